Background: an optimization exercise with open tools, aiming at small area, a short achievable clock period and few clock cycles per item. Do not read the settings as production practice.
RTL that was checked went through simulation tests only; none was proved equivalent to the original.
Runs are listed by start time; runs that overlapped did not see each other's results, and the first one shown may already differ from the original design.
The series may have gaps, and a smaller design here may also do less where the tests do not look.
The RTL of run 1 was laid out without a check of its function.
No activity file was given, so power comes from the tool's default toggle rates.

## flow/run.sh

```bash
#!/bin/bash
# synth_recipe.tcl (not shown) runs the flow's synth.tcl, then flattens the netlist and writes it again
# the make line also repeats each setting of config.mk as NAME=value (left out here)
make -C /OpenROAD-flow-scripts/flow DESIGN_CONFIG=/design/flow/config.mk WORK_HOME=/design/flow/orfs CLKGATE_MAP_FILE= SYNTH_SCRIPT=/design/flow/synth_recipe.tcl finish
```

## flow/config.mk

```make
export PLATFORM = sky130hd
export DESIGN_NAME = mf_median
export DESIGN_NICKNAME = mf_median
export VERILOG_FILES = /design/flow/design.v
export SDC_FILE = /design/flow/constraint.sdc
export NUM_CORES = 4
export LEC_CHECK = 0
export CAP_MARGIN = 20
export CORE_MARGIN = 2
export CORE_UTILIZATION = 25
export PLACE_DENSITY = 0.45
export SLEW_MARGIN = 20
```

## flow/constraint.sdc

```tcl
create_clock -name core_clock -period 25.0 [get_ports {clk}]
set_input_delay 5.0000 -clock core_clock [delete_from_list [all_inputs] [get_ports {clk}]]
set_output_delay 5.0000 -clock core_clock [all_outputs]
set_load 0.01 [all_outputs]
```

## flow/design.v

```verilog
module mf_median (
    input  wire               clk,
    input  wire               rst,         
    input  wire               in_valid,
    output wire               in_ready,
    input  wire signed [31:0] in_value,
    input  wire               in_missing,
    input  wire               in_clear,    
    input  wire        [3:0]  in_m,        
    output reg                out_valid,
    output reg                out_missing,
    output reg  signed [32:0] out_med2     
);
    localparam L = 15;
    reg signed [31:0] hist_v [0:L-1];
    reg               hist_p [0:L-1];    
    wire take = in_valid & in_ready;
    assign in_ready = 1'b1;
    reg signed [31:0] win_v [0:L-1];
    reg               win_p [0:L-1];
    reg        [3:0]  m_eff;
    integer i, j;
    always @* begin
        m_eff = (in_m < 4'd1) ? 4'd1 : in_m;
        win_v[0] = in_value;
        win_p[0] = ~in_missing;
        for (i = 1; i < L; i = i + 1) begin
            win_v[i] = hist_v[i-1];
            win_p[i] = hist_p[i-1] & ~in_clear & (i < m_eff);
        end
    end
    reg [3:0] n_present;
    reg [3:0] rank [0:L-1];
    always @* begin
        n_present = 4'd0;
        for (i = 0; i < L; i = i + 1)
            n_present = n_present + {3'd0, win_p[i]};
        for (i = 0; i < L; i = i + 1) begin
            rank[i] = 4'd0;
            for (j = 0; j < L; j = j + 1)
                if (j != i && win_p[j] &&
                    ((win_v[j] < win_v[i]) || (win_v[j] == win_v[i] && j < i)))
                    rank[i] = rank[i] + 4'd1;
        end
    end
    wire [3:0] lo_rank = (n_present - 4'd1) >> 1;
    wire [3:0] hi_rank = n_present >> 1;
    reg signed [31:0] lo_v, hi_v;
    always @* begin
        lo_v = 32'sd0;
        hi_v = 32'sd0;
        for (i = 0; i < L; i = i + 1) begin
            if (win_p[i] && rank[i] == lo_rank) lo_v = win_v[i];
            if (win_p[i] && rank[i] == hi_rank) hi_v = win_v[i];
        end
    end
    wire signed [32:0] med2 = {lo_v[31], lo_v} + {hi_v[31], hi_v};
    always @(posedge clk) begin
        if (rst) begin
            out_valid   <= 1'b0;
            out_missing <= 1'b0;
            out_med2    <= 33'sd0;
            for (i = 0; i < L; i = i + 1)
                hist_p[i] <= 1'b0;
        end else begin
            out_valid <= take;
            if (take) begin
                out_missing <= in_missing;
                out_med2    <= in_missing ? 33'sd0 : med2;
                hist_p[0] <= ~in_missing;
                for (i = 1; i < L; i = i + 1)
                    hist_p[i] <= hist_p[i-1] & ~in_clear;
            end
        end
    end
    always @(posedge clk) begin
        if (take) begin
            hist_v[0] <= in_value;
            for (i = 1; i < L; i = i + 1)
                hist_v[i] <= hist_v[i-1];
        end
    end
endmodule
```

==> flow_summary.ini, run 1 <==
[worst_setup_path]
cp.arrival_ps = 24530
r2r_slack_ps = 4570
end_kind = flip-flop
worst_path_most_repeated_cell = ha_1
cpPeakStageDelay_ps = 590
r2r-start = hist_v[9][28]$_DFFE_PP_
slowest_stage = or4_1
startpoint_type = input pin
path_class = input pin to flip-flop
rr_worst_depth = 82
crit_required_ps = 25750
r2r-end = out_med2[30]$_SDFFE_PP0P_
cp_max_fo = 7

[pwr]
pwr-share-comb_pct = 52.7
clkPwrFrac_pct = 27.3
power_leakage_uw = 0.06442
seqPwrFrac_pct = 20.0
swShare_pct = 50.22
ir_worst_vdd_mv = 0.05024
p_per_area_nw_per_um2 = 36.47
netSwitchingPower_uw = 2601
intPower_uw = 2578

[synth]
synth_edf_count = 448
yosysMostFrequentCell = ha_1
synthTopCellsByCount = ha_1, a21oi_1, nand2_1
synth-seq-cells = 497
netlist_instances = 14620
synth_ff_type = edfxtp_1
synth_cell_types = 118
synth_top_area_share_pct = 36.67
synthesis.area_um2 = 122500
ys_seq_area_share_pct = 11.78
yosysWarnings = 6
async_flop_share_pct = 0
synth_nets = 18260
synth.area.top_cells = ha_1, edfxtp_1, a21oi_1, nand4_1, nand2_1
synth_top_cell_by_area = ha_1
avgSynthCellArea_um2 = 8.381

[die]
die_y_um = 704.0
coreArea_um2 = 489100
rows = 257
fp.dieArea_um2 = 495600
initial_utilization_pct = 25.04
fp.dieW_um = 704.0
ios = 77

[global_route]
grt_util_all_layers_pct = 38.29
grt_max_degree = 122
grt_pass1_wl_um = 1258000
grt_antenna_before_repair = 206
overflow = 0
grt_pass1_vias = 127100

[drt]
drt_wl_total_um = 991700
vias = 139200
viasPerCell = 6.286
drt-initial-drc-count = 21700
antenna_left = 0
first_pass_iters = 9
wl_per_cell_um = 44.78
drc = 0

[sta]
period_needed_ps = 23780
setup-violations-final = 0
relSlewSlack_pct = 2.632
layout_setup_ws_ps = 1223
finalHoldViolCount = 0
rsz0062_at_grt = no
final_max_slew_viol_count = 0
tightest_slew_ps = 1461
fmax_mhz = 42.06
fin_skew_ps = 147.9
whs_ps = 445.5
setup_tns_ps = 0
fin_crit_sh_pct = 95.11

[clocking]
clk_pin_slew_ps = 60
cts-buffers-inserted = 88
clock-sinks = 497
cts_setup_buffers = 0
clk_path_buf_depth = 4
post_cts_resized = 0
ctsHoldBuffers = 0
root_buffer = clkbuf_16
insertion_delay_ps = 990
cts_tree = done
cts.htree.levels = 3

[place]
place_ws_ps = 748.9
hpwl_um = 799900
port_buffers = 75
gp_congestion = 1.079

[worst_hold_path]
min_path_cells = 0
hold_path_class = flip-flop to flip-flop
hold_path_end = hist_v[2][15]$_DFFE_PP_
min_from = hist_v[1][15]$_DFFE_PP_

[final_layout]
nets = 19190
fillers = 52390
drive_gt1_share_pct = 9.928
area_delta_synth_final_pct = 15.95

[run]
maxCapViolCount = 0

[status]
status = finished clean
layout make-up:
class | instances | area, um^2 | area share (%)
sequential | 497 | 14430 | 10.16
clock buffer | 103 | 2364 | 1.664
antenna | 56 | 140.1 | 0.09867
inverter | 848 | 3183 | 2.241
multi-input combinational | 13020 | 104600 | 73.68
clock inverter | 52 | 604.3 | 0.4255
timing repair buffer | 1096 | 8561 | 6.028
tap | 6475 | 8102 | 5.704
critical path, delay by kind of cell:
| family | cells | cell delay (ps) |
|---|---|---|
| muxes | 5 | 1010 |
| and+or+nand+nor | 23 | 3220 |
| AOI/OAI and AO/OA | 39 | 8580 |
| adders and majority gates | 14 | 4080 |
| xor gates and xnor gates | 4 | 740 |
| buffers and inverters | 10 | 1830 |
stage by stage:
| step | power, uW | cells | utilization [%] | instance area (um^2) |
|---|---|---|---|---|
| 2_1_floorplan | 2357 | 14620 | - | 122500 |
| 3_3_place_gp | 3636 | 21920 | 28.36 | 138700 |
| 3_5_place_dp | 3633 | 21930 | 28.37 | 138800 |
| 4_1_cts | 5047 | 22080 | 28.98 | 141700 |
| 5_1_grt | 5317 | 22100 | 29.02 | 141900 |
| 6_report | 5179 | 22140 | 29.04 | 142000 |
routing by layer:
| layer | up-vias | wire length (um) | GRT usage, % |
|---|---|---|---|
| li1 | 58960 | - | - |
| met1 | 68720 | 389300 | 48.01 |
| met2 | 9312 | 376300 | 52.23 |
| met3 | 2186 | 104000 | 9.349 |
| met4 | 22 | 122000 | 38.10 |
| met5 | - | 161 | 0 |
state kept, by name, indices dropped and copies added, names as in the netlist:
register,count
out_valid,1
out_missing,1
hist_p,14
out_med2,33
hist_v,448
cells by family (layout without fill, tap and decap cells):
logic type                 count (synthesis)  in the layout  share of synthesized area, %
muxes                                    174            174                         1.493
adders and majority gates               3601           3601                         36.85
DFF                                      497            497                         11.78
other                                      1             57                      0.003061
xor gates and xnor gates                 616            616                         5.454
buffers and inverters                   1101           2099                         3.468
and+or+nand+nor                         4636           4636                         19.32
AOI/OAI and AO/OA                       3989           3989                         21.63
how the worst max path moves through the flow:
stage / startpoint / to / slack [ps] / cells past startpoint
after CTS: in_value[0] / out_med2[30]$_SDFFE_PP0P_ / 1590 / 95
final: in_value[0] / out_med2[30]$_SDFFE_PP0P_ / 1220 / 95
after detailed placement: in_value[0] / out_med2[30]$_SDFFE_PP0P_ / 750 / 95
after global routing: in_value[0] / out_med2[30]$_SDFFE_PP0P_ / 250 / 94
after floorplan: in_value[0] / out_med2[30]$_SDFFE_PP0P_ / 5060 / 91
after global placement: in_value[10] / out_med2[30]$_SDFFE_PP0P_ / 400 / 78
power groups by stage:
stage	Sequential, uW	Combinational [uW]	Clock, uW
after CTS	1030	2600	1420
after floorplan	1070	1280	0
final	1040	2730	1410
after global placement	1050	2590	0
after global routing	1030	2850	1430
after detailed placement	1050	2590	0
cell usage in the layout (no fill, tap or decap), drive strengths merged, types with 87 or more instances in the layout:
cell       n
xor2     171
or3       87
nor3     373
clkbuf   103
nor4     149
o211ai   199
nor2b    147
o21ai    734
inv      844
nand2b   155
a21o     345
o21a     170
a211oi   260
and3     126
a22oi     96
edfxtp   448
a31oi    156
nand4    679
nand3    506
nor2     938
buf     1024
a21oi   1042
mux2i    110
nand2   1041
xnor2    371
ha      3590
and2      88
==> run 2: changes to the inputs <==
==> flow/design.v (replaced) <==
module mf_median (
    input  wire               clk,
    input  wire               rst,         
    input  wire               in_valid,
    output wire               in_ready,
    input  wire signed [31:0] in_value,
    input  wire               in_missing,
    input  wire               in_clear,    
    input  wire        [3:0]  in_m,        
    output reg                out_valid,
    output reg                out_missing,
    output reg  signed [32:0] out_med2     
);
    localparam L = 15;
    integer i;
    assign in_ready = 1'b1;
    reg               a_valid;
    reg signed [31:0] a_value;
    reg               a_missing, a_clear;
    reg        [3:0]  a_m;
    always @(posedge clk) begin
        a_valid   <= in_valid & ~rst;
        a_value   <= in_value;
        a_missing <= in_missing;
        a_clear   <= in_clear;
        a_m       <= in_m;
    end
    reg signed [31:0] hv [0:L-1];    
    reg        [L-1:0] hp;            
    reg        [3:0]  pos [0:L-1];    
    reg        [3:0]  np;             
    reg [3:0] cnt;
    always @* begin
        cnt = 4'd0;
        for (i = 0; i < L-1; i = i + 1)
            cnt = cnt + {3'd0, hp[i] & (hv[i] <= a_value)};
    end
    wire [3:0] r_new = a_missing ? 4'd14 : (a_clear ? 4'd0 : cnt);
    reg [L-1:0] ge_d;
    always @* begin
        ge_d[0] = (pos[0] == 4'd14);
        for (i = 1; i < L; i = i + 1)
            ge_d[i] = ge_d[i-1] | (pos[i] == 4'd14);
    end
    reg [3:0] q [0:L-2];
    reg [3:0] pos_n [0:L-1];
    always @* begin
        for (i = 0; i < L-1; i = i + 1)
            q[i] = ge_d[i] ? pos[i+1] : pos[i];
        for (i = 0; i < L; i = i + 1) begin
            if (i < r_new)
                pos_n[i] = q[i] + 4'd1;
            else if (i == r_new)
                pos_n[i] = 4'd0;
            else
                pos_n[i] = q[i-1] + 4'd1;
        end
    end
    wire [3:0] np_kept = a_clear ? 4'd0 : np - {3'd0, hp[L-1]};
    reg               b_valid, b_missing;
    reg        [3:0]  b_m;
    always @(posedge clk) begin
        if (rst) begin
            b_valid <= 1'b0;
            hp      <= {L{1'b0}};
            np      <= 4'd0;
        end else begin
            b_valid <= a_valid;
            if (a_valid) begin
                hp <= {hp[L-2:0] & {(L-1){~a_clear}}, ~a_missing};
                np <= np_kept + {3'd0, ~a_missing};
            end
        end
    end
    always @(posedge clk) begin
        if (a_valid) begin
            hv[0] <= a_value;
            for (i = 1; i < L; i = i + 1)
                hv[i] <= hv[i-1];
            for (i = 0; i < L; i = i + 1)
                pos[i] <= pos_n[i];
        end
        b_missing <= a_missing;
        b_m       <= (a_m == 4'd0) ? 4'd1 : a_m;
    end
    reg [L-1:0] mem;            
    reg [3:0]   pre [0:L];      
    always @* begin
        for (i = 0; i < L; i = i + 1)
            mem[i] = (i < np) && (pos[i] < b_m);
        pre[0] = 4'd0;
        for (i = 0; i < L; i = i + 1)
            pre[i+1] = pre[i] + {3'd0, mem[i]};
    end
    wire [3:0] n_win = pre[L];
    wire [3:0] k_lo  = (n_win - 4'd1) >> 1;
    wire [3:0] k_hi  = n_win >> 1;
    reg [3:0] s_lo, s_hi;       
    always @* begin
        s_lo = 4'd0;
        s_hi = 4'd0;
        for (i = 0; i < L; i = i + 1) begin
            if (mem[i] && pre[i] == k_lo) s_lo = s_lo | pos[i];
            if (mem[i] && pre[i] == k_hi) s_hi = s_hi | pos[i];
        end
    end
    reg signed [31:0] lo_v, hi_v;
    always @* begin
        lo_v = 32'sd0;
        hi_v = 32'sd0;
        for (i = 0; i < L; i = i + 1) begin
            if (s_lo == i) lo_v = lo_v | hv[i];
            if (s_hi == i) hi_v = hi_v | hv[i];
        end
    end
    reg               c_valid, c_missing;
    reg signed [31:0] c_lo, c_hi;
    always @(posedge clk) begin
        if (rst) c_valid <= 1'b0;
        else     c_valid <= b_valid;
        c_missing <= b_missing;
        c_lo      <= lo_v;
        c_hi      <= hi_v;
    end
    always @(posedge clk) begin
        if (rst) begin
            out_valid   <= 1'b0;
            out_missing <= 1'b0;
            out_med2    <= 33'sd0;
        end else begin
            out_valid   <= c_valid;
            out_missing <= c_missing;
            out_med2    <= c_missing ? 33'sd0 : {c_lo[31], c_lo} + {c_hi[31], c_hi};
        end
    end
endmodule
==> run 2 against run 1 <==
Compared with the run above:
- still clean
- clock skew shrank 94 ps
- synthesized cell count shrank 72%
- clock power shrank 6%
- critical endpoint is now c_lo[13]$_DFF_P_
- cell area shrank 63%
- fmax grew 70%
- global-route usage shrank 17 points
==> flow_summary.ini, run 2 <==
[status]
status = finished clean

[clocking]
insertion_delay_ps = 740
cts_setup_buffers = 0
cts.htree.levels = 3
clk_pin_slew_ps = 70
ctsHoldBuffers = 0
root_buffer = clkbuf_16
clk_path_buf_depth = 3
cts-buffers-inserted = 84
post_cts_resized = 0
clock-sinks = 705
cts_tree = done

[synth]
synthTopCellsByCount = ha_1, edfxtp_1, a22oi_1
async_flop_share_pct = 0
synth_edf_count = 540
synth_top_cell_by_area = edfxtp_1
synth_cell_types = 89
synth_ff_type = edfxtp_1
synth.area.top_cells = edfxtp_1, ha_1, dfxtp_1, a22oi_1, a21oi_1
avgSynthCellArea_um2 = 11.03
synthesis.area_um2 = 45260
netlist_instances = 4105
ys_seq_area_share_pct = 43.13
yosysWarnings = 6
synth_top_area_share_pct = 35.83
synth_nets = 4731
synth-seq-cells = 705
yosysMostFrequentCell = ha_1

[drt]
route.met3.wl_um = 17920
wl_per_cell_um = 31.04
routed.top_layer = met5
wl_met2_um = 91200
drc = 0
first_pass_iters = 9
vias = 37740
wl_met1_um = 87210
antenna_left = 0
drt-initial-drc-count = 5435
viasPerCell = 5.690
drt_wl_total_um = 205900

[global_route]
grt_pass1_wl_um = 285500
grt_pass1_vias = 36040
grt_util_all_layers_pct = 21.56
grt_antenna_before_repair = 11
grt_max_degree = 160
overflow = 0

[worst_hold_path]
hold_path_class = flip-flop to flip-flop
min_path_cells = 0
hold_path_end = b_m[2]$_SDFF_PN0_
min_from = a_m[2]$_DFF_P_

[place]
dp.cells = 6470
gp_congestion = 0.9717
port_buffers = 75
hpwl_um = 145300

[die]
ios = 77
fp.dieW_um = 429.5
coreArea_um2 = 180400
fp.dieArea_um2 = 184500
die_y_um = 429.5
initial_utilization_pct = 25.09
rows = 156

[final_layout]
regMostFlops = hv
final_core_util_pct = 28.79
final_cell_mix = ha_1, edfxtp_1, a22oi_1
largest_reg_flops = 480
drive_gt1_share_pct = 6.883
area_delta_synth_final_pct = 14.74
final_common_cell = ha_1
largest_registers = hv x480, pos x60, out_med2 x33
nets = 4813
stdcell_count = 6633

[sta]
tightest_slew_ps = 1182
fmax_mhz = 71.31
whs_ps = 351.7
setup_tns_ps = 0
period_needed_ps = 14020
setup-violations-final = 0
final_max_slew_viol_count = 0
relSlewSlack_pct = 20.39
finalHoldViolCount = 0
rsz0062_at_grt = no
fin_crit_sh_pct = 56.10
fin_skew_ps = 54.21

[pwr]
p_per_area_nw_per_um2 = 62.46
ir_worst_vdd_mv = 0.04587
power_leakage_uw = 0.01937

[worst_setup_path]
path_class = flip-flop to flip-flop
startpoint_type = flip-flop
r2r_slack_ps = 10980
rr_worst_depth = 37
r2r-end = c_lo[13]$_DFF_P_
r2r-start = b_m[1]$_SDFF_PN0_
cp_max_fo = 28
slowest_stage = xnor3_1
worst_path_most_repeated_cell = ha_1
cpPeakStageDelay_ps = 940
cp.arrival_ps = 14620
crit_required_ps = 25590
end_kind = flip-flop

[run]
maxCapViolCount = 0
run 2: cell types whose count changed after synthesis, sizes merged, moves of 191 or more:
cell and delta:
ha -3017, nand2 -855, a21oi -822, nor2 -769, inv -727, o21ai -541
nand4 -502, nand3 -422, nor3 -314, xnor2 -275, a21o -274, a211oi -248
o211ai -191
run 2: cell families after synthesis:
kind of cell,share of synthesized area [%]
fa+ha+maj,16.37
xor+xnor,4.097
flops,43.13
simple gates,14.26
compound gates,17.64
buf+inv,2.726
mux,1.775
other cells,0.008286
run 2: cell type report:
class                   instances  area, um^2
clock buffers                 115        2404
multi-input cells            3124       24680
well taps                    2370        2965
repair buffers                158        1386
inverters                     114       427.9
fillers                     18740      128400
flip-flops and latches        705       19520
clock inverters                41       524.3
diodes                          6       15.01
run 2: worst max-delay path: cells and delay by family (launching register included):
kind	cells	cell delay, ps
simple gates	5	2270
flops	1	300
xor+xnor	2	1120
fa+ha+maj	16	6200
buf+inv	7	1960
compound gates	7	2000
run 2: power by group:
group	total [uW]	leakage [uW]	switching (uW)	internal [uW]
sequential	1430	0.00645	95.5	1340
clock	1320	0.00143	553	765
combinational	493	0.0115	299	194
total	3240	0.0194	948	2300
run 2: worst max-delay path by stage:
stage | start | end | slack [ps] | cells after the start
4_1_cts | b_m[1]$_SDFF_PN0_ | c_lo[20]$_DFF_P_ | 10890 | 38
2_1_floorplan | a_valid$_DFF_P_ | np[1]$_SDFFE_PP0P_ | 11660 | 4
6_report | b_m[1]$_SDFF_PN0_ | c_lo[13]$_DFF_P_ | 10980 | 37
3_3_place_gp | b_m[1]$_SDFF_PN0_ | c_lo[20]$_DFF_P_ | 10940 | 40
3_5_place_dp | b_m[1]$_SDFF_PN0_ | c_lo[20]$_DFF_P_ | 10900 | 38
5_1_grt | b_m[1]$_SDFF_PN0_ | c_lo[26]$_DFF_P_ | 10390 | 39
run 2: metal layers:
layer / vias to the layer above / GRT usage (%)
met2: 2148 / 33.33
met1: 18720 / 29.15
met4: 6 / 9.259
met5: - / 0.07806
li1: 16410 / -
met3: 459 / 4.223
run 2: per-stage QoR:
| step | area [um^2] | setup slack, ps | total power, uW |
|---|---|---|---|
| 3_5_place_dp | 48980 | 10900 | 1938 |
| 4_1_cts | 51910 | 10890 | 3264 |
| 2_1_floorplan | 45260 | 11660 | 1732 |
| 6_report | 51930 | 10980 | 3244 |
| 5_1_grt | 51920 | 10390 | 3364 |
| 3_3_place_gp | 48970 | 10940 | 1936 |
Testbench counts for the RTL of run 2, summed over its fixed seeds: cycles 32,032, items 32,000.
==> run 3: changes to the inputs <==
==> flow/design.v (replaced) <==
module mf_median (
    input  wire               clk,
    input  wire               rst,         
    input  wire               in_valid,
    output wire               in_ready,
    input  wire signed [31:0] in_value,
    input  wire               in_missing,
    input  wire               in_clear,    
    input  wire        [3:0]  in_m,        
    output reg                out_valid,
    output reg                out_missing,
    output reg  signed [32:0] out_med2     
);
    localparam L = 15;
    integer i, w;
    assign in_ready = 1'b1;
    function le_s(input [31:0] a, input [31:0] b);
        reg [31:0] lt, gt;
        integer w, k;
        begin
            lt = ~a & b;
            gt = a & ~b;
            lt[31] = a[31] & ~b[31];
            gt[31] = ~a[31] & b[31];
            for (w = 1; w < 32; w = w * 2)
                for (k = 0; k + w < 32; k = k + 2 * w) begin
                    lt[k] = lt[k+w] | (~gt[k+w] & lt[k]);
                    gt[k] = gt[k+w] | (~lt[k+w] & gt[k]);
                end
            le_s = ~gt[0];
        end
    endfunction
    function lt4(input [3:0] a, input [3:0] b);
        begin
            lt4 = (~a[3] & b[3]) |
                  (~(a[3] ^ b[3]) & ((~a[2] & b[2]) |
                  (~(a[2] ^ b[2]) & ((~a[1] & b[1]) |
                  (~(a[1] ^ b[1]) & ~a[0] & b[0])))));
        end
    endfunction
    function [15:0] therm16(input [15:0] x);
        reg [15:0] s;
        reg        t;
        begin
            s = x;
            t = s[0]; s[0] = t | s[1]; s[1] = t & s[1];
            t = s[2]; s[2] = t | s[3]; s[3] = t & s[3];
            t = s[0]; s[0] = t | s[2]; s[2] = t & s[2];
            t = s[1]; s[1] = t | s[3]; s[3] = t & s[3];
            t = s[1]; s[1] = t | s[2]; s[2] = t & s[2];
            t = s[4]; s[4] = t | s[5]; s[5] = t & s[5];
            t = s[6]; s[6] = t | s[7]; s[7] = t & s[7];
            t = s[4]; s[4] = t | s[6]; s[6] = t & s[6];
            t = s[5]; s[5] = t | s[7]; s[7] = t & s[7];
            t = s[5]; s[5] = t | s[6]; s[6] = t & s[6];
            t = s[0]; s[0] = t | s[4]; s[4] = t & s[4];
            t = s[2]; s[2] = t | s[6]; s[6] = t & s[6];
            t = s[2]; s[2] = t | s[4]; s[4] = t & s[4];
            t = s[1]; s[1] = t | s[5]; s[5] = t & s[5];
            t = s[3]; s[3] = t | s[7]; s[7] = t & s[7];
            t = s[3]; s[3] = t | s[5]; s[5] = t & s[5];
            t = s[1]; s[1] = t | s[2]; s[2] = t & s[2];
            t = s[3]; s[3] = t | s[4]; s[4] = t & s[4];
            t = s[5]; s[5] = t | s[6]; s[6] = t & s[6];
            t = s[8]; s[8] = t | s[9]; s[9] = t & s[9];
            t = s[10]; s[10] = t | s[11]; s[11] = t & s[11];
            t = s[8]; s[8] = t | s[10]; s[10] = t & s[10];
            t = s[9]; s[9] = t | s[11]; s[11] = t & s[11];
            t = s[9]; s[9] = t | s[10]; s[10] = t & s[10];
            t = s[12]; s[12] = t | s[13]; s[13] = t & s[13];
            t = s[14]; s[14] = t | s[15]; s[15] = t & s[15];
            t = s[12]; s[12] = t | s[14]; s[14] = t & s[14];
            t = s[13]; s[13] = t | s[15]; s[15] = t & s[15];
            t = s[13]; s[13] = t | s[14]; s[14] = t & s[14];
            t = s[8]; s[8] = t | s[12]; s[12] = t & s[12];
            t = s[10]; s[10] = t | s[14]; s[14] = t & s[14];
            t = s[10]; s[10] = t | s[12]; s[12] = t & s[12];
            t = s[9]; s[9] = t | s[13]; s[13] = t & s[13];
            t = s[11]; s[11] = t | s[15]; s[15] = t & s[15];
            t = s[11]; s[11] = t | s[13]; s[13] = t & s[13];
            t = s[9]; s[9] = t | s[10]; s[10] = t & s[10];
            t = s[11]; s[11] = t | s[12]; s[12] = t & s[12];
            t = s[13]; s[13] = t | s[14]; s[14] = t & s[14];
            t = s[0]; s[0] = t | s[8]; s[8] = t & s[8];
            t = s[4]; s[4] = t | s[12]; s[12] = t & s[12];
            t = s[4]; s[4] = t | s[8]; s[8] = t & s[8];
            t = s[2]; s[2] = t | s[10]; s[10] = t & s[10];
            t = s[6]; s[6] = t | s[14]; s[14] = t & s[14];
            t = s[6]; s[6] = t | s[10]; s[10] = t & s[10];
            t = s[2]; s[2] = t | s[4]; s[4] = t & s[4];
            t = s[6]; s[6] = t | s[8]; s[8] = t & s[8];
            t = s[10]; s[10] = t | s[12]; s[12] = t & s[12];
            t = s[1]; s[1] = t | s[9]; s[9] = t & s[9];
            t = s[5]; s[5] = t | s[13]; s[13] = t & s[13];
            t = s[5]; s[5] = t | s[9]; s[9] = t & s[9];
            t = s[3]; s[3] = t | s[11]; s[11] = t & s[11];
            t = s[7]; s[7] = t | s[15]; s[15] = t & s[15];
            t = s[7]; s[7] = t | s[11]; s[11] = t & s[11];
            t = s[3]; s[3] = t | s[5]; s[5] = t & s[5];
            t = s[7]; s[7] = t | s[9]; s[9] = t & s[9];
            t = s[11]; s[11] = t | s[13]; s[13] = t & s[13];
            t = s[1]; s[1] = t | s[2]; s[2] = t & s[2];
            t = s[3]; s[3] = t | s[4]; s[4] = t & s[4];
            t = s[5]; s[5] = t | s[6]; s[6] = t & s[6];
            t = s[7]; s[7] = t | s[8]; s[8] = t & s[8];
            t = s[9]; s[9] = t | s[10]; s[10] = t & s[10];
            t = s[11]; s[11] = t | s[12]; s[12] = t & s[12];
            t = s[13]; s[13] = t | s[14]; s[14] = t & s[14];
            therm16 = s;
        end
    endfunction
    reg               a_valid;
    reg signed [31:0] a_value;
    reg               a_missing, a_clear;
    reg        [3:0]  a_m;
    always @(posedge clk) begin
        a_valid   <= in_valid & ~rst;
        a_value   <= in_value;
        a_missing <= in_missing;
        a_clear   <= in_clear;
        a_m       <= in_m;
    end
    reg signed [31:0] hv [0:L];       
    reg        [L-1:0] hp;            
    reg        [3:0]  pos [0:L-1];    
    reg        [3:0]  np;             
    reg        [L-1:0] mem;           
    wire [3:0] m_eff = (a_m == 4'd0) ? 4'd1 : a_m;
    reg [15:0] le_v;
    always @* begin
        le_v = 16'd0;
        for (i = 0; i < L-1; i = i + 1)
            le_v[i] = hp[i] & le_s(hv[i], a_value);
    end
    wire [15:0] th = therm16(le_v);
    reg  [L-1:0] lt_new, eq_new;
    always @* begin
        for (i = 0; i < L; i = i + 1) begin
            if (a_missing) begin
                lt_new[i] = (i < L-1);
                eq_new[i] = (i == L-1);
            end else if (a_clear) begin
                lt_new[i] = 1'b0;
                eq_new[i] = (i == 0);
            end else begin
                lt_new[i] = th[i];
                eq_new[i] = ((i == 0) ? 1'b1 : th[i-1]) & ~th[i];
            end
        end
    end
    reg [L-1:0] ge_d;
    always @* begin
        ge_d[0] = (pos[0] == 4'd14);
        for (i = 1; i < L; i = i + 1)
            ge_d[i] = ge_d[i-1] | (pos[i] == 4'd14);
    end
    wire [3:0] np_kept = a_clear ? 4'd0 : np - {3'd0, hp[L-1]};
    wire [3:0] np_n    = np_kept + {3'd0, ~a_missing};
    reg [3:0]   q  [0:L-2];
    reg [L-2:0] uq;
    reg [L-1:0] u;
    reg [3:0]   pos_n [0:L-1];
    reg [L-1:0] mem_n;
    always @* begin
        for (i = 0; i < L; i = i + 1)
            u[i] = lt4(pos[i], m_eff - 4'd1);
        for (i = 0; i < L-1; i = i + 1) begin
            q[i]  = ge_d[i] ? pos[i+1] : pos[i];
            uq[i] = ge_d[i] ? u[i+1] : u[i];
        end
        for (i = 0; i < L; i = i + 1) begin
            if (lt_new[i]) begin
                pos_n[i] = q[i] + 4'd1;
                mem_n[i] = uq[i];
            end else if (eq_new[i]) begin
                pos_n[i] = 4'd0;
                mem_n[i] = 1'b1;
            end else begin
                pos_n[i] = q[i-1] + 4'd1;
                mem_n[i] = uq[i-1];
            end
            mem_n[i] = mem_n[i] & (i < np_n);
        end
    end
    wire [L-1:0] hp_n = {hp[L-2:0] & {(L-1){~a_clear}}, ~a_missing};
    reg  [3:0]   n_next;
    always @* begin
        n_next = 4'd0;
        for (i = 0; i < L; i = i + 1)
            n_next = n_next + {3'd0, hp_n[i] & (i < m_eff)};
    end
    reg               b_valid, b_missing;
    reg        [3:0]  b_klo, b_khi;     
    always @(posedge clk) begin
        if (rst) begin
            b_valid <= 1'b0;
            hp      <= {L{1'b0}};
            np      <= 4'd0;
        end else begin
            b_valid <= a_valid;
            if (a_valid) begin
                hp <= hp_n;
                np <= np_n;
            end
        end
    end
    always @(posedge clk) begin
        if (a_valid) begin
            hv[0] <= a_value;
            for (i = 1; i <= L; i = i + 1)
                hv[i] <= hv[i-1];
            for (i = 0; i < L; i = i + 1)
                pos[i] <= pos_n[i];
        end
        mem       <= mem_n;
        b_missing <= a_missing;
        b_klo     <= (n_next - 4'd1) >> 1;
        b_khi     <= n_next >> 1;
    end
    reg [3:0] inc [0:L-1];      
    always @* begin
        for (i = 0; i < L; i = i + 1)
            inc[i] = {3'd0, mem[i]};
        for (w = 1; w < 16; w = w * 2)
            for (i = 0; i < L; i = i + 1)
                if ((i / w) % 2 == 1)
                    inc[i] = inc[i] + inc[(i / w) * w - 1];
    end
    reg [3:0] s_lo, s_hi;
    always @* begin
        s_lo = 4'd0;
        s_hi = 4'd0;
        for (i = 0; i < L; i = i + 1) begin
            if (mem[i] && ((i == 0) ? 4'd0 : inc[i-1]) == b_klo) s_lo = s_lo | pos[i];
            if (mem[i] && ((i == 0) ? 4'd0 : inc[i-1]) == b_khi) s_hi = s_hi | pos[i];
        end
    end
    reg       c_valid, c_missing, c_sh;
    reg [3:0] c_lo, c_hi;
    always @(posedge clk) begin
        if (rst) c_valid <= 1'b0;
        else     c_valid <= b_valid;
        c_missing <= b_missing;
        c_sh      <= a_valid;         
        c_lo      <= s_lo;
        c_hi      <= s_hi;
    end
    wire [3:0] i_lo = c_lo + {3'd0, c_sh};
    wire [3:0] i_hi = c_hi + {3'd0, c_sh};
    reg signed [31:0] lo_v, hi_v;
    always @* begin
        lo_v = 32'sd0;
        hi_v = 32'sd0;
        for (i = 0; i <= L; i = i + 1) begin
            if (i_lo == i) lo_v = lo_v | hv[i];
            if (i_hi == i) hi_v = hi_v | hv[i];
        end
    end
    always @(posedge clk) begin
        if (rst) out_valid <= 1'b0;
        else     out_valid <= c_valid;
        out_missing <= c_missing;
        out_med2    <= {lo_v[31], lo_v} + {hi_v[31], hi_v};
    end
endmodule
==> run 3 against run 2 <==
Compared with the run above:
- die area decreased by 1.0%
- critical path depth decreased by 13
- sequential power is essentially flat
- sequential share of layout area grew 0.89 points
- largest cell class unchanged
- critical path type unchanged
- total power up 11%
- cell area is 1.3% lower
- first-iteration DRC count fell by 6.2%
- still clean
==> flow_summary.ini, run 3 <==
[place]
place_ws_ps = 18270
hpwl_um = 141100
placed_area_um2 = 48240
gp_congestion = 0.9495
port_buffers = 75

[drt]
first_pass_iters = 9
vias = 39590
wl_per_cell_um = 29.17
antenna_left = 0
drt-initial-drc-count = 5100
drt_wl_total_um = 199100
drc = 0
viasPerCell = 5.801

[synth]
yosysMostFrequentCell = edfxtp_1
netlist_instances = 4389
synth_top_cell_by_area = edfxtp_1
yosysWarnings = 8
synth.area.top_cells = edfxtp_1, dfxtp_1, a221oi_1, a22o_1, ha_1
synth_ff_type = edfxtp_1
ys_seq_area_share_pct = 44.02
synth_top_area_share_pct = 38.35
synthTopCellsByCount = edfxtp_1, a221oi_1, a22o_1
synth_cell_types = 117
synth-seq-cells = 699
async_flop_share_pct = 0
synth_edf_count = 572
avgSynthCellArea_um2 = 10.21
synth_nets = 4600
synthesis.area_um2 = 44790

[die]
die_y_um = 427.3
coreArea_um2 = 178200
rows = 155
ios = 77
fp.dieArea_um2 = 182600
initial_utilization_pct = 25.13
fp.dieW_um = 427.3

[worst_hold_path]
hold_path_class = flip-flop to flip-flop
min_from = b_missing$_DFF_P_
min_path_cells = 0
hold_path_end = c_missing$_DFF_P_

[final_layout]
design_area_um2 = 51240
final_common_cell = edfxtp_1
largest_reg_flops = 512
multi_input_comb_area_um2 = 23240
regArea_um2 = 19720
regMostFlops = hv
nets = 4602
fillers = 18450
final_cell_mix = edfxtp_1, a221oi_1, a22o_1
largest_registers = hv x512, pos x60, out_med2 x33
area_delta_synth_final_pct = 14.40
drive_gt1_share_pct = 7.482

[sta]
tightest_slew_ps = 1270
fin_skew_ps = 46.30
fmax_mhz = 144.5
final_max_slew_viol_count = 0
setup_tns_ps = 0
layout_setup_ws_ps = 18080
setup-violations-final = 0
relSlewSlack_pct = 14.16
finalHoldViolCount = 0
whs_ps = 323.6
fin_crit_sh_pct = 27.68
period_needed_ps = 6921
rsz0062_at_grt = no

[global_route]
overflow = 0
grt_util_all_layers_pct = 21.09
grt_pass1_vias = 37100
grt_antenna_before_repair = 13
grt_pass1_wl_um = 280100
grt_max_degree = 171

[status]
status = finished clean

[pwr]
ir_worst_vdd_mv = 0.05359
p_per_area_nw_per_um2 = 69.98
power_leakage_uw = 0.01789

[worst_setup_path]
r2r-end = out_med2[32]$_DFF_P_
path_class = flip-flop to flip-flop
rr_worst_depth = 24
startpoint_type = flip-flop
r2r_slack_ps = 18080
cp_max_fo = 23
end_kind = flip-flop
r2r-start = c_sh$_DFF_P_
cp.arrival_ps = 7500
crit_required_ps = 25580
cp-startpoint = c_sh$_DFF_P_

[clocking]
ctsHoldBuffers = 0
root_buffer = clkbuf_16
insertion_delay_ps = 730
cts_tree = done
cts.htree.levels = 3
clock-sinks = 699
clk_path_buf_depth = 3
cts_setup_buffers = 0
cts-buffers-inserted = 87
post_cts_resized = 0
clk_pin_slew_ps = 70

[run]
maxCapViolCount = 0
-- run 3: changes by cell type in the layout (fill, tap and decap cells not counted), sizes merged, moves of 81 or more --
cell / delta
a221oi: +209
a22o: +187
a22oi: -196
ha: -433
inv: +156
maj3: +152
nand2b: +81
nand4: -92
-- run 3: cell type report --
| class | instances | area share, % |
|---|---|---|
| repair buffers | 147 | 2.544 |
| inverters | 273 | 2.000 |
| clock buffers | 117 | 4.913 |
| clock inverters | 45 | 0.9278 |
| well taps | 2355 | 5.750 |
| diodes | 5 | 0.02442 |
| multi-input cells | 3183 | 45.35 |
| flip-flops and latches | 699 | 38.49 |
-- run 3: worst max-delay path by stage --
| stage | to | cells past startpoint |
|---|---|---|
| global route | out_med2[32]$_DFF_P_ | 24 |
| floorplan | c_sh$_DFF_P_ | 0 |
| global placement | out_med2[32]$_DFF_P_ | 24 |
| detailed placement | out_med2[32]$_DFF_P_ | 24 |
| CTS | out_med2[32]$_DFF_P_ | 24 |
| finish | out_med2[32]$_DFF_P_ | 24 |
-- run 3: routing by layer --
layer	GRT usage, %	part of all wire [%]
met2	31.33	42
met1	28.68	42
met3	4.748	9.6
met4	10.40	5.5
met5	0	0.039
-- run 3: critical path: stages (launching register included) --
cell and delay [ps]:
dfxtp_1 320, ha_1 210, ha_1 230, nor3_1 190, a21oi_1 180, nor3_2 820, buf_4 630, a221oi_1 160
nand4_1 150, ha_1 170, inv_1 60, fa_1 460, nor2b_1 120, o21ai_0 100, a21boi_0 400, o2111ai_1 260
a2111oi_0 740, o2111ai_1 420, nand4_1 210, and2_1 240, a41o_1 260, o21a_1 130, nor2_1 60, o211ai_1 160
o21ai_0 100
-- run 3: cell families (layout without fill, tap and decap cells) --
logic type	count (synthesis)	count (layout)	share of synthesized area, %
buffers and inverters	507	582	4.589
muxes	26	26	0.6061
AOI/OAI and AO/OA	1530	1530	25.43
adders and majority gates	322	322	8.712
xor gates and xnor gates	150	150	2.933
other	1	6	0.008372
DFF	699	699	44.02
and+or+nand+nor	1154	1154	13.70
-- run 3: power by group --
| part | leakage [uW] | total, uW | internal, uW | switching, uW |
|---|---|---|---|---|
| clock | 0.00146 | 1340 | 784 | 555 |
| combinational | 0.0100 | 788 | 297 | 492 |
| sequential | 0.00643 | 1460 | 1350 | 107 |
-- run 3: through the flow --
step | instances | util (%) | total power [uW]
5_1_grt | 6821 | 28.75 | 3718
3_3_place_gp | 6657 | 27.07 | 2260
2_1_floorplan | 4389 | - | 1921
4_1_cts | 6819 | 28.74 | 3607
3_5_place_dp | 6657 | 27.07 | 2256
6_report | 6824 | 28.75 | 3586
Testbench counts for the RTL of run 3, summed over its fixed seeds: cycles 32,032, items 32,000.
==> run 4: changes to the inputs <==
--- a/flow/design.v
+++ b/flow/design.v
@@ -16,17 +16,18 @@
     assign in_ready = 1'b1;
     function le_s(input [31:0] a, input [31:0] b);
-        reg [31:0] lt, gt;
+        reg [31:0] g, p, na;
         integer w, k;
         begin
-            lt = ~a & b;
-            gt = a & ~b;
-            lt[31] = a[31] & ~b[31];
-            gt[31] = ~a[31] & b[31];
+            na = ~a;
+            g  = b & na;
+            p  = b | na;
+            g[31] = ~b[31] & a[31];
+            p[31] = ~b[31] | a[31];
             for (w = 1; w < 32; w = w * 2)
                 for (k = 0; k + w < 32; k = k + 2 * w) begin
-                    lt[k] = lt[k+w] | (~gt[k+w] & lt[k]);
-                    gt[k] = gt[k+w] | (~lt[k+w] & gt[k]);
+                    g[k] = g[k+w] | (p[k+w] & g[k]);
+                    p[k] = p[k+w] & p[k];
                 end
-            le_s = ~gt[0];
+            le_s = g[0] | p[0];
         end
     endfunction
@@ -227,14 +228,17 @@
                     inc[i] = inc[i] + inc[(i / w) * w - 1];
     end
+    reg [3:0] pos_e [0:L-1];
     reg [3:0] s_lo, s_hi;
     always @* begin
+        for (i = 0; i < L; i = i + 1)
+            pos_e[i] = pos[i] + {3'd0, a_valid};
         s_lo = 4'd0;
         s_hi = 4'd0;
         for (i = 0; i < L; i = i + 1) begin
-            if (mem[i] && ((i == 0) ? 4'd0 : inc[i-1]) == b_klo) s_lo = s_lo | pos[i];
-            if (mem[i] && ((i == 0) ? 4'd0 : inc[i-1]) == b_khi) s_hi = s_hi | pos[i];
-        end
-    end
-    reg       c_valid, c_missing, c_sh;
+            if (mem[i] && ((i == 0) ? 4'd0 : inc[i-1]) == b_klo) s_lo = s_lo | pos_e[i];
+            if (mem[i] && ((i == 0) ? 4'd0 : inc[i-1]) == b_khi) s_hi = s_hi | pos_e[i];
+        end
+    end
+    reg       c_valid, c_missing;
     reg [3:0] c_lo, c_hi;
     always @(posedge clk) begin
@@ -242,10 +246,9 @@
         else     c_valid <= b_valid;
         c_missing <= b_missing;
-        c_sh      <= a_valid;         
         c_lo      <= s_lo;
         c_hi      <= s_hi;
     end
-    wire [3:0] i_lo = c_lo + {3'd0, c_sh};
-    wire [3:0] i_hi = c_hi + {3'd0, c_sh};
+    wire [3:0] i_lo = c_lo;
+    wire [3:0] i_hi = c_hi;
     reg signed [31:0] lo_v, hi_v;
     always @* begin
--- a/flow/config.mk
+++ b/flow/config.mk
@@ -8,5 +8,5 @@
 export CAP_MARGIN = 20
 export CORE_MARGIN = 2
-export CORE_UTILIZATION = 25
-export PLACE_DENSITY = 0.45
+export CORE_UTILIZATION = 55
+export PLACE_DENSITY = 0.65
 export SLEW_MARGIN = 20
==> run 4 against run 3 <==
Compared with the run above:
- still clean on timing, DRC and antenna
- worst setup slack gained 200 ps
- clock power shrank 7%
- clock skew grew 17 ps
- first-iteration DRC count grew 36%
- hold slack gained 2.3 ps
- count of clock-buffer cells in the layout shrank 6
- critical path depth shrank 5
- critical endpoint is now out_med2[22]$_DFF_P_
- largest cell class unchanged
==> flow_summary.ini, run 4 <==
[drt]
viasPerCell = 7.483
antenna_left = 0
first_pass_iters = 11
drt-initial-drc-count = 6921
drc = 0
wl_per_cell_um = 33.15
drt_wl_total_um = 170400
vias = 38460

[synth]
synth_cell_types = 109
async_flop_share_pct = 0
netlist_instances = 4027
synth-seq-cells = 698
synthTopCellsByCount = edfxtp_1, a221oi_1, a22o_1
synth_edf_count = 572
synth_top_cell_by_area = edfxtp_1
ys_seq_area_share_pct = 46.11
synthesis.area_um2 = 42720
synth_ff_type = edfxtp_1
synth_top_area_share_pct = 40.20
synth.area.top_cells = edfxtp_1, a221oi_1, dfxtp_1, a22o_1, ha_1
yosysMostFrequentCell = edfxtp_1
synth_nets = 4264
avgSynthCellArea_um2 = 10.61
yosysWarnings = 9

[clocking]
cts_setup_buffers = 0
cts.htree.levels = 3
cts_tree = done
clock-sinks = 698
insertion_delay_ps = 660
clk_pin_slew_ps = 60
clk_path_buf_depth = 3
cts-buffers-inserted = 80
post_cts_resized = 0
ctsHoldBuffers = 0
root_buffer = clkbuf_16

[final_layout]
area_delta_synth_final_pct = 10.70
largest_reg_flops = 512
final_common_cell = edfxtp_1
regArea_um2 = 19700
regMostFlops = hv
nets = 4267
final_core_util_pct = 61.25
multi_input_comb_area_um2 = 21360
final_cell_mix = edfxtp_1, a221oi_1, a22o_1
drive_gt1_share_pct = 7.125
fillers = 6314
largest_registers = hv x512, pos x60, out_med2 x33

[worst_setup_path]
startpoint_type = flip-flop
crit_required_ps = 25540
path_class = flip-flop to flip-flop
cp.arrival_ps = 7270
end_kind = flip-flop
cp_max_fo = 22

[sta]
period_needed_ps = 6724
finalHoldViolCount = 0
tightest_slew_ps = 1386
fin_crit_sh_pct = 26.90
whs_ps = 325.9
fin_skew_ps = 63.21
setup-violations-final = 0
final_max_slew_viol_count = 0
rsz0062_at_grt = no
fmax_mhz = 148.7
setup_tns_ps = 0
relSlewSlack_pct = 7.591

[die]
fp.dieArea_um2 = 79920
ios = 77
initial_utilization_pct = 55.33
die_y_um = 282.7
rows = 102
fp.dieW_um = 282.7
coreArea_um2 = 77210

[global_route]
grt_pass1_wl_um = 245000
grt_pass1_vias = 35380
grt_max_degree = 162
grt_antenna_before_repair = 6
grt_util_all_layers_pct = 41.81
overflow = 0

[worst_hold_path]
hold_path_class = flip-flop to flip-flop

[place]
hpwl_um = 114800
gp_congestion = 0.9980
port_buffers = 75

[pwr]
power_leakage_uw = 0.01708
power.total_uw = 3419
p_per_area_nw_per_um2 = 72.30
ir_worst_vdd_mv = 0.08358

[run]
maxCapViolCount = 0

[status]
status = finished clean
==> run 4: cell count changes after synthesis, sizes merged, moves of 30 or more <==
cell	delta
o22ai	+55
a22oi	-32
o21a	+30
maj3	-94
nand2	-40
nand2b	-66
o21ai	-30
a21oi	-66
xnor2	+30
a222oi	+34
nor2b	-58
==> run 4: metal layers <==
metal,part of all wire [%],routed length [um],GRT usage [%],vias to the layer above
met2,40,67860,57.73,3304
met5,0.036,61,0,-
met4,6.5,11010,21.46,10
met3,15,26120,14.16,742
li1,-,-,-,16040
met1,38,65360,58.03,18370
==> run 4: where the power goes <==
| part | total [uW] | switching (uW) | internal (uW) |
|---|---|---|---|
| logic | 724 | 438 | 286 |
| registers | 1450 | 98.7 | 1350 |
| clock network | 1250 | 516 | 731 |
==> run 4: area by class of cell <==
| cell class | instances | area share, % |
|---|---|---|
| repair buffers | 134 | 2.550 |
| clock buffers | 111 | 4.767 |
| well taps | 1040 | 2.751 |
| diodes | 2 | 0.01058 |
| multi-input cells | 2862 | 45.17 |
| flip-flops and latches | 698 | 41.66 |
| clock inverters | 39 | 1.071 |
| inverters | 254 | 2.016 |
==> run 4: worst paths after layout <==
check	from	to	slack, ps	cells past startpoint
worst max-delay path	c_hi[3]$_DFF_P_	out_med2[22]$_DFF_P_	18280	19
worst min-delay path	c_missing$_DFF_P_	out_missing$_DFF_P_	330	0
worst max register to register	c_hi[3]$_DFF_P_	out_med2[22]$_DFF_P_	18280	19
worst min register to register	c_missing$_DFF_P_	out_missing$_DFF_P_	330	0
==> run 4: kinds of logic after synthesis <==
| group | count (synthesis) | share of synthesized area, % |
|---|---|---|
| compound gates | 1441 | 25.70 |
| mux | 26 | 0.6179 |
| simple gates | 961 | 11.87 |
| xor+xnor | 179 | 3.670 |
| buf+inv | 467 | 4.384 |
| fa+ha+maj | 254 | 7.647 |
| other cells | 1 | 0.008777 |
| flops | 698 | 46.11 |
==> run 4: critical path, cell delays in order (launching register included) <==
cell and delay, ps:
dfxtp_1 500, nand2_1 310, nor2_4 570, buf_4 600, a22o_1 220, a221oi_1 50, nand4_1 160, ha_1 270
fa_1 270, a21o_1 190, a21oi_1 120, o21bai_1 160, a21oi_1 120, o21bai_1 320, a21oi_1 190, o21ai_0 930
o21ai_0 380, o21ai_0 900, a31oi_1 220, xnor2_1 170
==> run 4: metrics by stage <==
step                      area (um^2)  setup WS (ps)  instances
after CTS                       47290          18410       5138
final                           47290          18280       5140
after global routing            47290          18320       5138
after floorplan                 42720           9135       4027
after global placement          44520          18670       4988
after detailed placement        44520          18630       4988
Testbench counts for the RTL of run 4, summed over its fixed seeds: cycles 32,032, items 32,000.
==> run 5: changes to the inputs <==
==> flow/flow/run.sh (new file) <==
#!/bin/bash
# The standard layout (standard.sh: ORFS synthesis through finish), with
# ORFS's repair_timing asked to leave a setup margin, so that it sizes and
# buffers the layout for a shorter achieved period than the 25 ns clock asks for.
# The clock, the I/O delays and every other constraint are the design's own.
set -euo pipefail
export SETUP_SLACK_MARGIN="${MARGIN:-19.0}"
bash standard.sh > standard.log 2>&1
==> flow/standard.sh (new file) <==
#!/bin/bash
# synth_recipe.tcl (not shown) runs the flow's synth.tcl, then flattens the netlist and writes it again
# the make line also repeats each setting of config.mk as NAME=value (left out here)
make -C /OpenROAD-flow-scripts/flow DESIGN_CONFIG=/design/flow/config.mk WORK_HOME=/design/flow/orfs CLKGATE_MAP_FILE= SYNTH_SCRIPT=/design/flow/synth_recipe.tcl "${@:-finish}"
removed: flow/run.sh
==> run 5 against run 4 <==
Compared with the run above:
- still clean on timing, DRC and antenna
- non-clock buffer count rose by 9
- area after synthesis did not move
- cell area rose by 0.17%
- final cell count rose by 0.19%
- utilization rose by 0.10 points
- count of clock-buffer cells in the layout fell by 3
- fmax rose by 9.8%
- clock skew fell by 19 ps
- register-to-register slack improved by 660 ps
- sequential share of layout area barely moved
- critical path type is now flip-flop to output pin
==> flow_summary.ini, run 5 <==
[pwr]
p_per_area_nw_per_um2 = 71.63
power_leakage_uw = 0.01714
ir_worst_vdd_mv = 0.06833

[drt]
drt_wl_total_um = 163400
first_pass_iters = 10
antenna_left = 0
drt-initial-drc-count = 7053
vias = 38220
wl_per_cell_um = 31.72
viasPerCell = 7.422
drc = 0

[run]
maxCapViolCount = 0

[sta]
fin_crit_sh_pct = 24.50
setup-violations-final = 0
finalHoldViolCount = 0
setup_tns_ps = 0
final_max_slew_viol_count = 0
relSlewSlack_pct = 16.76
fmax_mhz = 163.3
layout_setup_ws_ps = 18880
tightest_slew_ps = 1249
period_needed_ps = 6124
rsz0062_at_grt = yes
fin_skew_ps = 44.19

[die]
fp.dieArea_um2 = 79920
die_y_um = 282.7
rows = 102
ios = 77
initial_utilization_pct = 55.33
fp.dieW_um = 282.7
coreArea_um2 = 77210

[synth]
synthTopCellsByCount = edfxtp_1, a221oi_1, a22o_1
synth-xor-area-share_pct = 3.670
synth_cell_types = 109
synth.area.top_cells = edfxtp_1, a221oi_1, dfxtp_1, a22o_1, ha_1
synth_ff_type = edfxtp_1
synth_comb_area_leader = compound AO/OA/AOI/OAI gates
synthesis.area_um2 = 42720
synth-seq-cells = 698
yosysWarnings = 9
synth-compound-area-share_pct = 25.70
synth-simple-area-share_pct = 11.87
synth_edf_count = 572
synth_nets = 4264
async_flop_share_pct = 0
synth_top_cell_by_area = edfxtp_1
ys_seq_area_share_pct = 46.11
netlist_instances = 4027
synth_fa_ha_area_share_pct = 7.647
avgSynthCellArea_um2 = 10.61
synth_top_area_share_pct = 40.20
muxShareOfSynthArea_pct = 0.6179
yosysMostFrequentCell = edfxtp_1

[final_layout]
final_cell_mix = edfxtp_1, a221oi_1, a22o_1
design_area_um2 = 47370
multi_input_comb_area_um2 = 21410
nets = 4278
drive_gt1_share_pct = 9.033
final_core_util_pct = 61.35
area_delta_synth_final_pct = 10.88
final_common_cell = edfxtp_1
regMostFlops = hv
fillers = 6396
largest_registers = hv x512, pos x60, out_med2 x33
regArea_um2 = 19730
largest_reg_flops = 512

[worst_setup_path]
r2r_slack_ps = 18940
path_class = flip-flop to output pin
cp.arrival_ps = 1120
cp-startpoint = out_med2[20]$_DFF_P_
startpoint_type = flip-flop
slowest_stage = dfxtp_4
end_kind = output pin
crit_required_ps = 20000
r2r-start = a_value[15]$_DFF_P_
cpLargestDelayFamily = flip-flops
cp_max_fo = 1
worstPathCellList = buf_6
crit_buf_inv = 1
cpPeakStageDelay_ps = 370

[clocking]
clk_path_buf_depth = 3
cts.htree.levels = 3
insertion_delay_ps = 660
ctsHoldBuffers = 0
cts_tree = done
root_buffer = clkbuf_16
clock-sinks = 698
cts-buffers-inserted = 80
clk_pin_slew_ps = 70

[global_route]
grt_max_degree = 166
grt_antenna_before_repair = 4
grt_util_all_layers_pct = 39.87
grt_pass1_vias = 34710
grt_pass1_wl_um = 233800
overflow = 0

[status]
status = finished clean

[place]
place_ws_ps = 18680
placed_area_um2 = 44560
port_buffers = 75
hpwl_um = 109800
gp_congestion = 0.9750

[worst_hold_path]
hold_path_class = flip-flop to flip-flop
min_from = c_missing$_DFF_P_
run 5: cell types whose count changed in the layout (fill, tap and decap cells not counted), moves of 4 or more:
cell             delta
buf_6              +15
clkinv_1            -4
dfxtp_2            +15
clkinvlp_4         +12
dfxtp_1            -17
buf_4               +8
buf_2              +20
clkdlybuf4s50_1    -35
clkbuf_16           +6
clkbuf_1            -6
run 5: what timing repair did:
item                                    CTS  global route
pin swaps                                 0             2
gates cloned                              0             2
resized for setup                       152            36
setup buffers                             0             5
hold endpoints to repair                  0             0
endpoints found under the setup margin   40            69
run 5: metrics by stage:
| stage | std cells | total power [uW] | hold WS (ps) |
|---|---|---|---|
| 2_1_floorplan | 4027 | 1876 | 309.6 |
| 3_5_place_dp | 4992 | 2150 | 315.7 |
| 3_3_place_gp | 4992 | 2147 | 311.3 |
| 6_report | 5150 | 3393 | 326.6 |
| 4_1_cts | 5140 | 3356 | 329.5 |
| 5_1_grt | 5147 | 3503 | 334.0 |
run 5: final cells by class:
class | count | area share [%]
diodes | 3 | 0.01585
clock buffers | 108 | 4.955
clock inverters | 40 | 0.8505
inverters | 254 | 2.036
multi-input cells | 2863 | 45.20
flip-flops and latches | 698 | 41.65
well taps | 1040 | 2.747
repair buffers | 143 | 2.543
repair inverters | 1 | 0.01056
run 5: power by group:
part / internal [uW] / switching (uW)
Clock: 726 / 512
Sequential: 1350 / 100
Combinational: 275 / 428
run 5: worst paths after layout:
kind         cells after the start                   to
min                              0  out_missing$_DFF_P_
max reg2reg                     18       mem[2]$_DFF_P_
max                              1         out_med2[20]
min reg2reg                      0  out_missing$_DFF_P_
run 5: worst register-to-register path, stage by stage, from the launching register on:
cell and delay [ps]:
dfxtp_1 670, inv_2 290, a222oi_1 680, o2111ai_1 420, a41oi_1 500, o211ai_1 200, and3_1 210, or3_1 490
a211o_1 350, a31o_1 230, nor2_2 190, or3_4 180, or3_1 170, ha_1 200, nor2b_1 230, nor2_1 130
nand2_1 180, inv_1 90, a222oi_1 490
run 5: kinds of logic after synthesis:
family	Yosys count
AO/OA/AOI/OAI	1441
XOR/XNOR	179
adder cells (fa/ha/maj)	254
buffers and inverters	467
flip-flops	698
multiplexers	26
other	1
AND/OR/NAND/NOR	961
run 5: per-layer routing:
metal | track usage (%) | part of all wire (%) | up-vias | wire length, um
li1 | - | - | 16050 | -
met1 | 55.98 | 39 | 18170 | 63150
met2 | 54.12 | 39 | 3230 | 64480
met3 | 12.64 | 15 | 763 | 24520
met4 | 22.41 | 6.8 | 4 | 11180
met5 | 0 | 0.017 | - | 27
==> run 6: changes to the inputs <==
==> flow/flow/run.sh (replaced) <==
#!/bin/bash
# The standard layout (standard.sh: ORFS synthesis through finish), with
# ORFS's repair_timing asked to leave a setup margin, so that it sizes and
# buffers the layout for a shorter achieved period than the 25 ns clock asks for,
# and allowed to resize cells to other footprints. The clock, the I/O delays and
# every other constraint are the design's own. make's output goes to standard.log,
# each ORFS step's to its own log under orfs/logs.
set -euo pipefail
bash standard.sh SETUP_SLACK_MARGIN=19.3 MATCH_CELL_FOOTPRINT=0 finish > standard.log 2>&1
==> run 6 against run 5 <==
Compared with the run above:
- critical endpoint unchanged
- still clean
- global-route usage grew 0.66 points
- via count grew 0.18%
- routed wire length grew 0.96%
- sequential share of layout area is essentially flat
==> flow_summary.ini, run 6 <==
[global_route]
grt_util_all_layers_pct = 40.53
grt_max_degree = 83
grt_antenna_before_repair = 8
overflow = 0
grt_pass1_wl_um = 237700
grt_pass1_vias = 35050

[synth]
synth_nets = 4264
synth_top_area_share_pct = 40.20
yosysWarnings = 9
async_flop_share_pct = 0
synth_top_cell_by_area = edfxtp_1
synth_ff_type = edfxtp_1
yosysMostFrequentCell = edfxtp_1
synth.area.top_cells = edfxtp_1, a221oi_1, dfxtp_1, a22o_1, ha_1
ys_seq_area_share_pct = 46.11
netlist_instances = 4027
synth_cell_types = 109
synthTopCellsByCount = edfxtp_1, a221oi_1, a22o_1
avgSynthCellArea_um2 = 10.61
synthesis.area_um2 = 42720
synth_edf_count = 572
synth-seq-cells = 698

[clocking]
ctsHoldBuffers = 0
clock-sinks = 698
root_buffer = clkbuf_16
clk_pin_slew_ps = 70
cts.htree.levels = 3
cts_tree = done
clk_path_buf_depth = 3
insertion_delay_ps = 660
cts-buffers-inserted = 79

[worst_setup_path]
cpLargestDelayFamily = flip-flops
slowest_stage = dfxtp_4
cp.depth = 1
worstPathCellList = buf_6
cpPeakStageDelay_ps = 370
crit_required_ps = 20000
cp_max_fo = 1
r2r_slack_ps = 19360
path_class = flip-flop to output pin
end_kind = output pin
startpoint_type = flip-flop
rr_worst_depth = 20
r2r-end = out_med2[31]$_DFF_P_
r2r-start = c_hi[1]$_DFF_P_
cp.arrival_ps = 1140
crit_buf_inv = 1

[drt]
drt_wl_total_um = 164900
drc = 0
antenna_left = 0
viasPerCell = 7.415
wl_per_cell_um = 31.94
first_pass_iters = 11
drt-initial-drc-count = 7145
vias = 38290

[die]
rows = 102
die_y_um = 282.7
ios = 77
fp.dieArea_um2 = 79920
coreArea_um2 = 77210
initial_utilization_pct = 55.33
fp.dieW_um = 282.7

[sta]
fin_crit_sh_pct = 24.55
period_needed_ps = 6137
final_max_slew_viol_count = 0
rsz0062_at_grt = yes
setup_tns_ps = 0
tightest_slew_ps = 1272
relSlewSlack_pct = 15.23
fmax_mhz = 162.9
setup-violations-final = 0
fin_skew_ps = 38.87
finalHoldViolCount = 0
layout_setup_ws_ps = 18860

[worst_hold_path]
hold_path_end = c_missing$_DFF_P_
hold_path_class = flip-flop to flip-flop
min_path_cells = 0
min_from = b_missing$_DFF_P_

[final_layout]
final_cell_mix = edfxtp_1, a221oi_1, a22o_1
stdcell_count = 5164
final_common_cell = edfxtp_1
drive_gt1_share_pct = 10.07
largest_registers = hv x512, pos x60, out_med2 x33
design_area_um2 = 47470
nets = 4290
area_delta_synth_final_pct = 11.11
regMostFlops = hv
largest_reg_flops = 512

[place]
place_ws_ps = 18530
hpwl_um = 111600
placed_area_um2 = 44570
port_buffers = 75
dp.cells = 4992
gp_congestion = 1.004

[pwr]
power.total_uw = 3310
ir_worst_vdd_mv = 0.05838
power_leakage_uw = 0.01713
p_per_area_nw_per_um2 = 69.73

[status]
status = finished clean

[run]
maxCapViolCount = 0
## run 6: cell counts after synthesis
No cell type changed its count.
## run 6: per-layer routing
| metal | wire (um) | up-vias | global-route usage, % | part of all wire (%) |
|---|---|---|---|---|
| met2 | 65840 | 3260 | 55.96 | 40 |
| met5 | 13 | - | 0 | 0.0079 |
| li1 | - | 16080 | - | - |
| met4 | 10750 | 2 | 22.05 | 6.5 |
| met1 | 62850 | 18160 | 55.85 | 38 |
| met3 | 25450 | 784 | 13.67 | 15 |
## run 6: through the flow
stage	util, %	hold WS (ps)
after global routing	61.47	338.5
after global placement	57.72	311.8
final	61.48	330.0
after detailed placement	57.72	313.2
after floorplan	-	309.6
after CTS	60.85	326.0
## run 6: cells by family after synthesis
family                     after synthesis  share of synthesized area, %
other                                    1                      0.008777
adders and majority gates              254                         7.647
xor gates and xnor gates               179                         3.670
and+or+nand+nor                        961                         11.87
AOI/OAI and AO/OA                     1441                         25.70
muxes                                   26                        0.6179
DFF                                    698                         46.11
buffers and inverters                  467                         4.384
## run 6: how the worst max path moves through the flow
stage | start | end
final | out_med2[20]$_DFF_P_ | out_med2[20]
after CTS | out_med2[20]$_DFF_P_ | out_med2[20]
after global placement | c_hi[1]$_DFF_P_ | out_med2[32]$_DFF_P_
after detailed placement | c_hi[0]$_DFF_P_ | out_med2[32]$_DFF_P_
after floorplan | a_valid$_DFF_P_ | c_lo[1]$_DFF_P_
after global routing | out_med2[20]$_DFF_P_ | out_med2[20]
## run 6: final cells by class
type / instances / area, um^2
Antenna cell: 4 / 10.01
Clock buffer: 115 / 2215
Fill cell: 6399 / 29740
Clock inverter: 33 / 281.5
Multi-Input combinational cell: 2862 / 21600
Timing Repair Buffer: 156 / 1328
Tap cell: 1040 / 1301
Sequential cell: 698 / 19750
Timing Repair inverter: 2 / 10.01
Inverter: 254 / 980.9
## run 6: what timing repair did
action | in CTS | in global routing
pin swaps | 0 | 5
resized for setup | 131 | 90
setup buffers | 0 | 18
gates cloned | 1 | 1
endpoints found under the setup margin | 65 | 120
## run 6: where the power goes
group          internal [uW]  leakage [uW]  total (uW)  switching (uW)
Combinational            281       0.00949         712             432
Clock                    642       0.00121        1140             499
Sequential              1350       0.00642        1460             103
Total                   2280        0.0171        3310            1030
==> run 7: changes to the inputs <==
--- a/flow/design.v
+++ b/flow/design.v
@@ -122,5 +122,6 @@
         a_m       <= in_m;
     end
-    reg signed [31:0] hv [0:L];       
+    reg signed [31:0] hv [0:L-1];     
+    reg signed [31:0] hv_last;        
     reg        [L-1:0] hp;            
     reg        [3:0]  pos [0:L-1];    
@@ -209,9 +210,10 @@
         if (a_valid) begin
             hv[0] <= a_value;
-            for (i = 1; i <= L; i = i + 1)
+            for (i = 1; i < L; i = i + 1)
                 hv[i] <= hv[i-1];
             for (i = 0; i < L; i = i + 1)
                 pos[i] <= pos_n[i];
         end
+        hv_last   <= hv[L-1];
         mem       <= mem_n;
         b_missing <= a_missing;
@@ -228,16 +230,15 @@
                     inc[i] = inc[i] + inc[(i / w) * w - 1];
     end
-    reg [3:0] pos_e [0:L-1];
-    reg [3:0] s_lo, s_hi;
-    always @* begin
-        for (i = 0; i < L; i = i + 1)
-            pos_e[i] = pos[i] + {3'd0, a_valid};
-        s_lo = 4'd0;
-        s_hi = 4'd0;
-        for (i = 0; i < L; i = i + 1) begin
-            if (mem[i] && ((i == 0) ? 4'd0 : inc[i-1]) == b_klo) s_lo = s_lo | pos_e[i];
-            if (mem[i] && ((i == 0) ? 4'd0 : inc[i-1]) == b_khi) s_hi = s_hi | pos_e[i];
-        end
-    end
+    reg [3:0] p_lo, p_hi;
+    always @* begin
+        p_lo = 4'd0;
+        p_hi = 4'd0;
+        for (i = 0; i < L; i = i + 1) begin
+            if (mem[i] && ((i == 0) ? 4'd0 : inc[i-1]) == b_klo) p_lo = p_lo | pos[i];
+            if (mem[i] && ((i == 0) ? 4'd0 : inc[i-1]) == b_khi) p_hi = p_hi | pos[i];
+        end
+    end
+    wire [3:0] s_lo = p_lo + {3'd0, a_valid};
+    wire [3:0] s_hi = p_hi + {3'd0, a_valid};
     reg       c_valid, c_missing;
     reg [3:0] c_lo, c_hi;
@@ -255,8 +256,10 @@
         lo_v = 32'sd0;
         hi_v = 32'sd0;
-        for (i = 0; i <= L; i = i + 1) begin
+        for (i = 0; i < L; i = i + 1) begin
             if (i_lo == i) lo_v = lo_v | hv[i];
             if (i_hi == i) hi_v = hi_v | hv[i];
         end
+        if (i_lo == L) lo_v = lo_v | hv_last;
+        if (i_hi == L) hi_v = hi_v | hv_last;
     end
     always @(posedge clk) begin
--- a/flow/config.mk
+++ b/flow/config.mk
@@ -9,4 +9,5 @@
 export CORE_MARGIN = 2
 export CORE_UTILIZATION = 55
+export CTS_BUF_LIST = sky130_fd_sc_hd__clkbuf_8
 export PLACE_DENSITY = 0.65
 export SLEW_MARGIN = 20
==> run 7 against run 6 <==
Compared with the run above:
- largest power group unchanged
- highest routed layer unchanged
- count of clock-buffer cells in the layout is 18 higher
- combinational power rose by 3%
- worst setup slack lost 65 ps
- clock skew fell by 6.3 ps
- first-iteration DRC count rose by 12%
- die area decreased by 2.6%
==> flow_summary.ini, run 7 <==
[synth]
synth_nets = 4161
async_flop_share_pct = 0
synth.area.top_cells = edfxtp_1, dfxtp_1, a22o_1, a221oi_1, ha_1
synthesis.area_um2 = 41580
netlist_instances = 3950
synth-seq-cells = 698
yosysMostFrequentCell = edfxtp_1
synth_cell_types = 95
yosysWarnings = 8
synth_top_area_share_pct = 39.00
synthTopCellsByCount = edfxtp_1, a22o_1, a221oi_1
ys_seq_area_share_pct = 46.60
avgSynthCellArea_um2 = 10.53
synth_edf_count = 540
synth_ff_type = edfxtp_1
synth_top_cell_by_area = edfxtp_1

[worst_setup_path]
cp-startpoint = out_valid$_SDFF_PP0_
end_kind = output pin
cpLargestDelayFamily = flip-flops
worstPathCellList = buf_6
crit_buf_inv = 1
cp_max_fo = 1
cp.arrival_ps = 1200
r2r-start = c_lo[2]$_DFF_P_
startpoint_type = flip-flop
cpPeakStageDelay_ps = 320
crit_required_ps = 20000
slowest_stage = dfxtp_2
path_class = flip-flop to output pin

[sta]
tightest_slew_ps = 1161
whs_ps = 331.0
fin_skew_ps = 32.56
fmax_mhz = 161.2
fin_crit_sh_pct = 24.81
relSlewSlack_pct = 22.62
setup-violations-final = 0
setup_tns_ps = 0
layout_setup_ws_ps = 18800
final_max_slew_viol_count = 0
rsz0062_at_grt = yes
period_needed_ps = 6202
finalHoldViolCount = 0

[final_layout]
design_area_um2 = 46410
area_delta_synth_final_pct = 11.60
nets = 4252
regMostFlops = hv
final_common_cell = edfxtp_1
fillers = 6060
largest_reg_flops = 480
final_cell_mix = edfxtp_1, inv_1, a22o_1
drive_gt1_share_pct = 11.44
largest_registers = hv x480, pos x60, out_med2 x33

[status]
status = finished clean

[die]
ios = 77
fp.dieArea_um2 = 77820
die_y_um = 279.0
rows = 100
fp.dieW_um = 279.0
coreArea_um2 = 74700
initial_utilization_pct = 55.67

[global_route]
grt_antenna_before_repair = 5
grt_pass1_wl_um = 250900
overflow = 0
grt_pass1_vias = 36070
grt_util_all_layers_pct = 43.88
grt_max_degree = 208

[drt]
routed.top_layer = met5
route.met3.wl_um = 30380
wl_per_cell_um = 34.56
drt_wl_total_um = 176700
wl_met2_um = 69210
antenna_left = 0
drc = 0
wl_met1_um = 66460
viasPerCell = 7.712
drt-initial-drc-count = 8020
first_pass_iters = 13
vias = 39430

[place]
placed_area_um2 = 43360
port_buffers = 75
hpwl_um = 119400
gp_congestion = 1.061
place_ws_ps = 18520

[clocking]
ctsHoldBuffers = 0
insertion_delay_ps = 780
clock-sinks = 698
cts-buffers-inserted = 118
clk_pin_slew_ps = 60
clk_path_buf_depth = 3
cts.htree.levels = 3
root_buffer = clkbuf_8
cts_tree = done

[pwr]
power_leakage_uw = 0.01715
ir_worst_vdd_mv = 0.05165
power.total_uw = 3241
p_per_area_nw_per_um2 = 69.84

[worst_hold_path]
hold_path_class = flip-flop to flip-flop
min_from = b_missing$_DFF_P_

[run]
maxCapViolCount = 0
==> run 7: cell type report <==
| class | count | area [um^2] | share of cell area (%) |
|---|---|---|---|
| diodes | 1 | 2.502 | 0.005392 |
| repair buffers | 178 | 1563 | 3.367 |
| inverters | 275 | 1090 | 2.348 |
| well taps | 969 | 1212 | 2.613 |
| multi-input cells | 2763 | 20670 | 44.55 |
| clock buffers | 133 | 1831 | 3.944 |
| flip-flops and latches | 698 | 19420 | 41.85 |
| repair inverters | 7 | 35.03 | 0.07549 |
| clock inverters | 89 | 578.1 | 1.246 |
==> run 7: per-layer routing <==
metal | vias to the layer above | global-route usage (%)
li1 | 15910 | -
met1 | 18830 | 60.76
met2 | 3749 | 59.61
met3 | 932 | 18.38
met4 | 6 | 18.98
met5 | - | 1.876
==> run 7: cells by family (layout without fill, tap and decap cells) <==
| kind of cell | count (synthesis) | count (layout) | synth area share, % |
|---|---|---|---|
| compound gates | 1501 | 1501 | 27.27 |
| xor+xnor | 155 | 155 | 3.265 |
| fa+ha+maj | 223 | 223 | 6.942 |
| buf+inv | 489 | 682 | 4.658 |
| flops | 698 | 698 | 46.60 |
| mux | 27 | 27 | 0.6529 |
| other cells | 1 | 2 | 0.009018 |
| simple gates | 856 | 856 | 10.60 |
==> run 7: power breakdown <==
group	leakage, uW	internal, uW	switching [uW]
Clock	0.00141	561	506
Sequential	0.00639	1340	99.5
Combinational	0.00935	284	448
Total	0.0172	2190	1050
==> run 7: worst paths after layout <==
path / to / slack [ps] / depth (start not counted)
hold / removal: c_missing$_DFF_P_ / 330 / 0
hold reg to reg: c_missing$_DFF_P_ / 330 / 0
setup / recovery: out_valid / 18800 / 1
setup reg to reg: out_med2[31]$_DFF_P_ / 19340 / 18
==> run 7: timing repair <==
action	CTS	global route
setup buffers	1	36
setup endpoints to repair	95	114
pin swaps	1	16
cloned	1	6
gates resized for setup	132	85
==> run 7: per-stage QoR <==
stage | std cells | util, %
6_report | 5113 | 62.13
5_1_grt | 5113 | 62.13
4_1_cts | 5069 | 61.18
3_5_place_dp | 4845 | 58.05
3_3_place_gp | 4845 | 58.05
2_1_floorplan | 3950 | -
Testbench counts for the RTL of run 7, summed over its fixed seeds: cycles 32,032, items 32,000.
==> run 8: changes to the inputs <==
--- a/flow/config.mk
+++ b/flow/config.mk
@@ -9,5 +9,7 @@
 export CORE_MARGIN = 2
 export CORE_UTILIZATION = 55
-export CTS_BUF_LIST = sky130_fd_sc_hd__clkbuf_8
+export CTS_BUF_LIST = sky130_fd_sc_hd__clkbuf_16
+export CTS_CLUSTER_DIAMETER = 100
+export CTS_CLUSTER_SIZE = 20
 export PLACE_DENSITY = 0.65
 export SLEW_MARGIN = 20
==> run 8 against run 7 <==
Compared with the run above:
- largest power group unchanged
- combinational power is essentially flat
- cell area shrank 2.4%
- count of clock-buffer cells in the layout shrank 90
- synthesized cell count is the same
- via count shrank 1.5%
- die area is the same
- clock skew grew 20 ps
- fmax grew 2.4%
- first-iteration DRC count grew 1.6%
- sequential share of layout area grew 1.0 points
==> flow_summary.ini, run 8 <==
[status]
status = finished clean

[synth]
synth_fa_ha_area_share_pct = 6.942
yosysMostFrequentCell = edfxtp_1
synth-seq-cells = 698
synth_top_cell_by_area = edfxtp_1
synthesis.area_um2 = 41580
synth-simple-area-share_pct = 10.60
netlist_instances = 3950
muxShareOfSynthArea_pct = 0.6529
avgSynthCellArea_um2 = 10.53
synth-xor-area-share_pct = 3.265
synth_comb_area_leader = compound AO/OA/AOI/OAI gates
synthTopCellsByCount = edfxtp_1, a22o_1, a221oi_1
synth.area.top_cells = edfxtp_1, dfxtp_1, a22o_1, a221oi_1, ha_1
async_flop_share_pct = 0
synth_top_area_share_pct = 39.00
synth_nets = 4161
synth_edf_count = 540
synth-compound-area-share_pct = 27.27
yosysWarnings = 8
synth_ff_type = edfxtp_1
synth_cell_types = 95
ys_seq_area_share_pct = 46.60

[sta]
tightest_slew_ps = 1176
fin_skew_ps = 52.13
period_needed_ps = 6059
setup-violations-final = 0
finalHoldViolCount = 0
relSlewSlack_pct = 21.61
final_max_slew_viol_count = 0
layout_setup_ws_ps = 18940
rsz0062_at_grt = yes
fmax_mhz = 165.1
fin_crit_sh_pct = 24.23
setup_tns_ps = 0

[worst_setup_path]
crit_buf_inv = 1
cp_max_fo = 1
r2r_slack_ps = 19330
path_class = flip-flop to output pin
startpoint_type = flip-flop
crit_required_ps = 20000
slowest_stage = dfxtp_1
cpPeakStageDelay_ps = 320
end_kind = output pin
r2r-start = c_lo[0]$_DFF_P_
worstPathCellList = buf_2
cp.arrival_ps = 1060
rr_worst_depth = 19
r2r-end = out_med2[31]$_DFF_P_
cpLargestDelayFamily = flip-flops

[worst_hold_path]
min_from = b_missing$_DFF_P_
hold_path_end = c_missing$_DFF_P_
hold_path_class = flip-flop to flip-flop
min_path_cells = 0

[clocking]
insertion_delay_ps = 630
clk_path_buf_depth = 3
cts-buffers-inserted = 42
cts_tree = done
clk_pin_slew_ps = 80
ctsHoldBuffers = 0
clock-sinks = 698
root_buffer = clkbuf_16
cts.htree.levels = 2

[global_route]
overflow = 0
grt_pass1_wl_um = 248300
grt_util_all_layers_pct = 43.49
grt_pass1_vias = 35220
grt_antenna_before_repair = 2
grt_max_degree = 208

[die]
fp.dieArea_um2 = 77820
ios = 77
rows = 100
initial_utilization_pct = 55.67
die_y_um = 279.0
fp.dieW_um = 279.0
coreArea_um2 = 74700

[final_layout]
area_delta_synth_final_pct = 8.886
stdcell_count = 4969
nets = 4180
largest_registers = hv x480, pos x60, out_med2 x33
antennaDiodeCount = 0
final_common_cell = edfxtp_1
regMostFlops = hv
final_cell_mix = edfxtp_1, a22o_1, a221oi_1
drive_gt1_share_pct = 9.075
largest_reg_flops = 480

[pwr]
intPower_uw = 1941
ir_worst_vdd_mv = 0.06777
p_per_area_nw_per_um2 = 64.07
power_leakage_uw = 0.01647
seqPwrFrac_pct = 49.7
swShare_pct = 33.08
netSwitchingPower_uw = 959.5
clkPwrFrac_pct = 25.1
pwr-share-comb_pct = 25.2

[place]
place_ws_ps = 18520
hpwl_um = 119400
gp_congestion = 1.061
port_buffers = 75
dp.cells = 4845

[drt]
first_pass_iters = 14
vias = 38850
drt_wl_total_um = 175200
drt-initial-drc-count = 8148
viasPerCell = 7.818
wl_per_cell_um = 35.26
antenna_left = 0
drc = 0

[run]
maxCapViolCount = 0
==> run 8: kinds of logic after synthesis <==
logic type | Yosys count
AO/OA/AOI/OAI | 1501
XOR/XNOR | 155
adder cells (fa/ha/maj) | 223
buffers and inverters | 489
flip-flops | 698
multiplexers | 27
other | 1
AND/OR/NAND/NOR | 856
==> run 8: metrics by stage <==
step	hold WS (ps)	cell area (um^2)	power (uW)	util [%]
floorplan	309.6	41590	1870	-
global placement	317.6	43360	2136	58.05
CTS	341.9	44560	2845	59.66
detailed placement	316.1	43360	2156	58.05
global route	352.8	45280	2987	60.61
finish	337.7	45280	2901	60.61
==> run 8: how the worst max path moves through the flow <==
stage | startpoint | to | cells after the start
2_1_floorplan | rst | hp[0]$_SDFFE_PP0P_ | 2
3_3_place_gp | rst | hp[0]$_SDFFE_PP0P_ | 2
3_5_place_dp | rst | hp[0]$_SDFFE_PP0P_ | 2
4_1_cts | out_med2[12]$_DFF_P_ | out_med2[12] | 1
5_1_grt | out_med2[16]$_DFF_P_ | out_med2[16] | 1
6_report | out_med2[16]$_DFF_P_ | out_med2[16] | 1
==> run 8: metal layers <==
metal	global-route usage [%]	vias to the layer above	wire (um)
met3	18.63	847	30530
met5	0.8130	-	68
met2	59.58	3784	68840
met1	60.35	18490	66130
li1	-	15720	-
met4	16.90	4	9636
==> run 8: final cells by class <==
type                    instances  area, um^2
repair inverters                6       30.03
flip-flops and latches        698       19420
well taps                     969        1212
fillers                      6109       29420
clock buffers                  43        1076
repair buffers                183        1599
clock inverters                32       152.6
inverters                     275        1090
multi-input cells            2763       20690
==> run 8: repair_timing <==
item,in CTS,in global routing
resized for setup,133,90
endpoints found under the setup margin,114,114
setup buffers,6,35
hold endpoints to repair,0,0
gates cloned,1,5
pin swaps,3,14
==> run 8: power by group through the flow <==
stage          clock network, uW  logic, uW  registers, uW
2_1_floorplan                  0        429           1440
3_3_place_gp                   0        684           1450
3_5_place_dp                   0        701           1450
4_1_cts                      730        685           1430
5_1_grt                      769        772           1450
6_report                     729        731           1440
==> run 9: changes to the inputs <==
--- a/flow/config.mk
+++ b/flow/config.mk
@@ -9,7 +9,4 @@
 export CORE_MARGIN = 2
 export CORE_UTILIZATION = 55
-export CTS_BUF_LIST = sky130_fd_sc_hd__clkbuf_16
-export CTS_CLUSTER_DIAMETER = 100
-export CTS_CLUSTER_SIZE = 20
 export PLACE_DENSITY = 0.65
 export SLEW_MARGIN = 20
==> run 9 against run 8 <==
Compared with the run above:
- sequential share of layout area decreased by 1.2 points
- still clean on timing, DRC and antenna
- fmax decreased by 0.35%
- die area unchanged
- count of clock-buffer cells in the layout increased by 72
- synthesized cell count unchanged
- sequential power about the same
- highest routed layer unchanged
- total power increased by 16%
- critical path type unchanged
- flip-flop and latch count unchanged
==> flow_summary.ini, run 9 <==
[status]
status = finished clean

[worst_setup_path]
path_class = flip-flop to output pin
startpoint_type = flip-flop
cp_max_fo = 1
crit_required_ps = 20000
end_kind = output pin
slowest_stage = dfxtp_2
cp.arrival_ps = 1080
worstPathCellList = buf_6
cpLargestDelayFamily = flip-flops
r2r_slack_ps = 19330
cpPeakStageDelay_ps = 320
crit_buf_inv = 1

[synth]
synth_nets = 4161
synth-simple-area-share_pct = 10.60
synth.area.top_cells = edfxtp_1, dfxtp_1, a22o_1, a221oi_1, ha_1
avgSynthCellArea_um2 = 10.53
async_flop_share_pct = 0
synth_edf_count = 540
synth-seq-cells = 698
synthesis.area_um2 = 41580
synth_top_cell_by_area = edfxtp_1
ys_seq_area_share_pct = 46.60
synth-xor-area-share_pct = 3.265
muxShareOfSynthArea_pct = 0.6529
synth_cell_types = 95
yosysMostFrequentCell = edfxtp_1
netlist_instances = 3950
synth-compound-area-share_pct = 27.27
synth_top_area_share_pct = 39.00
synth_comb_area_leader = compound AO/OA/AOI/OAI gates
synth_ff_type = edfxtp_1
yosysWarnings = 8
synthTopCellsByCount = edfxtp_1, a22o_1, a221oi_1
synth_fa_ha_area_share_pct = 6.942

[final_layout]
fillers = 5977
drive_gt1_share_pct = 10.50
regMostFlops = hv
final_common_cell = edfxtp_1
regArea_um2 = 19420
design_area_um2 = 46610
area_delta_synth_final_pct = 12.10
final_core_util_pct = 62.40
multi_input_comb_area_um2 = 20680
largest_registers = hv x480, pos x60, out_med2 x33
final_cell_mix = edfxtp_1, a22o_1, a221oi_1
largest_reg_flops = 480
nets = 4214

[clocking]
ctsHoldBuffers = 0
clk_pin_slew_ps = 60
clock-sinks = 698
cts_tree = done
insertion_delay_ps = 660
cts-buffers-inserted = 78
clk_path_buf_depth = 3
cts.htree.levels = 3
root_buffer = clkbuf_16

[drt]
first_pass_iters = 13
wl_per_cell_um = 35.07
drt-initial-drc-count = 7881
drc = 0
drt_wl_total_um = 176700
antenna_left = 0
vias = 39040
viasPerCell = 7.750

[die]
initial_utilization_pct = 55.67
fp.dieW_um = 279.0
ios = 77
rows = 100
die_y_um = 279.0
fp.dieArea_um2 = 77820
coreArea_um2 = 74700

[pwr]
p_per_area_nw_per_um2 = 72.20
ir_worst_vdd_mv = 0.07246
power_leakage_uw = 0.01701

[worst_hold_path]
hold_path_class = flip-flop to flip-flop

[sta]
setup-violations-final = 0
fin_skew_ps = 36.31
rsz0062_at_grt = yes
tightest_slew_ps = 1175
relSlewSlack_pct = 21.68
fin_crit_sh_pct = 24.32
finalHoldViolCount = 0
final_max_slew_viol_count = 0
period_needed_ps = 6080
setup_tns_ps = 0
fmax_mhz = 164.5
layout_setup_ws_ps = 18920

[global_route]
grt_antenna_before_repair = 3
grt_util_all_layers_pct = 43.89
grt_pass1_wl_um = 250600
grt_max_degree = 208
overflow = 0
grt_pass1_vias = 35800

[place]
port_buffers = 75
place_ws_ps = 18520
hpwl_um = 119400
gp_congestion = 1.061
placed_area_um2 = 43360

[run]
maxCapViolCount = 0
-- run 9: timing repair --
action,in CTS,in global routing
resized for setup,132,89
pin swaps,2,16
endpoints found under the setup margin,118,114
hold endpoints to repair,0,0
cloned,1,6
setup buffers,3,35
-- run 9: final timing paths --
check | cells after the start | from | to
min | 0 | b_missing$_DFF_P_ | c_missing$_DFF_P_
min reg2reg | 0 | b_missing$_DFF_P_ | c_missing$_DFF_P_
max | 1 | out_med2[6]$_DFF_P_ | out_med2[6]
max reg2reg | 22 | c_lo[1]$_DFF_P_ | out_med2[32]$_DFF_P_
-- run 9: stage by stage --
stage,power (uW),instances,hold slack [ps]
after floorplan,1870,3950,309.6
after global placement,2136,4845,317.6
after detailed placement,2156,4845,316.1
after CTS,3306,4993,338.6
after global routing,3454,5036,344.0
final,3365,5038,331.2
-- run 9: cell type report --
class | count | area share (%)
clock inverter | 29 | 0.7516
tap | 969 | 2.601
antenna | 2 | 0.01074
timing repair inverter | 7 | 0.07516
sequential | 698 | 41.67
timing repair buffer | 180 | 3.420
multi-input combinational | 2763 | 44.36
clock buffer | 115 | 4.770
inverter | 275 | 2.338
-- run 9: kinds of logic (layout without fill, tap and decap cells) --
group,count (synthesis),count (layout)
AOI/OAI and AO/OA,1501,1501
xor gates and xnor gates,155,155
adders and majority gates,223,223
buffers and inverters,489,606
DFF,698,698
muxes,27,27
other,1,3
and+or+nand+nor,856,856
-- run 9: where the power goes --
group	internal [uW]	leakage, uW	switching (uW)
combinational	284	0.00936	450
clock	691	0.00126	498
sequential	1340	0.00639	99.6
-- run 9: metal layers --
metal | share of wire [%] | global-route usage [%]
met3 | 17 | 19.31
met1 | 37 | 60.50
met2 | 39 | 59.19
met4 | 6.3 | 19.31
met5 | 0.078 | 0.7505
==> run 10: changes to the inputs <==
--- a/flow/flow/run.sh
+++ b/flow/flow/run.sh
@@ -7,3 +7,3 @@
 # each ORFS step's to its own log under orfs/logs.
 set -euo pipefail
-bash standard.sh SETUP_SLACK_MARGIN=19.3 MATCH_CELL_FOOTPRINT=0 finish > standard.log 2>&1
+bash standard.sh SETUP_SLACK_MARGIN=18.9 MATCH_CELL_FOOTPRINT=0 finish > standard.log 2>&1
--- a/flow/config.mk
+++ b/flow/config.mk
@@ -9,4 +9,7 @@
 export CORE_MARGIN = 2
 export CORE_UTILIZATION = 55
+export CTS_BUF_LIST = sky130_fd_sc_hd__clkbuf_16
+export CTS_CLUSTER_DIAMETER = 100
+export CTS_CLUSTER_SIZE = 20
 export PLACE_DENSITY = 0.65
 export SLEW_MARGIN = 20
==> run 10 against run 9 <==
Compared with the run above:
- still clean on timing, DRC and antenna
- clock power fell by 39%
- clock skew is 20 ps higher
- routed wire length fell by 1.3%
- first-iteration DRC count is 1.5% lower
- hold slack improved by 5.5 ps
==> flow_summary.ini, run 10 <==
[global_route]
grt_pass1_vias = 35280
overflow = 0
grt_max_degree = 208
grt_pass1_wl_um = 247800
grt_util_all_layers_pct = 43.33
grt_antenna_before_repair = 1

[run]
maxCapViolCount = 0

[place]
hpwl_um = 119400
port_buffers = 75
dp.cells = 4845
gp_congestion = 1.061
place_ws_ps = 18520

[synth]
synth.area.top_cells = edfxtp_1, dfxtp_1, a22o_1, a221oi_1, ha_1
yosysMostFrequentCell = edfxtp_1
synth_edf_count = 540
synth_top_cell_by_area = edfxtp_1
synth_ff_type = edfxtp_1
synth_nets = 4161
yosysWarnings = 8
synthTopCellsByCount = edfxtp_1, a22o_1, a221oi_1
avgSynthCellArea_um2 = 10.53
synth_top_area_share_pct = 39.00
netlist_instances = 3950
synth-seq-cells = 698
async_flop_share_pct = 0
synth_cell_types = 95
ys_seq_area_share_pct = 46.60
synthesis.area_um2 = 41580

[worst_setup_path]
crit_required_ps = 20000
crit_buf_inv = 1
slowest_stage = dfxtp_1
end_kind = output pin
path_class = flip-flop to output pin
cpPeakStageDelay_ps = 300
worstPathCellList = dlymetal6s2s_1
cp_max_fo = 1
r2r_slack_ps = 18950
startpoint_type = flip-flop
cp.arrival_ps = 1080
cpLargestDelayFamily = flip-flops

[sta]
setup_tns_ps = 0
setup-violations-final = 0
finalHoldViolCount = 0
period_needed_ps = 6079
relSlewSlack_pct = 21.99
layout_setup_ws_ps = 18920
final_max_slew_viol_count = 0
fmax_mhz = 164.5
tightest_slew_ps = 1170
fin_skew_ps = 56.34
rsz0062_at_grt = no
fin_crit_sh_pct = 24.32

[clocking]
ctsHoldBuffers = 0
clk_path_buf_depth = 3
insertion_delay_ps = 640
cts_tree = done
cts.htree.levels = 2
cts-buffers-inserted = 42
clk_pin_slew_ps = 80
clock-sinks = 698
root_buffer = clkbuf_16

[final_layout]
final_common_cell = edfxtp_1
largest_reg_flops = 480
largest_registers = hv x480, pos x60, out_med2 x33
drive_gt1_share_pct = 6.537
final_cell_mix = edfxtp_1, a22o_1, inv_1
regMostFlops = hv
fillers = 6156
area_delta_synth_final_pct = 7.480
stdcell_count = 4946
final_core_util_pct = 59.83
nets = 4142

[die]
fp.dieW_um = 279.0
ios = 77
coreArea_um2 = 74700
rows = 100
fp.dieArea_um2 = 77820
die_y_um = 279.0
initial_utilization_pct = 55.67

[drt]
antenna_left = 0
vias = 38730
drt_wl_total_um = 174400
drc = 0
first_pass_iters = 13
viasPerCell = 7.830
wl_per_cell_um = 35.26
drt-initial-drc-count = 7763

[pwr]
clkPwrFrac_pct = 25.3
intPower_uw = 1926
swShare_pct = 33.12
p_per_area_nw_per_um2 = 64.44
power.total_uw = 2880
ir_worst_vdd_mv = 0.06789
netSwitchingPower_uw = 954.0
pwr-share-comb_pct = 24.8
power_leakage_uw = 0.01631
seqPwrFrac_pct = 49.8

[status]
status = finished clean

[worst_hold_path]
hold_path_class = flip-flop to flip-flop
-- run 10: area by class of cell --
cell class / count / area, um^2 / area share [%]
Inverter: 275 / 1049 / 2.346
Antenna cell: 15 / 37.54 / 0.08399
Tap cell: 969 / 1212 / 2.713
Clock inverter: 32 / 152.6 / 0.3415
Timing Repair Buffer: 149 / 1220 / 2.730
Clock buffer: 43 / 1076 / 2.408
Multi-Input combinational cell: 2763 / 20540 / 45.97
Timing Repair inverter: 2 / 10.01 / 0.02240
Sequential cell: 698 / 19390 / 43.39
-- run 10: path summary, 6_finish.rpt --
check / startpoint / endpoint / cells past startpoint
max: out_med2[27]$_DFF_P_ / out_med2[27] / 1
min: b_missing$_DFF_P_ / c_missing$_DFF_P_ / 0
max reg2reg: c_lo[0]$_DFF_P_ / out_med2[32]$_DFF_P_ / 20
min reg2reg: b_missing$_DFF_P_ / c_missing$_DFF_P_ / 0
-- run 10: per-stage QoR --
step / hold WS, ps / area (um^2)
final: 336.7 / 44690
after global routing: 352.8 / 44660
after CTS: 341.9 / 44570
after detailed placement: 316.1 / 43360
after global placement: 317.6 / 43360
after floorplan: 309.6 / 41590
-- run 10: metal layers --
layer / track usage [%] / vias up / part of all wire (%)
li1: - / 15650 / -
met4: 17.51 / 7 / 5.7
met5: 0 / - / 0.11
met2: 59.22 / 3639 / 39
met1: 60.50 / 18540 / 38
met3: 17.91 / 890 / 17
-- run 10: cells by family (layout without fill, tap and decap cells) --
logic type / count (synthesis) / after routing / share of synthesized area (%)
DFF: 698 / 698 / 46.60
and+or+nand+nor: 856 / 856 / 10.60
xor gates and xnor gates: 155 / 155 / 3.265
AOI/OAI and AO/OA: 1501 / 1501 / 27.27
muxes: 27 / 27 / 0.6529
buffers and inverters: 489 / 501 / 4.658
adders and majority gates: 223 / 223 / 6.942
other: 1 / 16 / 0.009018
-- run 10: power by group through the flow --
stage	clock (uW)	combinational, uW	sequential [uW]
after CTS	730	690	1430
after detailed placement	0	701	1450
after global placement	0	684	1450
final	729	716	1440
after global routing	769	755	1440
after floorplan	0	429	1440
-- run 10: what timing repair did --
action,in CTS,in global routing
setup buffers,0,7
resized for setup,51,45
cloned,0,2
pin swaps,0,4
endpoints found under the setup margin,36,87
==> run 11: changes to the inputs <==
--- a/flow/flow/run.sh
+++ b/flow/flow/run.sh
@@ -7,3 +7,3 @@
 # each ORFS step's to its own log under orfs/logs.
 set -euo pipefail
-bash standard.sh SETUP_SLACK_MARGIN=18.9 MATCH_CELL_FOOTPRINT=0 finish > standard.log 2>&1
+bash standard.sh SETUP_SLACK_MARGIN=19.0 MATCH_CELL_FOOTPRINT=0 finish > standard.log 2>&1
--- a/flow/config.mk
+++ b/flow/config.mk
@@ -8,8 +8,8 @@
 export CAP_MARGIN = 20
 export CORE_MARGIN = 2
-export CORE_UTILIZATION = 55
+export CORE_UTILIZATION = 65
 export CTS_BUF_LIST = sky130_fd_sc_hd__clkbuf_16
 export CTS_CLUSTER_DIAMETER = 100
 export CTS_CLUSTER_SIZE = 20
-export PLACE_DENSITY = 0.65
+export PLACE_DENSITY = 0.72
 export SLEW_MARGIN = 20
==> run 11 against run 10 <==
Compared with the run above:
- non-clock buffer count is 29 higher
- register-to-register slack worse by 50 ps
- final cell count is 2.1% lower
- sequential power hardly changed
- sequential share of layout area is 0.16 points lower
- cell area is 0.54% higher
- routed wire length is 4.1% lower
- critical path depth stayed put
- still clean on timing, DRC and antenna
==> flow_summary.ini, run 11 <==
[sta]
fin_crit_sh_pct = 24.46
fin_skew_ps = 45.38
rsz0062_at_grt = yes
relSlewSlack_pct = 17.37
setup_tns_ps = 0
setup-violations-final = 0
final_max_slew_viol_count = 0
period_needed_ps = 6114
fmax_mhz = 163.6
finalHoldViolCount = 0
tightest_slew_ps = 1239

[worst_setup_path]
startpoint_type = flip-flop
crit_required_ps = 20000
r2r_slack_ps = 18900
cp.arrival_ps = 1110
slowest_stage = dfxtp_2
cpLargestDelayFamily = flip-flops
crit_buf_inv = 1
end_kind = output pin
worstPathCellList = buf_6
cp_max_fo = 1
cpPeakStageDelay_ps = 360
path_class = flip-flop to output pin

[global_route]
grt_util_all_layers_pct = 48.79
grt_antenna_before_repair = 7
overflow = 0
grt_max_degree = 197
grt_pass1_vias = 37680
grt_pass1_wl_um = 242600

[drt]
drc = 0
vias = 39700
drt_wl_total_um = 167200
drt-initial-drc-count = 9334
antenna_left = 0
wl_per_cell_um = 34.51
viasPerCell = 8.198
first_pass_iters = 13

[clocking]
clk_path_buf_depth = 3
clk_pin_slew_ps = 100
cts.htree.levels = 2
cts-buffers-inserted = 41
clock-sinks = 698
root_buffer = clkbuf_16
insertion_delay_ps = 650
cts_tree = done

[final_layout]
area_delta_synth_final_pct = 8.058
drive_gt1_share_pct = 8.237
design_area_um2 = 44930
nets = 4173
regMostFlops = hv
final_cell_mix = edfxtp_1, a22o_1, inv_1, a221oi_1, o21ai_0
largest_registers = hv x480, pos x60, out_med2 x33
largest_reg_flops = 480
final_common_cell = edfxtp_1

[synth]
synth_edf_count = 540
synth-seq-cells = 698
async_flop_share_pct = 0
synth_top_cell_by_area = edfxtp_1
synth.area.top_cells = edfxtp_1, dfxtp_1, a22o_1, a221oi_1, ha_1
synth_cell_types = 95
avgSynthCellArea_um2 = 10.53
synth_nets = 4161
synth_ff_type = edfxtp_1
synthesis.area_um2 = 41580
ys_seq_area_share_pct = 46.60
yosysWarnings = 8
yosysMostFrequentCell = edfxtp_1
netlist_instances = 3950
synth_top_area_share_pct = 39.00
synthTopCellsByCount = edfxtp_1, a22o_1, a221oi_1

[die]
fp.dieW_um = 256.9
rows = 92
ios = 77
fp.dieArea_um2 = 66010
coreArea_um2 = 63200
initial_utilization_pct = 65.80
die_y_um = 256.9

[status]
status = finished clean

[place]
port_buffers = 75
gp_congestion = 1.067
placed_area_um2 = 43160
hpwl_um = 111000

[run]
maxCapViolCount = 0

[pwr]
power_leakage_uw = 0.01641
ir_worst_vdd_mv = 0.06927
p_per_area_nw_per_um2 = 64.66

[worst_hold_path]
hold_path_class = flip-flop to flip-flop
## run 11: final timing paths
check / cells after the start / to / startpoint
setup reg to reg: 21 / out_med2[32]$_DFF_P_ / c_hi[0]$_DFF_P_
setup / recovery: 1 / out_med2[31] / out_med2[31]$_DFF_P_
hold / removal: 0 / out_missing$_DFF_P_ / c_missing$_DFF_P_
hold reg to reg: 0 / out_missing$_DFF_P_ / c_missing$_DFF_P_
## run 11: area by class of cell
type                    count  area, um^2
diodes                      3       7.507
clock buffers              42        1051
clock inverters            33       148.9
fillers                  4560       18260
inverters                 275        1080
multi-input cells        2763       20590
flip-flops and latches    698       19420
well taps                 846        1059
repair buffers            178        1550
repair inverters            5       25.02
## run 11: repair_timing
item                                    4_1_cts  5_1_grt
hold buffers                                  0        0
endpoints found under the hold margin         0        0
setup buffers                                11       35
cloned                                        0        5
resized for setup                           148       62
endpoints found under the setup margin       45      108
pin swaps                                    10       12
## run 11: cells by family after synthesis
logic type | share of synthesized area (%)
DFF | 46.60
buffers and inverters | 4.658
adders and majority gates | 6.942
xor gates and xnor gates | 3.265
other | 0.009018
AOI/OAI and AO/OA | 27.27
and+or+nand+nor | 10.60
muxes | 0.6529
## run 11: per-layer routing
metal | vias up | global-route usage, % | part of all wire [%]
met5 | - | 1.974 | 0.22
met4 | 12 | 26.86 | 8.4
met2 | 4284 | 69.42 | 40
met3 | 1243 | 22.17 | 18
met1 | 18460 | 61.66 | 33
li1 | 15710 | - | -
## run 11: through the flow
stage | worst slack (ps) | instances | total power [uW] | hold slack, ps | utilization, %
global placement | 18760 | 4714 | 2129 | 315.2 | 68.30
global route | 18880 | 4840 | 2970 | 344.9 | 71.09
CTS | 18880 | 4800 | 2837 | 333.4 | 70.30
floorplan | 19540 | 3950 | 1870 | 309.6 | -
detailed placement | 18660 | 4714 | 2151 | 319.2 | 68.30
finish | 18890 | 4843 | 2905 | 333.0 | 71.10
## run 11: power breakdown
part / switching, uW / internal [uW]
Sequential: 107 / 1340
Clock: 415 / 309
Combinational: 445 / 288
Total: 967 / 1940
==> run 12: changes to the inputs <==
--- a/flow/flow/run.sh
+++ b/flow/flow/run.sh
@@ -7,3 +7,3 @@
 # each ORFS step's to its own log under orfs/logs.
 set -euo pipefail
-bash standard.sh SETUP_SLACK_MARGIN=19.0 MATCH_CELL_FOOTPRINT=0 finish > standard.log 2>&1
+bash standard.sh SETUP_SLACK_MARGIN=19.3 MATCH_CELL_FOOTPRINT=0 finish > standard.log 2>&1
--- a/flow/config.mk
+++ b/flow/config.mk
@@ -6,10 +6,10 @@
 export NUM_CORES = 4
 export LEC_CHECK = 0
-export CAP_MARGIN = 20
+export CAP_MARGIN = 10
 export CORE_MARGIN = 2
-export CORE_UTILIZATION = 65
+export CORE_UTILIZATION = 55
 export CTS_BUF_LIST = sky130_fd_sc_hd__clkbuf_16
 export CTS_CLUSTER_DIAMETER = 100
 export CTS_CLUSTER_SIZE = 20
-export PLACE_DENSITY = 0.72
-export SLEW_MARGIN = 20
+export PLACE_DENSITY = 0.65
+export SLEW_MARGIN = 10
==> run 12 against run 11 <==
Compared with the run above:
- still clean
- worst setup slack improved by 37 ps
- final cell count increased by 2.7%
- global-route usage decreased by 5.5 points
- critical path type unchanged
- highest routed layer unchanged
==> flow_summary.ini, run 12 <==
[global_route]
overflow = 0
grt_antenna_before_repair = 7
grt_pass1_vias = 35390
grt_max_degree = 208
grt_util_all_layers_pct = 43.30
grt_pass1_wl_um = 247200

[drt]
drc = 0
first_pass_iters = 10
vias = 38880
drt-initial-drc-count = 8166
drt_wl_total_um = 174700
viasPerCell = 7.816
antenna_left = 0
wl_per_cell_um = 35.12

[sta]
fin_skew_ps = 55.48
rsz0062_at_grt = yes
setup-violations-final = 0
period_needed_ps = 6077
relSlewSlack_pct = 9.645
fmax_mhz = 164.5
final_max_slew_viol_count = 0
layout_setup_ws_ps = 18920
finalHoldViolCount = 0
setup_tns_ps = 0
fin_crit_sh_pct = 24.31
tightest_slew_ps = 1355

[place]
placed_area_um2 = 43360
hpwl_um = 119500
port_buffers = 75
place_ws_ps = 18530
gp_congestion = 1.061

[worst_setup_path]
path_class = flip-flop to output pin
end_kind = output pin
cpPeakStageDelay_ps = 320
crit_required_ps = 20000
startpoint_type = flip-flop
slowest_stage = dfxtp_1
crit_buf_inv = 1
worstPathCellList = buf_2
cpLargestDelayFamily = flip-flops
r2r_slack_ps = 19440
cp_max_fo = 1
cp.arrival_ps = 1080

[clocking]
clock-sinks = 698
clk_path_buf_depth = 3
cts-buffers-inserted = 41
clk_pin_slew_ps = 90
cts_tree = done
root_buffer = clkbuf_16
cts.htree.levels = 2
insertion_delay_ps = 640

[die]
die_y_um = 279.0
fp.dieW_um = 279.0
coreArea_um2 = 74700
rows = 100
fp.dieArea_um2 = 77820
initial_utilization_pct = 55.67
ios = 77

[final_layout]
largest_registers = hv x480, pos x60, out_med2 x33
fillers = 6122
nets = 4177
regArea_um2 = 19420
multi_input_comb_area_um2 = 20680
design_area_um2 = 45260
area_delta_synth_final_pct = 8.834
drive_gt1_share_pct = 8.854
final_cell_mix = edfxtp_1, a22o_1, a221oi_1
largest_reg_flops = 480
regMostFlops = hv
final_common_cell = edfxtp_1

[synth]
synth_edf_count = 540
ys_seq_area_share_pct = 46.60
synth_ff_type = edfxtp_1
netlist_instances = 3950
synthTopCellsByCount = edfxtp_1, a22o_1, a221oi_1
synth_top_cell_by_area = edfxtp_1
avgSynthCellArea_um2 = 10.53
synth_nets = 4161
synth_top_area_share_pct = 39.00
yosysMostFrequentCell = edfxtp_1
synth.area.top_cells = edfxtp_1, dfxtp_1, a22o_1, a221oi_1, ha_1
synthesis.area_um2 = 41580
synth-seq-cells = 698
async_flop_share_pct = 0
synth_cell_types = 95
yosysWarnings = 8

[pwr]
ir_worst_vdd_mv = 0.06481
p_per_area_nw_per_um2 = 63.83
power_leakage_uw = 0.01645

[worst_hold_path]
hold_path_class = flip-flop to flip-flop

[status]
status = finished clean

[run]
maxCapViolCount = 0
run 12: routing by layer:
metal	global-route usage (%)	routed length (um)
met3	17.72	29860
met1	60.15	65860
met2	59.06	68220
met5	1.626	298
met4	18.46	10450
run 12: worst paths after layout:
kind,start,end,cells past startpoint
max,out_med2[16]$_DFF_P_,out_med2[16],1
min,b_missing$_DFF_P_,c_missing$_DFF_P_,0
max reg2reg,c_lo[0]$_DFF_P_,out_med2[31]$_DFF_P_,20
min reg2reg,b_missing$_DFF_P_,c_missing$_DFF_P_,0
run 12: final cells by class:
class,count,area share [%]
antenna,7,0.03871
clock buffer,42,2.322
clock inverter,33,0.3124
inverter,275,2.408
multi-input combinational,2763,45.69
sequential,698,42.91
tap,969,2.679
timing repair buffer,181,3.569
timing repair inverter,6,0.06635
run 12: cell families (layout without fill, tap and decap cells):
logic type,Yosys count,in the layout,synth area share (%)
simple gates,856,856,10.60
xor+xnor,155,155,3.265
compound gates,1501,1501,27.27
fa+ha+maj,223,223,6.942
buf+inv,489,537,4.658
mux,27,27,0.6529
flops,698,698,46.60
other cells,1,8,0.009018
run 12: report_power, final:
part           total, uW  leakage (uW)  switching, uW  internal [uW]
combinational        731       0.00938            449            282
sequential          1440       0.00639           98.4           1340
clock                718      0.000686            410            308
run 12: through the flow:
stage                     util [%]  hold slack (ps)  instances  total power (uW)
final                        60.59            337.0       4974              2889
after global routing         60.56            352.8       4967              2971
after CTS                    59.54            342.1       4921              2833
after detailed placement     58.05            316.1       4845              2157
after global placement       58.05            317.6       4845              2136
after floorplan                  -            309.6       3950              1870
run 12: repair_timing:
action                                  4_1_cts  5_1_grt
resized for setup                           132       83
pin swaps                                     0       17
setup buffers                                 0       41
endpoints found under the setup margin      110      114
gates cloned                                  1        5
hold buffers                                  0        0

==> static timing again, ports no longer ideal <==
The results above use ideal ports. As a check the final layouts listed here were re-extracted and re-timed, cells and wires unchanged.
Step 1 (the two cells are an assumption about what drives the block):
set clk [get_ports {clk}]
set_driving_cell -lib_cell sky130_fd_sc_hd__clkbuf_16 $clk
set_driving_cell -lib_cell sky130_fd_sc_hd__buf_2 [delete_from_list [all_inputs] $clk]
Step 2 adds t to the input delays and takes it off the output delays; t is the mean of the earliest and latest rising clock arrival at the registers after step 1. Input paths then give back, and output paths get back, about the clock's delay inside the block.
a / b / c = no drivers / after step 1 / after step 2; a / b = the first two.
run | t (ns) | setup WS [ns] | cell pins on the clock port's net
run 1 | 1.024 | 1.223 / 1.301 / 0.277 | 1
run 2 | 0.795 | 10.976 / 10.976 / 10.976 | 1
run 3 | 0.789 | 18.079 / 18.079 / 18.079 | 1
run 4 | 0.704 | 18.276 / 18.276 / 18.276 | 1
run 5 | 0.707 | 18.876 / 18.809 / 18.651 | 1
run 6 | 0.706 | 18.863 / 18.794 / 19.032 | 1
run 7 | 0.823 | 18.798 / 18.733 / 18.906 | 1
run 8 | 0.680 | 18.941 / 18.866 / 18.915 | 1
run 9 | 0.705 | 18.920 / 18.853 / 18.922 | 1
run 10 | 0.684 | 18.921 / 18.847 / 18.485 | 1
run 11 | 0.694 | 18.886 / 18.818 / 18.623 | 1
run 12 | 0.688 | 18.923 / 18.851 / 18.915 | 1
After both steps every run listed still meets setup and hold. The setup slack of run 1, which loses most, moves by +0.078 ns with the drivers and by -0.946 ns with both steps.
